This is an optimization exercise on Yosys and OpenROAD, whose aim is small area, a short achievable clock period and few clock cycles per item, not a production implementation.
In this exercise RTL edits were held to simulation tests only and were not proved equivalent to the original.
The runs stand in the order in which they began. Some may have run side by side, so a run need not build on the results above it, and the first need not be the original design.
The series may have gaps, and a smaller design here may also do less where the tests do not look.
Power figures rest on the tool's default switching activity, not on a simulated workload.

### design/flow/design.v
module rdec (
    input  wire        clk,
    input  wire        rst,           
    input  wire        cfg_valid,
    output wire        cfg_ready,
    input  wire [3:0]  cfg_nch,       
    input  wire [12:0] cfg_slots,     
    input  wire [15:0] cfg_order,     
    input  wire [23:0] cfg_weight,    
    input  wire [39:0] cfg_k0,        
    input  wire [23:0] cfg_map,       
    input  wire        in_valid,
    output wire        in_ready,
    input  wire [31:0] in_data,
    input  wire        in_last,       
    output wire        out_valid,
    input  wire        out_ready,
    output wire [23:0] out_value,
    output wire        out_last       
);
    localparam [2:0] S_IDLE  = 3'd0,
                     S_PRED  = 3'd1,
                     S_Q     = 3'd2,
                     S_BITS  = 3'd3,
                     S_CALC  = 3'd4,
                     S_OUT   = 3'd5,
                     S_DRAIN = 3'd6;
    reg [2:0] state;
    reg [3:0]  nch;
    reg [12:0] slots;
    reg [1:0]  order  [0:7];
    reg [2:0]  weight [0:7];
    reg [2:0]  mapc   [0:7];
    reg [35:0]        acc   [0:7];    
    reg [5:0]         cnt   [0:7];    
    reg signed [27:0] x1    [0:7];    
    reg signed [27:0] x2    [0:7];    
    reg signed [27:0] err   [0:7];    
    reg [2:0]  c;
    reg [12:0] t;
    reg [31:0] wbuf;
    reg [5:0]  wcnt;                  
    reg        wlast;
    reg [4:0]         k;
    reg [5:0]         q;
    reg [4:0]         nbits;
    reg [26:0]        u;
    reg signed [27:0] pt_cur;
    reg signed [27:0] cross_cur;
    reg        ovalid;
    reg [23:0] ovalue;
    reg        olast;
    integer i;
    wire [1:0]  ord_c = order[c];
    wire [1:0]  j     = (t == 13'd0) ? 2'd0 :
                        (t == 13'd1 && ord_c == 2'd2) ? 2'd1 : ord_c;
    reg signed [27:0] pt_w;
    always @(*) begin
        case (j)
            2'd1:    pt_w = x1[c];
            2'd2:    pt_w = (x1[c] <<< 1) - x2[c];
            default: pt_w = 28'sd0;
        endcase
    end
    wire [2:0]         nb       = c - mapc[c];
    wire signed [31:0] wprod    = $signed({1'b0, weight[c]}) * err[nb];
    wire signed [31:0] wq       = wprod >>> 2;
    wire signed [27:0] cross_w  = (mapc[c] == 3'd0) ? 28'sd0 : wq[27:0];
    reg [4:0] k_w;
    always @(*) begin
        k_w = 5'd24;
        for (i = 23; i >= 0; i = i - 1)
            if (({30'd0, cnt[c]} << i) >= acc[c])
                k_w = i[4:0];
    end
    wire signed [27:0] uh   = $signed({2'b00, u[26:1]});
    wire signed [27:0] r_w  = u[0] ? -uh - 28'sd1 : uh;
    wire signed [27:0] x_w  = pt_cur + cross_cur + r_w;
    wire [35:0]        a_up = acc[c] + {9'd0, u};
    wire last_pos  = ({1'b0, c} == nch - 4'd1);
    wire last_slot = (t == slots - 13'd1);
    wire need_bit = (state == S_Q) || (state == S_BITS);
    wire have_bit = (wcnt != 6'd0);
    wire bit_in   = wbuf[31];
    assign cfg_ready = (state == S_IDLE);
    assign in_ready  = ((need_bit && !have_bit) || (state == S_DRAIN && !wlast));
    assign out_valid = ovalid;
    assign out_value = ovalue;
    assign out_last  = olast;
    always @(posedge clk) begin
        if (rst) begin
            state  <= S_IDLE;
            wcnt   <= 6'd0;
            wlast  <= 1'b0;
            ovalid <= 1'b0;
            olast  <= 1'b0;
        end else begin
            case (state)
            S_IDLE: begin
                if (cfg_valid) begin
                    nch   <= cfg_nch;
                    slots <= cfg_slots;
                    for (i = 0; i < 8; i = i + 1) begin
                        order[i]  <= cfg_order[2*i +: 2];
                        weight[i] <= cfg_weight[3*i +: 3];
                        mapc[i]   <= cfg_map[3*i +: 3];
                        acc[i]    <= 36'd1 << cfg_k0[5*i +: 5];
                        cnt[i]    <= 6'd1;
                    end
                    c     <= 3'd0;
                    t     <= 13'd0;
                    wcnt  <= 6'd0;
                    wlast <= 1'b0;
                    state <= S_PRED;
                end
            end
            S_PRED: begin
                pt_cur    <= pt_w;
                cross_cur <= cross_w;
                k         <= k_w;
                q         <= 6'd0;
                u         <= 27'd0;
                state     <= S_Q;
            end
            S_Q: begin
                if (!have_bit) begin
                    if (in_valid) begin
                        wbuf  <= in_data;
                        wcnt  <= 6'd32;
                        wlast <= in_last;
                    end
                end else begin
                    wbuf <= {wbuf[30:0], 1'b0};
                    wcnt <= wcnt - 6'd1;
                    if (bit_in) begin
                        q <= q + 6'd1;
                        if (q == 6'd31) begin
                            u     <= 27'd0;
                            nbits <= 5'd27;
                            state <= S_BITS;
                        end
                    end else begin
                        u     <= {21'd0, q};
                        nbits <= k;
                        state <= (k == 5'd0) ? S_CALC : S_BITS;
                    end
                end
            end
            S_BITS: begin
                if (!have_bit) begin
                    if (in_valid) begin
                        wbuf  <= in_data;
                        wcnt  <= 6'd32;
                        wlast <= in_last;
                    end
                end else begin
                    wbuf  <= {wbuf[30:0], 1'b0};
                    wcnt  <= wcnt - 6'd1;
                    u     <= {u[25:0], bit_in};
                    nbits <= nbits - 5'd1;
                    if (nbits == 5'd1)
                        state <= S_CALC;
                end
            end
            S_CALC: begin
                x2[c]  <= x1[c];
                x1[c]  <= x_w;
                err[c] <= x_w - pt_cur;
                if (cnt[c] == 6'd63) begin
                    acc[c] <= a_up >> 1;
                    cnt[c] <= 6'd32;
                end else begin
                    acc[c] <= a_up;
                    cnt[c] <= cnt[c] + 6'd1;
                end
                ovalid <= 1'b1;
                ovalue <= x_w[23:0];
                olast  <= last_pos && last_slot;
                state  <= S_OUT;
            end
            S_OUT: begin
                if (out_ready) begin
                    ovalid <= 1'b0;
                    olast  <= 1'b0;
                    if (last_pos) begin
                        c <= 3'd0;
                        t <= t + 13'd1;
                    end else begin
                        c <= c + 3'd1;
                    end
                    state <= (last_pos && last_slot) ? S_DRAIN : S_PRED;
                end
            end
            S_DRAIN: begin
                if (wlast) begin
                    wcnt  <= 6'd0;
                    wlast <= 1'b0;
                    state <= S_IDLE;
                end else if (in_valid) begin
                    wcnt  <= 6'd0;
                    wlast <= in_last;
                end
            end
            default: state <= S_IDLE;
            endcase
        end
    end
endmodule
### design/flow/run.sh
#!/bin/bash
# synth_recipe.tcl (not shown) runs the flow's synth.tcl, then flattens the netlist and writes it again
# the make line also repeats each setting of config.mk as NAME=value (left out here)
make -C /OpenROAD-flow-scripts/flow DESIGN_CONFIG=/design/flow/config.mk WORK_HOME=/design/flow/orfs CLKGATE_MAP_FILE= SYNTH_SCRIPT=/design/flow/synth_recipe.tcl finish
### design/flow/config.mk
export PLATFORM = sky130hd
export DESIGN_NAME = rdec
export DESIGN_NICKNAME = rdec
export VERILOG_FILES = /design/flow/design.v
export SDC_FILE = /design/flow/constraint.sdc
export NUM_CORES = 4
export LEC_CHECK = 0
export CAP_MARGIN = 20
export CORE_MARGIN = 2
export CORE_UTILIZATION = 40
export SLEW_MARGIN = 20
### design/flow/constraint.sdc
create_clock -name core_clock -period 10.0 [get_ports {clk}]
set_input_delay 2.0000 -clock core_clock [delete_from_list [all_inputs] [get_ports {clk}]]
set_output_delay 2.0000 -clock core_clock [all_outputs]
set_load 0.01 [all_outputs]
==> results.py, run 1 <==
metrics = {
    "cts": {
        "clockRootBuffer": "clkbuf_16",
        "insertion_delay_ps": 790,
        "cts_buffer_depth": 3,
        "clk_pin_slew_worst_paths_ps": 60,
        "htreeDepth": 4,
        "cts_made_buffers": 140,
        "cts_tree": "done",
        "hold_buffers": 0,
        "cts_setup_buffers": 0,
        "cts.sinks": 1275,
        "cts_resized": 0,
    },
    "outcome": {
        "status": "timing/DRC/antenna clean",
    },
    "synth": {
        "ys_seq_elements": 1275,
        "ys_seq_area_share_pct": 56.6,
        "synth.distinct_cells": 98,
        "synthFlopType": "edfxtp_1",
        "synthArstFlopShare_pct": 0,
        "synth_edf_count": 1260,
        "synth_most_common_cell": "edfxtp_1",
        "netlist.area_leader.share_pct": 56.2,
        "ys_top_cells_by_count": "edfxtp_1, nand2_1, nor2_1",
        "yosysTopAreaCell": "edfxtp_1",
        "syn_area_per_cell_um2": 13.0,
        "synthTopCellsByArea": "edfxtp_1, mux4_2, ha_1",
        "ys.warnings.count": 4,
        "syn_area_mm2": 0.0674,
        "synthCells": 5179,
    },
    "floorplanning": {
        "die-area_mm2": 0.172,
        "row_count": 150,
        "initial_core_util_pct": 40.3,
        "dieHeight_um": 414,
        "die_w_um": 414,
        "io_pins": 187,
        "coreArea_mm2": 0.167,
    },
    "hold_path": {
        "hold_class": "reg -> reg",
    },
    "routing": {
        "wire_per_inst_um": 26.0,
        "wl_mm": 200,
        "vias_per_cell": 5.88,
        "vias": 45200,
        "drcViolationCount": 0,
        "firstDrtPassIters": 6,
        "drt-initial-drc-count": 4848,
        "ant_nets": 0,
    },
    "timing": {
        "max_freq_mhz": 115,
        "setup_violations": 0,
        "relSlewSlack_pct": 17.7,
        "finalCriticalPeriod_ps": 8720,
        "fin_setup_tns_ps": 0,
        "slew_viol_final": 0,
        "rsz0062_at_grt": "false",
        "skew_ps": 37.6,
        "tightest_slew_ps": 1230,
        "final_hold_viol_count": 0,
        "min_period_over_period_pct": 87.2,
    },
    "global_routing": {
        "grt_max_degree": 108,
        "grt_pass1_vias": 44300,
        "grt_pass1_wl_mm": 293,
        "grt.total_usage_pct": 22.9,
        "antenna_found_initial": 2,
        "grt_overflow": 0,
    },
    "worst_setup_path": {
        "cp_max_fo": 38,
        "worstPathArrival_ps": 9210,
        "critical_path_class": "reg -> reg",
        "start_kind": "flop",
        "crit_required_ps": 10500,
        "critPathSlowestCell": "buf_4",
        "cpPeakStageDelay_ps": 640,
        "crit_path_end_kind": "flop",
    },
    "final_layout": {
        "finalNetCount": 5918,
        "n_fill_cell": 14900,
        "areaGrowthSynthToFinish_pct": 13.5,
        "drive_gt1_share_pct": 12.9,
    },
    "placed_design": {
        "globalplace.congestion": 0.937,
        "portBuffers": 186,
        "dp_hpwl_mm": 135,
    },
    "run": {
        "cap_violations": 0,
    },
}
## path summary, 6_finish.rpt
| check | startpoint | to | slack, ps | depth (start not counted) |
|---|---|---|---|---|
| worst max-delay path | c[0] | cross_cur[27] | 1280 | 32 |
| worst min-delay path | olast | olast | 480 | 2 |
| worst max register to register | c[0] | cross_cur[27] | 1280 | 32 |
| worst min register to register | olast | olast | 480 | 2 |
## critical path: cells and delay by family, from the launching register on
kind	cells	cell delay (ps)
compound gates	8	2160
xor+xnor	3	580
fa+ha+maj	6	2010
buf+inv	5	980
flops	1	540
mux	2	840
simple gates	8	1270
## metrics by stage
step                      hold slack, ps  util, %  cell area, µm²  worst slack (ps)  std cells
after floorplan                      448        -           67400              1430       5179
after global placement               452     43.1           72000              1160       7437
after detailed placement             471     43.1           72000              1050       7437
after CTS                            478     45.7           76400              1010       7690
after global routing                 514     45.7           76500               201       7692
final                                480     45.7           76500              1280       7693
## layer usage
metal	global-route usage (%)	wire, µm	vias up
met4	8.84	7970	0
met2	37.1	94300	2015
met5	0	0	-
met3	4.18	15500	443
met1	30.6	82400	22700
li1	-	-	20100
## cell usage in the layout (no fill, tap or decap), types with 20 or more instances in the layout
cell type and count:
nand2_1 459, nand4_1 49, nand3_1 180, xor2_1 60
a21oi_1 156, o31ai_1 68, edfxtp_1 1260, nor2_1 374
o21ai_0 254, a211oi_1 22, nor3_1 78, and3_1 51
mux4_2 244, ha_1 322, o41ai_1 26, clkdlybuf4s50_1 186
clkinv_2 22, or3_1 42, clkinv_1 35, mux2_2 57
nand2b_1 53, nor2b_1 58, and2_1 22, xnor2_1 126
a31oi_1 24, a21o_1 56, o21a_1 39, nor3b_1 20
clkbuf_1 23, inv_1 304, or2_2 40, clkbuf_16 145
buf_4 81, mux2i_1 97, fa_1 58, nand3b_1 23
## layout make-up
cell class	count	area (µm²)	share of cell area [%]
antenna	2	5.00	0.00654
tap	2204	2760	3.61
clock inverter	85	697	0.911
sequential	1275	38100	49.9
inverter	317	1230	1.61
clock buffer	168	3710	4.86
timing repair buffer	273	2580	3.37
multi-input combinational	3369	27300	35.8
## cell families after synthesis
| group | after synthesis | share of synthesized area (%) |
|---|---|---|
| flip-flops | 1275 | 56.6 |
| adder cells (fa/ha/maj) | 383 | 7.77 |
| multiplexers | 408 | 10.8 |
| XOR/XNOR | 193 | 2.51 |
| buffers and inverters | 535 | 3.15 |
| AO/OA/AOI/OAI | 853 | 8.26 |
| AND/OR/NAND/NOR | 1532 | 10.9 |
## registers in the layout (all words and copies together) (netlist names), 27 cells and up, named ones only
| register | cells |
|---|---|
| cnt | 48 |
| x2 | 224 |
| acc | 288 |
| pt_cur | 28 |
| wbuf | 32 |
| err | 224 |
| x1 | 224 |
| cross_cur | 28 |
| u | 27 |
Testbench counts, summed over its fixed seeds: cycles 1,370,443, items 72,418.
Power of run 1 is not shown: the default activity estimate is doubtful for this run.
==> run 2, diff against run 1 <==
==> design/flow/design.v (replaced) <==
`default_nettype none
module rdec (
    input  wire        clk,
    input  wire        rst,           
    input  wire        cfg_valid,
    output wire        cfg_ready,
    input  wire [3:0]  cfg_nch,       
    input  wire [12:0] cfg_slots,     
    input  wire [15:0] cfg_order,     
    input  wire [23:0] cfg_weight,    
    input  wire [39:0] cfg_k0,        
    input  wire [23:0] cfg_map,       
    input  wire        in_valid,
    output wire        in_ready,
    input  wire [31:0] in_data,
    input  wire        in_last,       
    output wire        out_valid,
    input  wire        out_ready,
    output wire [23:0] out_value,
    output wire        out_last       
);
    integer i;
    reg [2:0]  nchm1;
    reg [11:0] slotsm1;
    reg [1:0]  order  [0:7];
    reg [2:0]  weight [0:7];
    reg [2:0]  mapc   [0:7];
    reg [32:0]        acc  [0:7];     
    reg [4:0]         kp   [0:7];     
    reg [7:0]         pend;           
    reg [5:0]         ncnt;           
    reg [23:0]        x1   [0:7];     
    reg [23:0]        x2   [0:7];     
    reg signed [26:0] err  [0:6];     
    reg        fe_act;                
    reg        cfg_rdy;
    reg        ftag;                  
    reg [2:0]  cf;                    
    reg [11:0] tf;                    
    reg [31:0] wb [0:3];
    reg [1:0]  widx;                  
    reg [4:0]  boff;                  
    reg [2:0]  nv;                    
    reg        lastin;                
    reg [1:0]  lastw;                 
    reg        in_rdy;
    reg        xv, xesc, xlast, xlp, xtag;
    reg [4:0]  xq, xk;
    reg [6:0]  xe;                    
    reg [2:0]  xc, xn, xw;
    reg [1:0]  xj;
    reg        rv, rlast, rlp, rtag;
    reg [26:0] ru;
    reg [23:0] rpt;
    reg [2:0]  rc, rn, rw;
    reg        ov, olast, sv, slast;
    reg [23:0] oval, sval;
    wire adv = ~sv;                   
    assign cfg_ready = cfg_rdy;
    assign in_ready  = in_rdy;
    assign out_valid = ov;
    assign out_value = oval;
    assign out_last  = olast;
    wire [1:0]  w1 = widx + 2'd1;
    wire [63:0] pd = {wb[widx], wb[w1]};
    wire [63:0] s;
    genvar g;
    generate for (g = 0; g < 64; g = g + 1) begin : g_s
        assign s[g] = pd[63-g];
    end endgenerate
    wire [31:0] ge;                   
    generate for (g = 0; g < 32; g = g + 1) begin : g_ge
        assign ge[g] = (g >= boff);
    end endgenerate
    wire [63:0] y   = {s[63:32], s[31:0] | ~ge};
    wire        esc = (&(s[31:0] | ~ge)) & (&(s[63:32] | ge));
    reg  [7:0] ghas;
    reg  [2:0] gidx [0:7];
    reg  [2:0] zg;
    reg  [5:0] z;
    always @(*) begin
        for (i = 0; i < 8; i = i + 1) begin
            ghas[i] = ~&y[8*i +: 8];
            gidx[i] = 3'd7;
            if (!y[8*i+6]) gidx[i] = 3'd6;
            if (!y[8*i+5]) gidx[i] = 3'd5;
            if (!y[8*i+4]) gidx[i] = 3'd4;
            if (!y[8*i+3]) gidx[i] = 3'd3;
            if (!y[8*i+2]) gidx[i] = 3'd2;
            if (!y[8*i+1]) gidx[i] = 3'd1;
            if (!y[8*i+0]) gidx[i] = 3'd0;
        end
        zg = 3'd7;
        for (i = 7; i >= 0; i = i - 1)
            if (ghas[i]) zg = i[2:0];
        z = {zg, gidx[zg]};
    end
    wire [4:0] kd    = kp[cf];
    wire [6:0] endp  = esc ? ({2'b00, boff} + 7'd59) : ({1'b0, z} + {2'b00, kd} + 7'd1);
    wire [1:0] wslot = widx + nv[1:0];
    wire [1:0] xwm1  = xe[6:5] - 2'd1;
    wire [1:0] wnext = widx + endp[6:5];
    wire [6:0] pend_addr = {wnext, endp[4:0]};
    wire [5:0] qd    = z - {1'b0, boff};
    wire lastc  = (cf == nchm1);
    wire lastt  = (tf == slotsm1);
    wire lastcode = lastc & lastt;
    wire dec = fe_act & adv & ((nv >= 3'd3) | lastin) & ~pend[cf];
    wire [1:0] ordd = order[cf];
    wire [1:0] jd   = (tf == 12'd0) ? 2'd0 :
                      (tf == 12'd1 && ordd == 2'd2) ? 2'd1 : ordd;
    wire [2:0] mapd = mapc[cf];
    wire [2:0] nd   = cf - mapd;
    wire [2:0] wd   = (mapd == 3'd0) ? 3'd0 : weight[cf];
    wire cfg_fire = cfg_valid & cfg_rdy;
    wire in_fire  = in_valid & in_rdy;
    wire [2:0] nv_after = nv + {2'b00, in_fire} - (dec ? {1'b0, endp[6:5]} : 3'd0);
    wire       fe_act_n = cfg_fire | (fe_act & ~(dec & lastcode));
    wire [2:0] nv_n     = (cfg_fire | (dec & lastcode)) ? 3'd0 : nv_after;
    wire       lastin_n = ~cfg_fire & (lastin | (in_fire & in_last));
    wire [1:0]  xwi = xe[6:5];
    wire [63:0] px  = {wb[xwm1], wb[xwi]};
    wire [62:0] pxs = px[63:1] >> (~xe[4:0]);
    wire [26:0] raw = pxs[26:0];
    wire [26:0] lowmask = ~(27'h7ffffff << xk);
    wire [26:0] qk  = {22'd0, xq} << xk;
    wire [26:0] ux  = xesc ? raw : (qk | (raw & lowmask));
    wire [23:0] x1x = x1[xc];
    wire [23:0] x2x = x2[xc];
    wire [23:0] ptx = (xj == 2'd0) ? 24'd0 :
                      (xj == 2'd1) ? x1x : ((x1x << 1) - x2x);
    wire [32:0] aold = acc[rc];
    wire [33:0] asum = {1'b0, aold} + {7'd0, ru};
    wire        half = (ncnt == 6'd63);
    wire [32:0] anew = half ? asum[33:1] : asum[32:0];
    wire [5:0]  nn   = half ? 6'd32 : ncnt + 6'd1;
    reg  [23:0] kc;
    reg  [32:0] hi;                   
    reg  [32:0] lo;                   
    reg  [24:0] kb;                   
    reg  [4:0]  knew;
    always @(*) begin
        hi[32] = anew[32];
        for (i = 31; i >= 0; i = i - 1) hi[i] = hi[i+1] | anew[i];
        lo[0] = 1'b0;
        for (i = 1; i < 33; i = i + 1) lo[i] = lo[i-1] | anew[i-1];
        for (i = 0; i < 24; i = i + 1)
            kc[i] = ((i + 6 <= 32) ? hi[i+6] : 1'b0) |
                    ({anew[i +: 6], lo[i]} > {nn, 1'b0});
        kb[0] = ~kc[0];
        for (i = 1; i < 24; i = i + 1) kb[i] = kc[i-1] & ~kc[i];
        kb[24] = kc[23];
        knew = 5'd0;
        for (i = 0; i < 25; i = i + 1)
            if (kb[i]) knew = knew | i[4:0];
    end
    wire awr = rv & adv & (rtag == ftag);
    wire signed [26:0] en  = (rn == 3'd7) ? 27'sd0 : err[rn];
    wire signed [30:0] e31 = en;
    wire signed [30:0] ca  = (rw == 3'd1) ? e31 :
                             (rw == 3'd2 || rw == 3'd3) ? (e31 <<< 1) :
                             (rw == 3'd4) ? (e31 <<< 2) : 31'sd0;
    wire signed [30:0] cb  = (rw == 3'd3) ? e31 : 31'sd0;
    wire signed [26:0] rr  = ru[0] ? ~{1'b0, ru[26:1]} : {1'b0, ru[26:1]};
    wire signed [30:0] r31 = rr;
    wire signed [30:0] ssum = ca + cb + (r31 <<< 2);
    wire signed [26:0] errn = ssum[28:2];
    wire [23:0]        xn_  = rpt + errn[23:0];
    wire push = rv & adv;
    wire pop  = ov & out_ready;
    wire sv_n = ~rst & (pop ? 1'b0 : (sv | (push & ov)));
    wire xv_n = adv ? dec : xv;
    always @(posedge clk) begin
        if (push) begin
            x2[rc] <= x1[rc];
            x1[rc] <= xn_;
            if (rc != 3'd7) err[rc] <= errn;
        end
        if (awr) begin
            acc[rc] <= anew;
            kp[rc]  <= knew;
            if (rlp) ncnt <= nn;
        end
        if (awr) pend[rc] <= 1'b0;
        if (dec) pend[cf] <= 1'b1;
        if (in_fire) begin
            wb[wslot] <= in_data;
            if (in_last) lastw <= wslot;
        end
        if (adv) begin
            xv    <= dec;
            xesc  <= esc;
            xq    <= qd[4:0];
            xk    <= kd;
            xe    <= pend_addr;
            xc    <= cf;
            xn    <= nd;
            xw    <= wd;
            xj    <= jd;
            xlast <= lastcode;
            xlp   <= lastc;
            xtag  <= ftag;
            rv    <= xv;
            ru    <= ux;
            rpt   <= ptx;
            rc    <= xc;
            rn    <= xn;
            rw    <= xw;
            rlast <= xlast;
            rlp   <= xlp;
            rtag  <= xtag;
        end
        if (dec) begin
            if (lastcode) begin
                widx <= lastw + 2'd1;
                boff <= 5'd0;
            end else begin
                widx <= pend_addr[6:5];
                boff <= pend_addr[4:0];
            end
            if (lastc) begin
                cf <= 3'd0;
                tf <= tf + 12'd1;
            end else begin
                cf <= cf + 3'd1;
            end
        end
        nv     <= nv_n;
        lastin <= lastin_n;
        fe_act <= fe_act_n;
        cfg_rdy <= ~fe_act_n;
        in_rdy <= fe_act_n & ~lastin_n & (nv_n != 3'd4) & ~(xv_n & sv_n);
        if (pop) begin
            if (sv) begin
                oval  <= sval;
                olast <= slast;
                sv    <= 1'b0;
            end else if (push) begin
                oval  <= xn_;
                olast <= rlast;
            end else begin
                ov <= 1'b0;
            end
        end else if (push) begin
            if (!ov) begin
                ov    <= 1'b1;
                oval  <= xn_;
                olast <= rlast;
            end else begin
                sv    <= 1'b1;
                sval  <= xn_;
                slast <= rlast;
            end
        end
        if (cfg_fire) begin
            nchm1   <= cfg_nch[2:0] - 3'd1;
            slotsm1 <= cfg_slots[11:0] - 12'd1;
            for (i = 0; i < 8; i = i + 1) begin
                order[i]  <= cfg_order[2*i +: 2];
                weight[i] <= cfg_weight[3*i +: 3];
                mapc[i]   <= cfg_map[3*i +: 3];
                acc[i]    <= 33'd1 << cfg_k0[5*i +: 5];
                kp[i]     <= cfg_k0[5*i +: 5];
            end
            pend  <= 8'd0;
            ncnt  <= 6'd1;
            ftag  <= ~ftag;
            cf    <= 3'd0;
            tf    <= 12'd0;
            widx  <= widx;
            boff  <= 5'd0;
        end
        if (rst) begin
            fe_act  <= 1'b0;
            cfg_rdy <= 1'b1;
            in_rdy  <= 1'b0;
            nv      <= 3'd0;
            lastin  <= 1'b0;
            widx    <= 2'd0;
            boff    <= 5'd0;
            xv      <= 1'b0;
            rv      <= 1'b0;
            ov      <= 1'b0;
            sv      <= 1'b0;
            olast   <= 1'b0;
            pend    <= 8'd0;
            ftag    <= 1'b0;
        end
    end
endmodule
`default_nettype wire
==> results.py, run 2 <==
metrics = {
    "timing": {
        "holdWs_ps": 405,
        "slew_viol_final": 0,
        "rsz0062_at_grt": "false",
        "timing.final.ws_setup_ps": 1770,
        "fin_setup_tns_ps": 0,
        "min_period_over_period_pct": 82.3,
        "tightest_slew_ps": 1120,
        "finalCriticalPeriod_ps": 8230,
        "skew_ps": 35.0,
        "max_freq_mhz": 122,
        "setup_violations": 0,
        "final_hold_viol_count": 0,
        "relSlewSlack_pct": 25.3,
    },
    "final_layout": {
        "layout_commonest_cell": "edfxtp_1",
        "largest_reg_flops": 264,
        "mostFrequentLayoutCells": "edfxtp_1, o21ai_0, nand2_1, mux4_2, nor2_1",
        "finalNonFillerCells": 8001,
        "finalNetCount": 6014,
        "areaGrowthSynthToFinish_pct": 12.9,
        "registers.top_by_ff_count": "acc",
        "n_fill_cell": 15700,
        "drive_gt1_share_pct": 17.4,
        "reg_top3": "acc (264), x1 (192), x2 (192)",
    },
    "floorplanning": {
        "die-area_mm2": 0.181,
        "io_pins": 187,
        "coreArea_mm2": 0.176,
        "row_count": 154,
        "die_w_um": 425,
        "initial_core_util_pct": 40.3,
        "dieHeight_um": 425,
    },
    "cts": {
        "hold_buffers": 0,
        "cts_made_buffers": 139,
        "cts_resized": 0,
        "cts_buffer_depth": 3,
        "cts_setup_buffers": 0,
        "insertion_delay_ps": 790,
        "clockRootBuffer": "clkbuf_16",
        "clk_pin_slew_worst_paths_ps": 60,
        "cts_tree": "done",
        "cts.sinks": 1295,
        "htreeDepth": 4,
    },
    "synth": {
        "synth-xor-area-share_pct": 2.09,
        "ys_seq_elements": 1295,
        "synth_comb_area_leader": "multiplexers",
        "synth_mux_area_share_pct": 17.4,
        "synthArstFlopShare_pct": 0,
        "synthCells": 5388,
        "ys_seq_area_share_pct": 53.9,
        "synthTopCellsByArea": "edfxtp_1, mux4_2, ha_1",
        "synth.distinct_cells": 93,
        "ys_top_cells_by_count": "edfxtp_1, o21ai_0, nand2_1",
        "synth_edf_count": 1230,
        "netlist.area_leader.share_pct": 52.0,
        "syn_area_mm2": 0.0710,
        "synthFlopType": "edfxtp_1",
        "yosysTopAreaCell": "edfxtp_1",
        "synth_most_common_cell": "edfxtp_1",
        "syn_area_per_cell_um2": 13.2,
        "synth_adder_area_share_pct": 5.86,
        "synth-compound-area-share_pct": 10.4,
        "ys.warnings.count": 5,
        "yosys.area_share.simple_pct": 8.24,
    },
    "placed_design": {
        "portBuffers": 184,
        "dp_slack_ps": 1740,
        "dp_hpwl_mm": 149,
        "globalplace.congestion": 0.912,
        "place_inst": 7742,
    },
    "global_routing": {
        "grt.total_usage_pct": 22.8,
        "grt_max_degree": 64,
        "antenna_found_initial": 29,
        "grt_pass1_vias": 46800,
        "grt_pass1_wl_mm": 307,
        "grt_overflow": 0,
    },
    "hold_path": {
        "hold_class": "reg -> reg",
    },
    "outcome": {
        "status": "timing/DRC/antenna clean",
    },
    "routing": {
        "ant_nets": 0,
        "wire_per_inst_um": 26.0,
        "wl_mm": 208,
        "drcViolationCount": 0,
        "firstDrtPassIters": 6,
        "vias_per_cell": 5.95,
        "vias": 47600,
        "drt-initial-drc-count": 5512,
    },
    "worst_setup_path": {
        "worstPathArrival_ps": 8890,
        "cp_max_fo": 16,
        "critical_path_class": "reg -> reg",
        "crit_path_end_kind": "flop",
        "crit_required_ps": 10660,
        "start_kind": "flop",
    },
    "power": {
        "p_seq_share_pct": 35.5,
        "pwr-share-clk_pct": 20.3,
        "switchingPower_mw": 9.35,
        "finalPower_mw": 24.2,
        "p_int_mw": 14.8,
        "irDropWorstVdd_uv": 213,
        "netSwitchingFraction_pct": 38.7,
        "p_per_area_mw_per_mm2": 302,
        "power.leakage_nw": 27.3,
        "combPwrFrac_pct": 44.2,
    },
    "run": {
        "cap_violations": 0,
    },
}
[run 2: worst max-delay path, cell delays in order (launching register included)]
cell and delay (ps):
dfxtp_1 920, buf_4 450, nand2_1 100, a21oi_1 310
a22oi_1 140, o21ai_0 210, fa_1 450, ha_1 320
nor2b_1 140, o21a_1 170, o21ai_0 260, a21oi_1 130
o31ai_1 390, a21oi_1 280, xor2_1 580, ha_1 340
or3_1 130, o21ai_0 70, a21oi_1 340, a41oi_1 250
a2111oi_0 640, o21a_1 210, o21a_1 160, o211a_1 180
xor2_1 610, mux2_2 280
[run 2: layout make-up]
class                           count  area, µm²  area share, %
Antenna cell                       13       32.5         0.0406
Clock buffer                      176       3660           4.57
Clock inverter                     70        613          0.765
Inverter                          135        514          0.642
Multi-Input combinational cell   3685      31500           39.3
Sequential cell                  1295      38300           47.8
Tap cell                         2340       2930           3.65
Timing Repair Buffer              287       2630           3.28
[run 2: path summary, 6_finish.rpt]
check              from  endpoint  slack (ps)  depth (start not counted)
setup / recovery   flop  oval[22]        1770                         25
setup reg to reg   flop  oval[22]        1770                         25
hold reg to reg   xw[2]     rw[2]         400                          0
hold / removal    xw[2]     rw[2]         400                          0
[run 2: metal layers]
metal / vias up / routed length (µm) / track usage [%]
li1: 21400 / - / -
met1: 24000 / 87800 / 31.2
met2: 1885 / 99200 / 36.8
met3: 357 / 14000 / 3.41
met4: 0 / 7330 / 8.22
met5: - / 0 / 0
[run 2: power by group through the flow]
| stage | Sequential, mW | Clock, mW | Combinational, mW |
|---|---|---|---|
| floorplan | 8.43 | 0 | 7.41 |
| global placement | 8.66 | 0 | 10.3 |
| detailed placement | 8.69 | 0 | 10.5 |
| CTS | 8.58 | 4.97 | 10.6 |
| global route | 8.61 | 5.17 | 12.0 |
| finish | 8.59 | 4.90 | 10.7 |
[run 2: per-stage QoR]
stage / area, µm² / utilization [%]
after floorplan: 71000 / -
after global placement: 75800 / 43.0
after detailed placement: 75800 / 43.0
after CTS: 80100 / 45.4
after global routing: 80100 / 45.4
final: 80100 / 45.4
[run 2: cell families (layout without fill, tap and decap cells)]
group           Yosys count  after routing
flops                  1295           1295
simple gates           1257           1257
compound gates         1213           1213
mux                     736            736
buf+inv                 408            668
fa+ha+maj               312            312
xor+xnor                166            166
other cells               1             14
Testbench counts for the RTL of run 2, summed over its fixed seeds: cycles 101,636, items 72,418.
==> run 3, diff against run 2 <==
--- a/design/flow/design.v
+++ b/design/flow/design.v
@@ -21,3 +21,3 @@
 );
-    integer i;
+    integer i, j;
     reg [2:0]  nchm1;
@@ -33,3 +33,3 @@
     reg [23:0]        x2   [0:7];     
-    reg signed [26:0] err  [0:6];     
+    reg [26:0]        err  [0:6];     
     reg        fe_act;                
@@ -53,4 +53,10 @@
     reg [26:0] ru;
+    reg [32:0] ra;                    
+    reg [26:0] re;                    
     reg [23:0] rpt;
-    reg [2:0]  rc, rn, rw;
+    reg [2:0]  rc, rw;
+    reg         a2v;
+    reg  [2:0]  a2c;
+    reg  [23:0] a2kc;
+    reg  [4:0]  a2k;
     reg        ov, olast, sv, slast;
@@ -64,42 +70,56 @@
     wire [1:0]  w1 = widx + 2'd1;
-    wire [63:0] pd = {wb[widx], wb[w1]};
-    wire [63:0] s;
-    genvar g;
-    generate for (g = 0; g < 64; g = g + 1) begin : g_s
-        assign s[g] = pd[63-g];
-    end endgenerate
-    wire [31:0] ge;                   
-    generate for (g = 0; g < 32; g = g + 1) begin : g_ge
-        assign ge[g] = (g >= boff);
-    end endgenerate
-    wire [63:0] y   = {s[63:32], s[31:0] | ~ge};
-    wire        esc = (&(s[31:0] | ~ge)) & (&(s[63:32] | ge));
-    reg  [7:0] ghas;
-    reg  [2:0] gidx [0:7];
-    reg  [2:0] zg;
-    reg  [5:0] z;
+    wire [31:0] cw = wb[widx];
+    wire [31:0] nw = wb[w1];
+    reg  [31:0] ge;                   
+    reg  [31:0] n1, n0, pr;
     always @(*) begin
-        for (i = 0; i < 8; i = i + 1) begin
-            ghas[i] = ~&y[8*i +: 8];
-            gidx[i] = 3'd7;
-            if (!y[8*i+6]) gidx[i] = 3'd6;
-            if (!y[8*i+5]) gidx[i] = 3'd5;
-            if (!y[8*i+4]) gidx[i] = 3'd4;
-            if (!y[8*i+3]) gidx[i] = 3'd3;
-            if (!y[8*i+2]) gidx[i] = 3'd2;
-            if (!y[8*i+1]) gidx[i] = 3'd1;
-            if (!y[8*i+0]) gidx[i] = 3'd0;
+        for (i = 0; i < 32; i = i + 1) begin
+            ge[i] = (i >= boff);
+            n1[i] = ~cw[31-i] & ge[i];    
+            n0[i] = ~nw[31-i];
+            pr[i] = nw[31-i] | ge[i];
         end
-        zg = 3'd7;
-        for (i = 7; i >= 0; i = i - 1)
-            if (ghas[i]) zg = i[2:0];
-        z = {zg, gidx[zg]};
     end
-    wire [4:0] kd    = kp[cf];
-    wire [6:0] endp  = esc ? ({2'b00, boff} + 7'd59) : ({1'b0, z} + {2'b00, kd} + 7'd1);
+    function [4:0] pe32(input [31:0] v);
+        reg [15:0] a1; reg [15:0] i1;
+        reg [7:0]  a2; reg [15:0] i2;
+        reg [3:0]  a3; reg [11:0] i3;
+        reg [1:0]  a4; reg [7:0]  i4;
+        integer m;
+        begin
+            for (m = 0; m < 16; m = m + 1) begin
+                a1[m] = v[2*m] | v[2*m+1];
+                i1[m] = ~v[2*m];
+            end
+            for (m = 0; m < 8; m = m + 1) begin
+                a2[m] = a1[2*m] | a1[2*m+1];
+                i2[2*m +: 2] = a1[2*m] ? {1'b0, i1[2*m]} : {1'b1, i1[2*m+1]};
+            end
+            for (m = 0; m < 4; m = m + 1) begin
+                a3[m] = a2[2*m] | a2[2*m+1];
+                i3[3*m +: 3] = a2[2*m] ? {1'b0, i2[4*m +: 2]} : {1'b1, i2[4*m+2 +: 2]};
+            end
+            for (m = 0; m < 2; m = m + 1) begin
+                a4[m] = a3[2*m] | a3[2*m+1];
+                i4[4*m +: 4] = a3[2*m] ? {1'b0, i3[6*m +: 3]} : {1'b1, i3[6*m+3 +: 3]};
+            end
+            pe32 = a4[0] ? {1'b0, i4[3:0]} : {1'b1, i4[7:4]};
+        end
+    endfunction
+    wire       h1    = |n1;
+    wire       esc   = ~h1 & (&pr);
+    wire [4:0] z1    = pe32(n1);
+    wire [4:0] z0    = pe32(n0);
+    wire [4:0] kd    = (a2v && a2c == cf) ? a2k : kp[cf];
+    wire [5:0] kd1   = {1'b0, kd} + 6'd1;
+    wire [5:0] s1    = {1'b0, z1} + kd1;
+    wire [5:0] s0    = {1'b0, z0} + kd1;
+    wire [4:0] be    = boff + 5'd27;
+    wire [4:0] boffn = esc ? be : h1 ? s1[4:0] : s0[4:0];
+    wire [1:0] wadvd = esc ? ((boff >= 5'd5) ? 2'd2 : 2'd1) :
+                       h1  ? {1'b0, s1[5]} : (s0[5] ? 2'd2 : 2'd1);
+    wire [4:0] qd    = (h1 ? z1 : z0) - boff;
     wire [1:0] wslot = widx + nv[1:0];
-    wire [1:0] xwm1  = xe[6:5] - 2'd1;
-    wire [1:0] wnext = widx + endp[6:5];
-    wire [6:0] pend_addr = {wnext, endp[4:0]};
-    wire [5:0] qd    = z - {1'b0, boff};
+    wire [1:0] wnext = widx + wadvd;
+    wire [6:0] eaddr = {wnext, boffn};
     wire lastc  = (cf == nchm1);
@@ -107,3 +127,3 @@
     wire lastcode = lastc & lastt;
-    wire dec = fe_act & adv & ((nv >= 3'd3) | lastin) & ~pend[cf];
+    wire dec = fe_act & adv & (nv[2] | (nv[1] & nv[0]) | lastin) & ~pend[cf];
     wire [1:0] ordd = order[cf];
@@ -116,7 +136,9 @@
     wire in_fire  = in_valid & in_rdy;
-    wire [2:0] nv_after = nv + {2'b00, in_fire} - (dec ? {1'b0, endp[6:5]} : 3'd0);
-    wire       fe_act_n = cfg_fire | (fe_act & ~(dec & lastcode));
-    wire [2:0] nv_n     = (cfg_fire | (dec & lastcode)) ? 3'd0 : nv_after;
-    wire       lastin_n = ~cfg_fire & (lastin | (in_fire & in_last));
-    wire [1:0]  xwi = xe[6:5];
+    wire [1:0] wadv   = dec ? wadvd : 2'd0;
+    wire [2:0] nv_pre = nv + {2'b00, in_fire};
+    wire [2:0] nv_n   = (cfg_fire | rst | (dec & lastcode)) ? 3'd0 : nv_pre - {1'b0, wadv};
+    wire       fe_act_n = ~rst & (cfg_fire | (fe_act & ~(dec & lastcode)));
+    wire       lastin_n = ~rst & ~cfg_fire & (lastin | (in_fire & in_last));
+    wire [1:0]  xwi  = xe[6:5];
+    wire [1:0]  xwm1 = xe[6:5] - 2'd1;
     wire [63:0] px  = {wb[xwm1], wb[xwi]};
@@ -131,4 +153,3 @@
                       (xj == 2'd1) ? x1x : ((x1x << 1) - x2x);
-    wire [32:0] aold = acc[rc];
-    wire [33:0] asum = {1'b0, aold} + {7'd0, ru};
+    wire [33:0] asum = {1'b0, ra} + {7'd0, ru};
     wire        half = (ncnt == 6'd63);
@@ -139,4 +160,2 @@
     reg  [32:0] lo;                   
-    reg  [24:0] kb;                   
-    reg  [4:0]  knew;
     always @(*) begin
@@ -149,21 +168,29 @@
                     ({anew[i +: 6], lo[i]} > {nn, 1'b0});
-        kb[0] = ~kc[0];
-        for (i = 1; i < 24; i = i + 1) kb[i] = kc[i-1] & ~kc[i];
-        kb[24] = kc[23];
-        knew = 5'd0;
+    end
+    reg  [24:0] kb;                   
+    always @(*) begin
+        kb[0] = ~a2kc[0];
+        for (i = 1; i < 24; i = i + 1) kb[i] = a2kc[i-1] & ~a2kc[i];
+        kb[24] = a2kc[23];
+        a2k = 5'd0;
         for (i = 0; i < 25; i = i + 1)
-            if (kb[i]) knew = knew | i[4:0];
+            if (kb[i]) a2k = a2k | i[4:0];
     end
     wire awr = rv & adv & (rtag == ftag);
-    wire signed [26:0] en  = (rn == 3'd7) ? 27'sd0 : err[rn];
-    wire signed [30:0] e31 = en;
-    wire signed [30:0] ca  = (rw == 3'd1) ? e31 :
-                             (rw == 3'd2 || rw == 3'd3) ? (e31 <<< 1) :
-                             (rw == 3'd4) ? (e31 <<< 2) : 31'sd0;
-    wire signed [30:0] cb  = (rw == 3'd3) ? e31 : 31'sd0;
-    wire signed [26:0] rr  = ru[0] ? ~{1'b0, ru[26:1]} : {1'b0, ru[26:1]};
-    wire signed [30:0] r31 = rr;
-    wire signed [30:0] ssum = ca + cb + (r31 <<< 2);
-    wire signed [26:0] errn = ssum[28:2];
-    wire [23:0]        xn_  = rpt + errn[23:0];
+    function [61:0] csa(input [30:0] a, input [30:0] b, input [30:0] c);
+        csa = {a ^ b ^ c, ((a & b) | (a & c) | (b & c)) << 1};
+    endfunction
+    wire [30:0] e31 = {{4{re[26]}}, re};
+    wire [30:0] ca  = (rw == 3'd1) ? e31 :
+                      (rw == 3'd2 || rw == 3'd3) ? {e31[29:0], 1'b0} :
+                      (rw == 3'd4) ? {e31[28:0], 2'b00} : 31'd0;
+    wire [30:0] cb  = (rw == 3'd3) ? e31 : 31'd0;
+    wire [26:0] rr  = {27{ru[0]}} ^ {1'b0, ru[26:1]};
+    wire [30:0] r4  = {{2{rr[26]}}, rr, 2'b00};
+    wire [61:0] cs1 = csa(ca, cb, r4);
+    wire [30:0] esum = cs1[61:31] + cs1[30:0];
+    wire [26:0] errn = esum[28:2];
+    wire [61:0] cs2 = csa(cs1[61:31], cs1[30:0], {5'd0, rpt, 2'b00});
+    wire [30:0] xsum = cs2[61:31] + cs2[30:0];
+    wire [23:0] xn_  = xsum[25:2];
     wire push = rv & adv;
@@ -172,2 +199,4 @@
     wire xv_n = adv ? dec : xv;
+    wire [26:0] erd  = (xn == 3'd7) ? 27'd0 : err[xn];
+    wire [26:0] ebyp = (rv && rc == xn) ? errn : erd;
     always @(posedge clk) begin
@@ -180,11 +209,12 @@
             acc[rc] <= anew;
-            kp[rc]  <= knew;
             if (rlp) ncnt <= nn;
         end
+        a2v  <= awr & ~cfg_fire;
+        a2c  <= rc;
+        a2kc <= kc;
+        if (a2v) kp[a2c] <= a2k;
         if (awr) pend[rc] <= 1'b0;
         if (dec) pend[cf] <= 1'b1;
-        if (in_fire) begin
-            wb[wslot] <= in_data;
-            if (in_last) lastw <= wslot;
-        end
+        if (in_rdy) wb[wslot] <= in_data;
+        if (in_fire && in_last) lastw <= wslot;
         if (adv) begin
@@ -192,5 +222,5 @@
             xesc  <= esc;
-            xq    <= qd[4:0];
+            xq    <= qd;
             xk    <= kd;
-            xe    <= pend_addr;
+            xe    <= eaddr;
             xc    <= cf;
@@ -204,5 +234,6 @@
             ru    <= ux;
+            ra    <= acc[xc];
+            re    <= ebyp;
             rpt   <= ptx;
             rc    <= xc;
-            rn    <= xn;
             rw    <= xw;
@@ -217,4 +248,4 @@
             end else begin
-                widx <= pend_addr[6:5];
-                boff <= pend_addr[4:0];
+                widx <= wnext;
+                boff <= boffn;
             end
@@ -227,7 +258,9 @@
         end
-        nv     <= nv_n;
-        lastin <= lastin_n;
-        fe_act <= fe_act_n;
+        nv      <= nv_n;
+        lastin  <= lastin_n;
+        fe_act  <= fe_act_n;
         cfg_rdy <= ~fe_act_n;
-        in_rdy <= fe_act_n & ~lastin_n & (nv_n != 3'd4) & ~(xv_n & sv_n);
+        in_rdy  <= fe_act_n & ~lastin_n & ~(nv_pre[2] & (wadv == 2'd0)) & ~(xv_n & sv_n);
+        ftag    <= ftag ^ cfg_fire;
+        sv <= sv_n;
         if (pop) begin
@@ -236,3 +269,2 @@
                 olast <= slast;
-                sv    <= 1'b0;
             end else if (push) begin
@@ -249,3 +281,2 @@
             end else begin
-                sv    <= 1'b1;
                 sval  <= xn_;
@@ -254,3 +285,3 @@
         end
-        if (cfg_fire) begin
+        if (cfg_rdy) begin
             nchm1   <= cfg_nch[2:0] - 3'd1;
@@ -266,14 +297,6 @@
             ncnt  <= 6'd1;
-            ftag  <= ~ftag;
             cf    <= 3'd0;
             tf    <= 12'd0;
-            widx  <= widx;
-            boff  <= 5'd0;
         end
         if (rst) begin
-            fe_act  <= 1'b0;
-            cfg_rdy <= 1'b1;
-            in_rdy  <= 1'b0;
-            nv      <= 3'd0;
-            lastin  <= 1'b0;
             widx    <= 2'd0;
@@ -282,6 +305,5 @@
             rv      <= 1'b0;
+            a2v     <= 1'b0;
             ov      <= 1'b0;
-            sv      <= 1'b0;
             olast   <= 1'b0;
-            pend    <= 8'd0;
             ftag    <= 1'b0;
--- a/design/flow/config.mk
+++ b/design/flow/config.mk
@@ -10,2 +10,3 @@
 export CORE_UTILIZATION = 40
+export SETUP_SLACK_MARGIN = 5
 export SLEW_MARGIN = 20
==> results.py, run 3 <==
metrics = {
    "cts": {
        "clk_pin_slew_worst_paths_ps": 60,
        "cts_buffer_depth": 3,
        "cts_tree": "done",
        "cts.sinks": 1380,
        "cts_made_buffers": 155,
        "clockRootBuffer": "clkbuf_16",
        "insertion_delay_ps": 810,
        "htreeDepth": 4,
    },
    "placed_design": {
        "globalplace.congestion": 0.955,
        "dp_hpwl_mm": 151,
        "portBuffers": 184,
    },
    "worst_setup_path": {
        "worstPathArrival_ps": 5540,
        "critical_path_class": "reg -> reg",
        "reg2reg_from": "rw[0]",
        "cp-startpoint": "rw[0]",
        "start_kind": "flop",
        "crit_path_end_kind": "flop",
        "critPathTopFamily": "compound AO/OA/AOI/OAI gates",
        "cp_num_buf_inv": 4,
        "critPathSlowestCell": "fa_1",
        "cp_max_fo": 6,
        "crit_required_ps": 10550,
        "crit_chain": "buf_6, nor2_4, and2_4, buf_12, a21oi_2, fa_1, inv_2, fa_1, ha_4, a21o_1, a211oi_2, inv_1, a211o_1, nand4_1, a32oi_2, a41o_1, o41ai_4, o2111ai_2, xor2_4, mux2_4",
        "crit_top_cell": "fa_1",
        "cpPeakStageDelay_ps": 530,
    },
    "synth": {
        "ys.warnings.count": 4,
        "ys_top_cells_by_count": "edfxtp_1, nand2_1, o21ai_0",
        "synthCells": 5606,
        "netlist.area_leader.share_pct": 52.2,
        "synth_most_common_cell": "edfxtp_1",
        "yosysTopAreaCell": "edfxtp_1",
        "synth.distinct_cells": 101,
        "ys_seq_area_share_pct": 54.7,
        "syn_area_mm2": 0.0741,
        "syn_area_per_cell_um2": 13.2,
        "synthArstFlopShare_pct": 0,
        "synthFlopType": "edfxtp_1",
        "synth_edf_count": 1287,
        "synthTopCellsByArea": "edfxtp_1, mux4_2, ha_1",
        "ys_seq_elements": 1380,
    },
    "hold_path": {
        "hold_class": "reg -> reg",
        "min_from": "xtag",
    },
    "routing": {
        "wl_mm": 225,
        "drt-initial-drc-count": 5463,
        "vias_per_cell": 5.95,
        "ant_nets": 0,
        "drcViolationCount": 0,
        "vias": 50500,
        "wire_per_inst_um": 26.5,
        "firstDrtPassIters": 6,
    },
    "floorplanning": {
        "dieHeight_um": 434,
        "coreArea_mm2": 0.183,
        "die_w_um": 434,
        "initial_core_util_pct": 40.4,
        "io_pins": 187,
        "die-area_mm2": 0.189,
        "row_count": 157,
    },
    "final_layout": {
        "reg_top3": "acc (264), x1 (192), x2 (192)",
        "mostFrequentLayoutCells": "edfxtp_1, nand2_1, o21ai_0, mux4_2, ha_1",
        "layout_commonest_cell": "edfxtp_1",
        "seqCellArea_mm2": 0.0406,
        "final_core_util_pct": 46.9,
        "largest_reg_flops": 264,
        "drive_gt1_share_pct": 19.4,
        "areaGrowthSynthToFinish_pct": 16.2,
        "multi_input_area_mm2": 0.0326,
        "registers.top_by_ff_count": "acc",
        "finalNetCount": 6403,
        "n_fill_cell": 16200,
    },
    "timing": {
        "tightest_slew_ps": 1140,
        "fin_setup_tns_ps": 0,
        "min_period_over_period_pct": 49.9,
        "max_freq_mhz": 200,
        "final_hold_viol_count": 0,
        "slew_viol_final": 0,
        "setup_violations": 0,
        "relSlewSlack_pct": 23.8,
        "finalCriticalPeriod_ps": 4990,
        "skew_ps": 58.4,
        "rsz0062_at_grt": "true",
    },
    "global_routing": {
        "antenna_found_initial": 8,
        "grt_overflow": 0,
        "grt.total_usage_pct": 23.5,
        "grt_max_degree": 96,
        "grt_pass1_wl_mm": 328,
        "grt_pass1_vias": 49900,
    },
    "run": {
        "cap_violations": 0,
    },
    "power": {
        "power.leakage_nw": 30.7,
        "p_per_area_mw_per_mm2": 303,
        "irDropWorstVdd_uv": 255,
    },
    "outcome": {
        "status": "timing/DRC/antenna clean",
    },
}
## run 3: layer usage
layer  track usage (%)  part of all wire, %  up-vias
met3              4.61                  8.1      459
met1              31.6                   41    25500
met2              37.2                   46     2295
li1                  -                    -    22300
met5                 0               0.0058        -
met4              9.80                  4.5        2
## run 3: final cells by class
class / count / area share, %
multi-input cells: 3729 / 37.9
clock buffers: 200 / 4.77
inverters: 233 / 1.04
repair buffers: 401 / 4.65
clock inverters: 82 / 0.972
diodes: 2 / 0.00581
flip-flops and latches: 1380 / 47.1
well taps: 2464 / 3.58
## run 3: timing repair
item                       in CTS  in global routing
hold endpoints to repair        0                  0
setup buffers                  44                 53
setup endpoints to repair     229                174
pin swaps                      26                 45
gates cloned                    8                  5
hold buffers                    0                  0
gates resized for setup       100                105
## run 3: report_power, final
| group | switching [mW] | internal [mW] | leakage (nW) |
|---|---|---|---|
| combinational | 7.48 | 4.11 | 15.0 |
| clock | 2.40 | 3.16 | 2.39 |
| sequential | 0.342 | 8.55 | 13.4 |
| total | 10.2 | 15.8 | 30.7 |
## run 3: path summary, 6_finish.rpt
path,to,slack [ps],cells past startpoint
worst max-delay path,oval[23],5010,20
worst min-delay path,rtag,420,0
worst max register to register,oval[23],5010,20
worst min register to register,rtag,420,0
## run 3: logic make-up after synthesis
logic type | after synthesis | synth area share, %
mux | 691 | 15.9
xor+xnor | 196 | 2.32
compound gates | 1227 | 10.2
buf+inv | 500 | 2.64
simple gates | 1265 | 7.81
fa+ha+maj | 346 | 6.42
other cells | 1 | 0.00506
flops | 1380 | 54.7
## run 3: per-stage QoR
stage / worst slack (ps) / cells / hold WS, ps / total power, mW / area, µm²
3_3_place_gp: 3970 / 8094 / 401 / 19.4 / 79000
3_5_place_dp: 3890 / 8094 / 409 / 19.7 / 79100
5_1_grt: 4820 / 8491 / 440 / 27.5 / 86100
4_1_cts: 4980 / 8428 / 420 / 25.6 / 85000
6_report: 5010 / 8491 / 419 / 26.0 / 86100
2_1_floorplan: 4780 / 5607 / 346 / 15.9 / 74100
Testbench counts for the RTL of run 3, summed over its fixed seeds: cycles 101,636, items 72,418.
==> run 4, diff against run 3 <==
--- a/design/flow/design.v
+++ b/design/flow/design.v
@@ -51,5 +51,4 @@
     reg [1:0]  xj;
-    reg        rv, rlast, rlp, rtag;
+    reg        rv, rlast;
     reg [26:0] ru;
-    reg [32:0] ra;                    
     reg [26:0] re;                    
@@ -59,4 +58,5 @@
     reg  [2:0]  a2c;
-    reg  [23:0] a2kc;
-    reg  [4:0]  a2k;
+    reg  [32:0] a2a;
+    reg  [5:0]  a2n;
+    reg  [4:0]  a2k, a2k1;
     reg        ov, olast, sv, slast;
@@ -112,4 +112,5 @@
     wire [4:0] z0    = pe32(n0);
-    wire [4:0] kd    = (a2v && a2c == cf) ? a2k : kp[cf];
-    wire [5:0] kd1   = {1'b0, kd} + 6'd1;
+    wire       kbyp  = a2v && (a2c == cf);
+    wire [4:0] kd    = kbyp ? a2k : kp[cf];
+    wire [5:0] kd1   = kbyp ? {1'b0, a2k1} : ({1'b0, kp[cf]} + 6'd1);
     wire [5:0] s1    = {1'b0, z1} + kd1;
@@ -153,3 +154,19 @@
                       (xj == 2'd1) ? x1x : ((x1x << 1) - x2x);
-    wire [33:0] asum = {1'b0, ra} + {7'd0, ru};
+    wire [32:0] aold = acc[xc];
+    wire [33:0] asum = add33(aold, {6'd0, ux});
+    function [33:0] add33(input [32:0] a, input [32:0] b);
+        reg [32:0] g, p, p0;
+        integer d, m;
+        begin
+            g  = a & b;
+            p  = a ^ b;
+            p0 = p;
+            for (d = 1; d < 33; d = d * 2)
+                for (m = 32; m >= d; m = m - 1) begin
+                    g[m] = g[m] | (p[m] & g[m-d]);
+                    p[m] = p[m] & p[m-d];
+                end
+            add33 = {g[32], p0 ^ {g[31:0], 1'b0}};
+        end
+    endfunction
     wire        half = (ncnt == 6'd63);
@@ -157,2 +174,3 @@
     wire [5:0]  nn   = half ? 6'd32 : ncnt + 6'd1;
+    wire        awr  = xv & adv & (xtag == ftag);
     reg  [23:0] kc;
@@ -160,21 +178,22 @@
     reg  [32:0] lo;                   
+    reg  [24:0] kb;                   
     always @(*) begin
-        hi[32] = anew[32];
-        for (i = 31; i >= 0; i = i - 1) hi[i] = hi[i+1] | anew[i];
+        hi[32] = a2a[32];
+        for (i = 31; i >= 0; i = i - 1) hi[i] = hi[i+1] | a2a[i];
         lo[0] = 1'b0;
-        for (i = 1; i < 33; i = i + 1) lo[i] = lo[i-1] | anew[i-1];
+        for (i = 1; i < 33; i = i + 1) lo[i] = lo[i-1] | a2a[i-1];
         for (i = 0; i < 24; i = i + 1)
             kc[i] = ((i + 6 <= 32) ? hi[i+6] : 1'b0) |
-                    ({anew[i +: 6], lo[i]} > {nn, 1'b0});
-    end
-    reg  [24:0] kb;                   
-    always @(*) begin
-        kb[0] = ~a2kc[0];
-        for (i = 1; i < 24; i = i + 1) kb[i] = a2kc[i-1] & ~a2kc[i];
-        kb[24] = a2kc[23];
-        a2k = 5'd0;
+                    ({a2a[i +: 6], lo[i]} > {a2n, 1'b0});
+        kb[0] = ~kc[0];
+        for (i = 1; i < 24; i = i + 1) kb[i] = kc[i-1] & ~kc[i];
+        kb[24] = kc[23];
+        a2k  = 5'd0;
+        a2k1 = 5'd0;
         for (i = 0; i < 25; i = i + 1)
-            if (kb[i]) a2k = a2k | i[4:0];
+            if (kb[i]) begin
+                a2k  = a2k  | i[4:0];
+                a2k1 = a2k1 | (i + 1);
+            end
     end
-    wire awr = rv & adv & (rtag == ftag);
     function [61:0] csa(input [30:0] a, input [30:0] b, input [30:0] c);
@@ -208,10 +227,11 @@
         if (awr) begin
-            acc[rc] <= anew;
-            if (rlp) ncnt <= nn;
+            acc[xc] <= anew;
+            if (xlp) ncnt <= nn;
         end
         a2v  <= awr & ~cfg_fire;
-        a2c  <= rc;
-        a2kc <= kc;
+        a2c  <= xc;
+        a2a  <= anew;
+        a2n  <= nn;
         if (a2v) kp[a2c] <= a2k;
-        if (awr) pend[rc] <= 1'b0;
+        if (awr) pend[xc] <= 1'b0;
         if (dec) pend[cf] <= 1'b1;
@@ -234,3 +254,2 @@
             ru    <= ux;
-            ra    <= acc[xc];
             re    <= ebyp;
@@ -240,4 +259,2 @@
             rlast <= xlast;
-            rlp   <= xlp;
-            rtag  <= xtag;
         end
==> results.py, run 4 <==
metrics = {
    "outcome": {
        "status": "timing/DRC/antenna clean",
    },
    "global_routing": {
        "antenna_found_initial": 3,
        "grt.total_usage_pct": 23.2,
        "grt_max_degree": 81,
        "grt_overflow": 0,
        "grt_pass1_vias": 50700,
        "grt_pass1_wl_mm": 325,
    },
    "cts": {
        "cts_buffer_depth": 3,
        "cts_made_buffers": 150,
        "cts_tree": "done",
        "clockRootBuffer": "clkbuf_16",
        "htreeDepth": 4,
        "clk_pin_slew_worst_paths_ps": 60,
        "insertion_delay_ps": 850,
        "cts.sinks": 1360,
        "hold_buffers": 0,
    },
    "floorplanning": {
        "initial_core_util_pct": 40.3,
        "coreArea_mm2": 0.183,
        "die-area_mm2": 0.188,
        "io_pins": 187,
        "die_w_um": 433,
        "row_count": 157,
        "dieHeight_um": 433,
    },
    "synth": {
        "syn_area_per_cell_um2": 13.1,
        "syn_area_mm2": 0.0738,
        "ys.warnings.count": 4,
        "synthTopCellsByArea": "edfxtp_1, mux4_2, ha_1",
        "yosysTopAreaCell": "edfxtp_1",
        "synth_edf_count": 1252,
        "synthFlopType": "edfxtp_1",
        "synth_most_common_cell": "edfxtp_1",
        "synthArstFlopShare_pct": 0,
        "synthCells": 5653,
        "synth.distinct_cells": 91,
        "ys_top_cells_by_count": "edfxtp_1, nand2_1, o21ai_0",
        "ys_seq_area_share_pct": 53.9,
        "ys_seq_elements": 1360,
        "netlist.area_leader.share_pct": 51.0,
    },
    "final_layout": {
        "layout_commonest_cell": "edfxtp_1",
        "n_fill_cell": 15800,
        "finalNetCount": 6545,
        "final_core_util_pct": 48.6,
        "areaGrowthSynthToFinish_pct": 20.7,
        "registers.top_by_ff_count": "acc",
        "mostFrequentLayoutCells": "edfxtp_1, nand2_1, mux4_2, nor2_1, ha_1",
        "largest_reg_flops": 264,
        "reg_top3": "acc (264), x1 (192), x2 (192)",
        "drive_gt1_share_pct": 25.7,
    },
    "routing": {
        "vias": 51500,
        "firstDrtPassIters": 8,
        "wl_met3_mm": 19.3,
        "drt-initial-drc-count": 5283,
        "wl_mm": 222,
        "drt-met1-wl_mm": 89.3,
        "drcViolationCount": 0,
        "ant_nets": 0,
        "wire_per_inst_um": 25.7,
        "wl_met2_mm": 103,
        "highest_layer": "met5",
        "vias_per_cell": 5.97,
    },
    "timing": {
        "final_hold_viol_count": 0,
        "tightest_slew_ps": 1210,
        "relSlewSlack_pct": 18.8,
        "min_period_over_period_pct": 55.4,
        "setup_violations": 0,
        "fin_setup_tns_ps": 0,
        "max_freq_mhz": 181,
        "finalCriticalPeriod_ps": 5540,
        "rsz0062_at_grt": "true",
        "timing.final.ws_setup_ps": 4460,
        "skew_ps": 66.7,
        "slew_viol_final": 0,
    },
    "hold_path": {
        "hold_class": "reg -> reg",
        "hold-path-cell-count": 0,
        "min_from": "xw[1]",
    },
    "power": {
        "power.leakage_nw": 31.5,
        "p_per_area_mw_per_mm2": 305,
        "irDropWorstVdd_uv": 237,
    },
    "worst_setup_path": {
        "reg2reg_depth": 26,
        "worstPathArrival_ps": 6110,
        "crit_required_ps": 10570,
        "start_kind": "flop",
        "cp_max_fo": 8,
        "crit_path_end_kind": "flop",
        "critical_path_class": "reg -> reg",
    },
    "placed_design": {
        "dp_slack_ps": 2650,
        "globalplace.congestion": 0.950,
        "portBuffers": 184,
        "dp_hpwl_mm": 146,
    },
    "run": {
        "cap_violations": 0,
    },
}
[run 4: what timing repair did]
action | in CTS | in global routing
pin swaps | 115 | 90
setup buffers | 158 | 56
endpoints found under the setup margin | 474 | 412
resized for setup | 590 | 346
gates cloned | 12 | 3
[run 4: final timing paths]
kind	slack, ps	to
setup / recovery	4460	acc[0][26]
hold / removal	420	rw[1]
setup reg to reg	4460	acc[0][26]
hold reg to reg	420	rw[1]
[run 4: metrics by stage]
step	area, µm²	power (mW)	instances	hold WS (ps)
finish	89000	27.1	8633	423
global route	89000	28.5	8633	431
global placement	78600	18.4	8126	404
detailed placement	78600	18.7	8126	412
floorplan	74000	15.3	5654	363
CTS	87400	26.0	8573	425
[run 4: cells by family after synthesis]
group | share of synthesized area, %
buffers and inverters | 2.69
other | 0.00508
adder cells (fa/ha/maj) | 6.41
XOR/XNOR | 2.21
AND/OR/NAND/NOR | 8.13
AO/OA/AOI/OAI | 10.6
multiplexers | 16.1
flip-flops | 53.9
[run 4: cell type report]
type	count	area, µm²	share of cell area (%)
flip-flops and latches	1360	39800	44.7
multi-input cells	3796	35300	39.6
repair buffers	500	5080	5.71
clock buffers	185	3880	4.36
well taps	2464	3080	3.46
clock inverters	92	978	1.10
inverters	233	891	1.00
repair inverters	2	12.5	0.0141
diodes	1	2.50	0.00281
[run 4: worst max-delay path: stages, from the launching register on]
cell and delay (ps):
dfxtp_4 420, buf_12 140, buf_12 100, buf_16 110, mux4_2 600, mux2i_2 230
nand2_1 120, a31oi_2 220, mux2_4 200, o21ai_4 70, o21ai_2 100, o21ai_4 140
ha_4 200, fa_2 390, a21o_1 210, a21oi_2 160, o21a_1 200, o211ai_1 110
buf_4 180, a211oi_2 180, buf_4 180, nor4_4 50, nor3_2 180, nand2b_4 200
o32ai_4 100, buf_12 180, or3_1 340
[run 4: routing by layer]
| metal | track usage [%] | vias to the layer above |
|---|---|---|
| met1 | 31.0 | 25800 |
| met2 | 36.5 | 2433 |
| met4 | 10.1 | 2 |
| li1 | - | 22800 |
| met3 | 4.88 | 478 |
| met5 | 0 | - |
[run 4: where the power goes]
part | internal [mW] | switching, mW | total, mW
clock | 3.11 | 2.36 | 5.47
combinational | 5.04 | 7.61 | 12.7
sequential | 8.56 | 0.437 | 9.00
Testbench counts for the RTL of run 4, summed over its fixed seeds: cycles 84,953, items 72,418.
==> run 5, diff against run 4 <==
--- a/design/flow/design.v
+++ b/design/flow/design.v
@@ -46,3 +46,3 @@
     reg        in_rdy;
-    reg        xv, xesc, xlast, xlp, xtag;
+    reg        xv, xesc, xlast, xlp, xtag, xt0;
     reg [4:0]  xq, xk;
@@ -128,3 +128,3 @@
     wire lastcode = lastc & lastt;
-    wire dec = fe_act & adv & (nv[2] | (nv[1] & nv[0]) | lastin) & ~pend[cf];
+    wire dec = fe_act & adv & (nv[2] | (nv[1] & nv[0]) | (nv[1] & (boff <= 5'd5)) | lastin) & ~pend[cf];
     wire [1:0] ordd = order[cf];
@@ -139,5 +139,5 @@
     wire [2:0] nv_pre = nv + {2'b00, in_fire};
-    wire [2:0] nv_n   = (cfg_fire | rst | (dec & lastcode)) ? 3'd0 : nv_pre - {1'b0, wadv};
+    wire [2:0] nv_n   = (rst | (dec & lastcode)) ? 3'd0 : nv_pre - {1'b0, wadv};
     wire       fe_act_n = ~rst & (cfg_fire | (fe_act & ~(dec & lastcode)));
-    wire       lastin_n = ~rst & ~cfg_fire & (lastin | (in_fire & in_last));
+    wire       lastin_n = ~rst & ((~cfg_fire & lastin) | (in_fire & in_last));
     wire [1:0]  xwi  = xe[6:5];
@@ -154,3 +154,3 @@
                       (xj == 2'd1) ? x1x : ((x1x << 1) - x2x);
-    wire [32:0] aold = acc[xc];
+    wire [32:0] aold = xt0 ? (33'd1 << xk) : acc[xc];    
     wire [33:0] asum = add33(aold, {6'd0, ux});
@@ -252,2 +252,3 @@
             xtag  <= ftag;
+            xt0   <= (tf == 12'd0);
             rv    <= xv;
@@ -279,3 +280,4 @@
         cfg_rdy <= ~fe_act_n;
-        in_rdy  <= fe_act_n & ~lastin_n & ~(nv_pre[2] & (wadv == 2'd0)) & ~(xv_n & sv_n);
+        in_rdy  <= ~rst & ~(xv_n & sv_n) &
+                   (fe_act_n ? (~lastin_n & ~(nv_pre[2] & (wadv == 2'd0))) : cfg_valid);
         ftag    <= ftag ^ cfg_fire;
@@ -309,3 +311,2 @@
                 mapc[i]   <= cfg_map[3*i +: 3];
-                acc[i]    <= 33'd1 << cfg_k0[5*i +: 5];
                 kp[i]     <= cfg_k0[5*i +: 5];
--- a/design/flow/config.mk
+++ b/design/flow/config.mk
@@ -7,2 +7,3 @@
 export LEC_CHECK = 0
+export ABC_AREA = 1
 export CAP_MARGIN = 20
==> results.py, run 5 <==
metrics = {
    "hold_path": {
        "min_from": "xw[2]",
        "hold_class": "reg -> reg",
    },
    "routing": {
        "drcViolationCount": 0,
        "vias": 58600,
        "vias_per_cell": 5.71,
        "wl_mm": 234,
        "ant_nets": 0,
        "firstDrtPassIters": 6,
        "drt-initial-drc-count": 5830,
        "wire_per_inst_um": 22.8,
    },
    "synth": {
        "synthFlopType": "edfxtp_1",
        "syn_area_mm2": 0.0728,
        "ys_seq_elements": 1361,
        "synthArstFlopShare_pct": 0,
        "netlist.area_leader.share_pct": 51.7,
        "ys.warnings.count": 4,
        "synth.distinct_cells": 82,
        "synth_most_common_cell": "edfxtp_1",
        "synthCells": 7494,
        "synthTopCellsByArea": "edfxtp_1, o21ai_0, nand2_1",
        "ys_seq_area_share_pct": 54.7,
        "yosysTopAreaCell": "edfxtp_1",
        "ys_top_cells_by_count": "edfxtp_1, nand2_1, o21ai_0",
        "synth_edf_count": 1253,
        "syn_area_per_cell_um2": 9.71,
    },
    "final_layout": {
        "design_area_mm2": 0.0869,
        "finalNetCount": 8267,
        "layout_commonest_cell": "edfxtp_1",
        "drive_gt1_share_pct": 14.0,
        "registers.top_by_ff_count": "acc",
        "reg_top3": "acc (264), x1 (192), x2 (192)",
        "largest_reg_flops": 264,
        "areaGrowthSynthToFinish_pct": 19.4,
        "mostFrequentLayoutCells": "edfxtp_1, nand2_1, o21ai_0, nor2_1, inv_1",
    },
    "placed_design": {
        "dp_hpwl_mm": 147,
        "dpl_cell_area_mm2": 0.0770,
        "portBuffers": 184,
        "dp_slack_ps": 2730,
        "globalplace.congestion": 0.959,
    },
    "power": {
        "combPwrFrac_pct": 46.4,
        "switchingPower_mw": 11.0,
        "p_seq_share_pct": 33.5,
        "pwr-share-clk_pct": 20.1,
        "irDropWorstVdd_uv": 338,
        "power.leakage_nw": 32.7,
        "p_per_area_mw_per_mm2": 310,
        "p_int_mw": 15.9,
        "finalPower_mw": 26.9,
        "netSwitchingFraction_pct": 40.8,
    },
    "global_routing": {
        "grt_max_degree": 174,
        "antenna_found_initial": 3,
        "grt_pass1_wl_mm": 339,
        "grt_pass1_vias": 55400,
        "grt_overflow": 0,
        "grt.total_usage_pct": 23.9,
    },
    "cts": {
        "htreeDepth": 4,
        "cts_made_buffers": 149,
        "cts_tree": "done",
        "clk_pin_slew_worst_paths_ps": 60,
        "cts_buffer_depth": 3,
        "cts.sinks": 1361,
        "hold_buffers": 0,
        "clockRootBuffer": "clkbuf_16",
        "insertion_delay_ps": 810,
    },
    "floorplanning": {
        "row_count": 156,
        "coreArea_mm2": 0.181,
        "die_w_um": 431,
        "dieHeight_um": 431,
        "die-area_mm2": 0.185,
        "io_pins": 187,
        "initial_core_util_pct": 40.3,
    },
    "timing": {
        "min_period_over_period_pct": 51.3,
        "skew_ps": 32.9,
        "fin_setup_tns_ps": 0,
        "timing.final.ws_setup_ps": 4870,
        "slew_viol_final": 0,
        "final_hold_viol_count": 0,
        "rsz0062_at_grt": "true",
        "holdWs_ps": 420,
        "tightest_slew_ps": 1170,
        "setup_violations": 0,
        "relSlewSlack_pct": 21.5,
        "finalCriticalPeriod_ps": 5130,
        "max_freq_mhz": 195,
    },
    "outcome": {
        "status": "timing/DRC/antenna clean",
    },
    "worst_setup_path": {
        "cp-startpoint": "rw[2]",
        "crit_path_end_kind": "flop",
        "cp_max_fo": 7,
        "critical_path_class": "reg -> reg",
        "crit_required_ps": 10550,
        "worstPathArrival_ps": 5670,
        "start_kind": "flop",
        "reg2reg_from": "rw[2]",
    },
    "run": {
        "cap_violations": 0,
    },
}
==> run 5: power groups by stage <==
stage | Combinational [mW] | Sequential [mW] | Clock [mW]
after global placement | 9.58 | 9.13 | 0
after CTS | 10.5 | 9.01 | 5.50
after floorplan | 6.36 | 8.85 | 0
after detailed placement | 9.73 | 9.13 | 0
after global routing | 13.6 | 9.05 | 5.72
final | 12.5 | 9.03 | 5.41
==> run 5: path summary, 6_finish.rpt <==
check | endpoint | slack (ps) | depth (start not counted)
max | sval[22] | 4870 | 23
min | rw[2] | 420 | 0
max reg2reg | sval[22] | 4870 | 23
min reg2reg | rw[2] | 420 | 0
==> run 5: per-stage QoR <==
| stage | utilization (%) | instances |
|---|---|---|
| 2_1_floorplan | - | 7495 |
| 3_3_place_gp | 42.6 | 9769 |
| 3_5_place_dp | 42.6 | 9769 |
| 4_1_cts | 46.3 | 10100 |
| 5_1_grt | 48.1 | 10300 |
| 6_report | 48.1 | 10300 |
==> run 5: area by class of cell <==
class	instances	area, µm²
multi-input combinational	5100	31700
sequential	1361	39800
clock buffer	196	4060
timing repair inverter	3	36.3
fill	16400	93800
tap	2370	2970
clock inverter	79	751
inverter	667	2630
timing repair buffer	483	4930
antenna	1	2.50
==> run 5: worst max-delay path: stages, from the launching register on <==
cell and delay (ps):
edfxtp_1 570, buf_6 170, inv_4 40, nor3_4 260, inv_4 120, o22ai_4 160, a21oi_4 40, fa_1 520
inv_2 60, fa_1 600, inv_2 60, fa_2 420, o21ai_4 190, a21oi_2 90, o21ai_2 160, a21boi_2 100
o21ai_2 230, a21boi_4 120, o21bai_4 220, a21boi_4 110, o21ai_4 210, xor2_4 120, buf_12 150, clkbuf_16 150
==> run 5: repair_timing <==
action,in CTS,in global routing
pin swaps,59,174
resized for setup,313,472
setup buffers,73,105
setup endpoints to repair,524,464
gates cloned,14,22
==> run 5: logic make-up (layout without fill, tap and decap cells) <==
| group | Yosys count | count (layout) | synth area share, % |
|---|---|---|---|
| and+or+nand+nor | 2293 | 2301 | 13.1 |
| AOI/OAI and AO/OA | 2261 | 2267 | 17.8 |
| DFF | 1361 | 1361 | 54.7 |
| buffers and inverters | 1048 | 1428 | 5.61 |
| adders and majority gates | 343 | 343 | 6.49 |
| xor gates and xnor gates | 161 | 161 | 1.95 |
| muxes | 26 | 26 | 0.358 |
| other | 1 | 3 | 0.00515 |
==> run 5: routing by layer <==
layer  part of all wire [%]  routed length, µm  vias to the layer above  global-route usage (%)
met5                      0                  0                        -                       0
met3                    6.9              16300                      468                    3.56
met2                     47             110000                     2228                    38.7
met4                    4.1               9560                        0                    9.63
li1                       -                  -                    27300                       -
met1                     42              98700                    28600                    32.2
Testbench counts for the RTL of run 5, summed over its fixed seeds: cycles 84,711, items 72,418.
==> run 6, diff against run 5 <==
--- a/design/flow/design.v
+++ b/design/flow/design.v
@@ -47,2 +47,5 @@
     reg        xv, xesc, xlast, xlp, xtag, xt0;
+    reg        xspec;                 
+    reg [6:0]  xs;                    
+    reg [1:0]  xwadv;                 
     reg [4:0]  xq, xk;
@@ -51,3 +54,5 @@
     reg [1:0]  xj;
-    reg        rv, rlast;
+    reg        rv, rlast, rfwd;
+    reg [1:0]  rj;
+    reg [23:0] lx;                    
     reg [26:0] ru;
@@ -128,3 +133,5 @@
     wire lastcode = lastc & lastt;
-    wire dec = fe_act & adv & (nv[2] | (nv[1] & nv[0]) | (nv[1] & (boff <= 5'd5)) | lastin) & ~pend[cf];
+    wire spec_ok = (nchm1 == 3'd0) & xv & ~lastcode;
+    wire dec = fe_act & adv & (nv[2] | (nv[1] & nv[0]) | (nv[1] & (boff <= 5'd5)) | lastin) &
+               (~pend[cf] | spec_ok);
     wire [1:0] ordd = order[cf];
@@ -137,6 +144,14 @@
     wire in_fire  = in_valid & in_rdy;
-    wire [1:0] wadv   = dec ? wadvd : 2'd0;
+    wire [4:0] ktrue  = (a2v && a2c == xc) ? a2k : kp[xc];
+    wire       squash = adv & xv & xspec & (ktrue != xk);
+    wire       decv   = dec & ~squash;
+    wire [1:0] wadv   = decv ? wadvd : 2'd0;
     wire [2:0] nv_pre = nv + {2'b00, in_fire};
-    wire [2:0] nv_n   = (rst | (dec & lastcode)) ? 3'd0 : nv_pre - {1'b0, wadv};
-    wire       fe_act_n = ~rst & (cfg_fire | (fe_act & ~(dec & lastcode)));
+    wire [2:0] nv_n   = (rst | (decv & lastcode)) ? 3'd0 :
+                        squash ? nv_pre + {1'b0, xwadv} : nv_pre - {1'b0, wadv};
+    wire [2:0] nv_px  = nv_pre + {1'b0, xwadv};
+    wire       room_n = squash ? ~nv_px[2] :
+                        (~adv & xv & xspec) ? ~nv_px[2] :
+                        (dec & ~pend[cf]) ? (~nv_pre[2] | (wadvd != 2'd0)) : ~nv_pre[2];
+    wire       fe_act_n = ~rst & (cfg_fire | (fe_act & ~(decv & lastcode)));
     wire       lastin_n = ~rst & ((~cfg_fire & lastin) | (in_fire & in_last));
@@ -174,3 +189,3 @@
     wire [5:0]  nn   = half ? 6'd32 : ncnt + 6'd1;
-    wire        awr  = xv & adv & (xtag == ftag);
+    wire        awr  = xv & adv & (xtag == ftag) & ~squash;
     reg  [23:0] kc;
@@ -180,6 +195,10 @@
     always @(*) begin
-        hi[32] = a2a[32];
-        for (i = 31; i >= 0; i = i - 1) hi[i] = hi[i+1] | a2a[i];
-        lo[0] = 1'b0;
-        for (i = 1; i < 33; i = i + 1) lo[i] = lo[i-1] | a2a[i-1];
+        hi = a2a;
+        for (j = 1; j < 33; j = j * 2)
+            for (i = 0; i < 33; i = i + 1)
+                if (i + j < 33) hi[i] = hi[i] | hi[i+j];
+        lo = {a2a[31:0], 1'b0};
+        for (j = 1; j < 33; j = j * 2)
+            for (i = 32; i >= 0; i = i - 1)
+                if (i - j >= 0) lo[i] = lo[i] | lo[i-j];
         for (i = 0; i < 24; i = i + 1)
@@ -202,3 +221,6 @@
     wire [30:0] e31 = {{4{re[26]}}, re};
-    wire [30:0] ca  = (rw == 3'd1) ? e31 :
+    wire        fw2 = rfwd & (rj == 2'd2);
+    wire [30:0] p2  = {5'h1f, ~rpt, 2'b11};    
+    wire [30:0] ca  = fw2 ? p2 :
+                      (rw == 3'd1) ? e31 :
                       (rw == 3'd2 || rw == 3'd3) ? {e31[29:0], 1'b0} :
@@ -209,6 +231,25 @@
     wire [61:0] cs1 = csa(ca, cb, r4);
-    wire [30:0] esum = cs1[61:31] + cs1[30:0];
+    wire [30:0] esum = add31(cs1[61:31], cs1[30:0], 1'b0);
     wire [26:0] errn = esum[28:2];
-    wire [61:0] cs2 = csa(cs1[61:31], cs1[30:0], {5'd0, rpt, 2'b00});
-    wire [30:0] xsum = cs2[61:31] + cs2[30:0];
+    wire [30:0] p1  = ~rfwd ? {5'd0, rpt, 2'b00} :
+                      (rj == 2'd2) ? {4'd0, lx, 3'b000} :
+                      (rj == 2'd1) ? {5'd0, lx, 2'b00} : 31'd0;
+    wire [61:0] cs2 = csa(cs1[61:31], cs1[30:0], p1);
+    wire [30:0] xsum = add31(cs2[61:31], cs2[30:0], fw2);
+    function [30:0] add31(input [30:0] a, input [30:0] b, input ci);
+        reg [30:0] g, p, p0;
+        integer d, m;
+        begin
+            g  = a & b;
+            p  = a ^ b;
+            p0 = p;
+            g[0] = g[0] | (p[0] & ci);
+            for (d = 1; d < 31; d = d * 2)
+                for (m = 30; m >= d; m = m - 1) begin
+                    g[m] = g[m] | (p[m] & g[m-d]);
+                    p[m] = p[m] & p[m-d];
+                end
+            add31 = p0 ^ {g[29:0], ci};
+        end
+    endfunction
     wire [23:0] xn_  = xsum[25:2];
@@ -217,3 +258,3 @@
     wire sv_n = ~rst & (pop ? 1'b0 : (sv | (push & ov)));
-    wire xv_n = adv ? dec : xv;
+    wire xv_n = adv ? decv : xv;
     wire [26:0] erd  = (xn == 3'd7) ? 27'd0 : err[xn];
@@ -222,2 +263,3 @@
         if (push) begin
+            lx     <= xn_;
             x2[rc] <= x1[rc];
@@ -236,3 +278,4 @@
         if (awr) pend[xc] <= 1'b0;
-        if (dec) pend[cf] <= 1'b1;
+        if (decv) pend[cf] <= 1'b1;
+        if (squash) pend[xc] <= 1'b0;
         if (in_rdy) wb[wslot] <= in_data;
@@ -240,3 +283,6 @@
         if (adv) begin
-            xv    <= dec;
+            xv    <= decv;
+            xspec <= pend[cf];
+            xs    <= {widx, boff};
+            xwadv <= wadvd;
             xesc  <= esc;
@@ -253,6 +299,8 @@
             xt0   <= (tf == 12'd0);
-            rv    <= xv;
+            rv    <= xv & ~squash;
             ru    <= ux;
             re    <= ebyp;
-            rpt   <= ptx;
+            rfwd  <= rv & (rc == xc);
+            rpt   <= (rv && rc == xc) ? x1x : ptx;
+            rj    <= xj;
             rc    <= xc;
@@ -261,3 +309,7 @@
         end
-        if (dec) begin
+        if (squash) begin
+            widx <= xs[6:5];
+            boff <= xs[4:0];
+            tf   <= tf - 12'd1;
+        end else if (dec) begin
             if (lastcode) begin
@@ -281,3 +333,3 @@
         in_rdy  <= ~rst & ~(xv_n & sv_n) &
-                   (fe_act_n ? (~lastin_n & ~(nv_pre[2] & (wadv == 2'd0))) : cfg_valid);
+                   (fe_act_n ? (~lastin_n & room_n) : cfg_valid);
         ftag    <= ftag ^ cfg_fire;
--- a/design/flow/config.mk
+++ b/design/flow/config.mk
@@ -7,3 +7,2 @@
 export LEC_CHECK = 0
-export ABC_AREA = 1
 export CAP_MARGIN = 20
==> results.py, run 6 <==
metrics = {
    "outcome": {
        "status": "timing/DRC/antenna clean",
    },
    "run": {
        "cap_violations": 0,
    },
    "synth": {
        "synth.distinct_cells": 90,
        "synth_edf_count": 1290,
        "yosysTopAreaCell": "edfxtp_1",
        "syn_area_per_cell_um2": 13.7,
        "ys_seq_area_share_pct": 55.3,
        "synthArstFlopShare_pct": 0,
        "syn_area_mm2": 0.0740,
        "synthTopCellsByArea": "edfxtp_1, mux4_2, ha_1",
        "ys.warnings.count": 4,
        "ys_seq_elements": 1398,
        "synth_most_common_cell": "edfxtp_1",
        "synthFlopType": "edfxtp_1",
        "synthCells": 5420,
        "ys_top_cells_by_count": "edfxtp_1, nand2_1, mux4_2",
        "netlist.area_leader.share_pct": 52.3,
    },
    "timing": {
        "rsz0062_at_grt": "true",
        "max_freq_mhz": 172,
        "setup_violations": 0,
        "timing.final.ws_setup_ps": 4200,
        "fin_setup_tns_ps": 0,
        "finalCriticalPeriod_ps": 5800,
        "slew_viol_final": 0,
        "min_period_over_period_pct": 58.0,
        "skew_ps": 48.2,
        "final_hold_viol_count": 0,
        "relSlewSlack_pct": 23.9,
        "holdWs_ps": 409,
        "tightest_slew_ps": 1130,
    },
    "worst_setup_path": {
        "reg2reg_depth": 27,
        "start_kind": "flop",
        "crit_path_end_kind": "flop",
        "cp_max_fo": 7,
        "worstPathArrival_ps": 6320,
        "crit_required_ps": 10530,
        "critical_path_class": "reg -> reg",
    },
    "final_layout": {
        "layout_commonest_cell": "edfxtp_1",
        "drive_gt1_share_pct": 26.7,
        "mostFrequentLayoutCells": "edfxtp_1, nand2_1, mux4_2, inv_1, ha_1",
        "reg_top3": "acc (264), x1 (192), x2 (192)",
        "areaGrowthSynthToFinish_pct": 23.2,
        "registers.top_by_ff_count": "acc",
        "diodes": 0,
        "largest_reg_flops": 264,
        "finalNetCount": 6405,
    },
    "global_routing": {
        "met1_usage_pct": 29.5,
        "antenna_found_initial": 5,
        "grt_pass1_vias": 48700,
        "grt_overflow": 0,
        "grt_use_met3_pct": 3.53,
        "grt.total_usage_pct": 21.8,
        "met2_usage_pct": 35.8,
        "grt_max_degree": 87,
        "grt_pass1_wl_mm": 310,
        "top_usage_layer": "met2",
    },
    "floorplanning": {
        "row_count": 157,
        "io_pins": 187,
        "dieHeight_um": 434,
        "die-area_mm2": 0.188,
        "die_w_um": 434,
        "initial_core_util_pct": 40.3,
        "coreArea_mm2": 0.183,
    },
    "routing": {
        "vias": 49600,
        "ant_nets": 0,
        "wire_per_inst_um": 25.3,
        "drcViolationCount": 0,
        "firstDrtPassIters": 6,
        "drt-initial-drc-count": 4813,
        "vias_per_cell": 5.85,
        "wl_mm": 215,
    },
    "cts": {
        "cts_tree": "done",
        "clockRootBuffer": "clkbuf_16",
        "cts.sinks": 1398,
        "hold_buffers": 0,
        "insertion_delay_ps": 820,
        "cts_made_buffers": 153,
        "htreeDepth": 4,
        "cts_buffer_depth": 3,
        "clk_pin_slew_worst_paths_ps": 70,
    },
    "power": {
        "irDropWorstVdd_uv": 257,
        "p_per_area_mw_per_mm2": 295,
        "power.leakage_nw": 31.8,
    },
    "placed_design": {
        "dp_hpwl_mm": 129,
        "dp_slack_ps": 3360,
        "portBuffers": 184,
        "globalplace.congestion": 0.923,
    },
    "hold_path": {
        "hold_class": "reg -> reg",
        "hold-path-cell-count": 0,
    },
}
run 6: what timing repair did:
item | 4_1_cts | 5_1_grt
setup endpoints to repair | 957 | 959
resized for setup | 416 | 265
cloned | 33 | 34
setup buffers | 162 | 101
pin swaps | 114 | 149
run 6: worst paths after layout:
path	startpoint	endpoint	slack (ps)
worst max-delay path	xe[6]	acc[3][29]	4200
worst min-delay path	xw[1]	rw[1]	410
worst max register to register	xe[6]	acc[3][29]	4200
worst min register to register	xw[1]	rw[1]	410
run 6: final cells by class:
cell class / instances / area [µm²]
clock buffers: 193 / 4080
clock inverters: 90 / 935
fillers: 15600 / 92300
inverters: 261 / 996
multi-input cells: 3483 / 34100
flip-flops and latches: 1398 / 41000
well taps: 2464 / 3080
repair buffers: 600 / 6990
repair inverters: 2 / 12.5
run 6: critical path: stages, from the launching register on:
cell	delay [ps]
edfxtp_1	370
buf_12	130
buf_12	140
mux4_2	580
buf_6	160
mux2i_4	180
nand2_1	100
o21ai_2	110
mux2i_2	110
o21ai_2	220
o21ai_2	110
o21ai_1	90
nand2_1	110
ha_2	200
fa_2	340
a21o_1	180
a21oi_2	190
o21ai_2	90
a211o_1	340
a2111oi_4	420
o31ai_4	110
a211oi_2	260
nor2b_2	90
o21ai_4	250
nor2b_1	130
o21bai_4	120
o31a_1	240
o21bai_2	110
run 6: logic make-up (layout without fill, tap and decap cells):
| logic type | count (synthesis) | count (layout) | share of synthesized area, % |
|---|---|---|---|
| AOI/OAI and AO/OA | 1047 | 1055 | 9.03 |
| DFF | 1398 | 1398 | 55.3 |
| xor gates and xnor gates | 201 | 201 | 2.38 |
| and+or+nand+nor | 1127 | 1127 | 7.20 |
| adders and majority gates | 349 | 349 | 6.48 |
| buffers and inverters | 550 | 1146 | 2.83 |
| muxes | 748 | 751 | 16.8 |
run 6: stage by stage:
step | std cells | power, mW | instance area [µm²] | util, %
global route | 8491 | 28.2 | 91200 | 49.7
global placement | 7877 | 17.7 | 79300 | 43.2
detailed placement | 7877 | 17.9 | 79300 | 43.2
finish | 8491 | 26.9 | 91200 | 49.7
CTS | 8355 | 25.6 | 88300 | 48.1
floorplan | 5420 | 14.7 | 74800 | -
run 6: metal layers:
| metal | vias up | share of wire, % | wire, µm |
|---|---|---|---|
| met5 | - | 0.016 | 34 |
| met4 | 6 | 3.5 | 7480 |
| met3 | 392 | 6.7 | 14400 |
| met2 | 1994 | 48 | 104000 |
| met1 | 25100 | 41 | 88800 |
| li1 | 22200 | - | - |
run 6: power by group:
part	leakage, nW	switching, mW	internal (mW)	total, mW
Clock	2.41	2.43	3.17	5.60
Combinational	16.4	7.13	5.12	12.2
Sequential	13.0	0.420	8.62	9.04
Total	31.8	9.98	16.9	26.9
Testbench counts for the RTL of run 6, summed over its fixed seeds: cycles 74,283, items 72,418.
==> run 7, diff against run 6 <==
--- a/design/flow/config.mk
+++ b/design/flow/config.mk
@@ -7,2 +7,3 @@
 export LEC_CHECK = 0
+export ABC_AREA = 1
 export CAP_MARGIN = 20
==> results.py, run 7 <==
metrics = {
    "outcome": {
        "status": "timing/DRC/antenna clean",
    },
    "floorplanning": {
        "initial_core_util_pct": 40.2,
        "row_count": 160,
        "dieHeight_um": 441,
        "coreArea_mm2": 0.190,
        "die-area_mm2": 0.194,
        "io_pins": 187,
        "die_w_um": 441,
    },
    "hold_path": {
        "hold-path-cell-count": 0,
        "hold_path_end": "rw[1]",
        "hold_class": "reg -> reg",
        "min_from": "xw[1]",
    },
    "placed_design": {
        "dpl_cell_area_mm2": 0.0808,
        "dp_hpwl_mm": 169,
        "dp_slack_ps": 2630,
        "portBuffers": 184,
        "globalplace.congestion": 0.950,
        "place_inst": 10500,
    },
    "global_routing": {
        "grt_max_degree": 99,
        "grt.total_usage_pct": 25.6,
        "antenna_found_initial": 1,
        "grt_pass1_wl_mm": 376,
        "grt_pass1_vias": 59500,
        "grt_overflow": 0,
    },
    "synth": {
        "synth-compound-area-share_pct": 17.5,
        "synth-xor-area-share_pct": 2.08,
        "yosys.area_share.simple_pct": 14.4,
        "synth_most_common_cell": "nand2_1",
        "ys_seq_area_share_pct": 53.6,
        "synthFlopType": "edfxtp_1",
        "synth_edf_count": 1290,
        "ys_top_cells_by_count": "nand2_1, edfxtp_1, o21ai_0",
        "synthCells": 8118,
        "ys_seq_elements": 1398,
        "synth_comb_area_leader": "compound AO/OA/AOI/OAI gates",
        "synth_mux_area_share_pct": 0.538,
        "yosysTopAreaCell": "edfxtp_1",
        "synthTopCellsByArea": "edfxtp_1, nand2_1, o21ai_0",
        "syn_area_mm2": 0.0762,
        "synth_adder_area_share_pct": 6.27,
        "netlist.area_leader.share_pct": 50.8,
        "ys.warnings.count": 4,
        "syn_area_per_cell_um2": 9.39,
        "synth.distinct_cells": 68,
        "synthArstFlopShare_pct": 0,
    },
    "cts": {
        "cts.sinks": 1398,
        "cts_tree": "done",
        "clk_pin_slew_worst_paths_ps": 60,
        "cts_buffer_depth": 3,
        "insertion_delay_ps": 820,
        "htreeDepth": 4,
        "clockRootBuffer": "clkbuf_16",
        "cts_made_buffers": 152,
    },
    "timing": {
        "timing.final.ws_setup_ps": 4920,
        "relSlewSlack_pct": 28.9,
        "max_freq_mhz": 197,
        "holdWs_ps": 419,
        "fin_setup_tns_ps": 0,
        "skew_ps": 44.1,
        "min_period_over_period_pct": 50.8,
        "setup_violations": 0,
        "slew_viol_final": 0,
        "rsz0062_at_grt": "true",
        "tightest_slew_ps": 1060,
        "finalCriticalPeriod_ps": 5080,
        "final_hold_viol_count": 0,
    },
    "worst_setup_path": {
        "reg2reg_depth": 27,
        "crit_required_ps": 10550,
        "critPathSlowestCell": "edfxtp_1",
        "worstPathArrival_ps": 5630,
        "cp_max_fo": 5,
        "cpPeakStageDelay_ps": 450,
        "critical_path_class": "reg -> reg",
        "r2r-end": "acc[3][30]",
        "reg2reg_setup_slack_ps": 4920,
        "crit_path_end_kind": "flop",
        "start_kind": "flop",
        "reg2reg_from": "xe[5]",
    },
    "power": {
        "power.leakage_nw": 34.4,
        "pwr-share-clk_pct": 20.6,
        "netSwitchingFraction_pct": 41.7,
        "finalPower_mw": 28.3,
        "p_int_mw": 16.5,
        "irDropWorstVdd_uv": 323,
        "p_per_area_mw_per_mm2": 311,
        "p_seq_share_pct": 33.2,
        "combPwrFrac_pct": 46.3,
        "switchingPower_mw": 11.8,
    },
    "final_layout": {
        "registers.top_by_ff_count": "acc",
        "layout_commonest_cell": "nand2_1",
        "areaGrowthSynthToFinish_pct": 19.3,
        "final_core_util_pct": 47.9,
        "reg_top3": "acc (264), x1 (192), x2 (192)",
        "design_area_mm2": 0.0909,
        "mostFrequentLayoutCells": "nand2_1, edfxtp_1, o21ai_0, nor2_1, inv_1",
        "finalNetCount": 8888,
        "drive_gt1_share_pct": 12.8,
        "finalNonFillerCells": 11000,
        "largest_reg_flops": 264,
    },
    "routing": {
        "vias_per_cell": 5.71,
        "drcViolationCount": 0,
        "vias": 62900,
        "drt-initial-drc-count": 6090,
        "firstDrtPassIters": 7,
        "wl_mm": 259,
        "ant_nets": 0,
        "wire_per_inst_um": 23.5,
    },
    "run": {
        "cap_violations": 0,
    },
}
-- run 7: cell types whose count changed in the layout (fill, tap and decap cells not counted), moves of 163 or more --
| cell | delta |
|---|---|
| nand2_1 | +1054 |
| o21ai_0 | +773 |
| inv_1 | +372 |
| mux4_2 | -384 |
| mux2i_1 | -187 |
| nand3_1 | +163 |
| nor2_1 | +477 |
| a21oi_1 | +339 |
-- run 7: kinds of logic (layout without fill, tap and decap cells) --
logic type	Yosys count	after routing
other	0	1
AO/OA/AOI/OAI	2355	2359
flip-flops	1398	1398
adder cells (fa/ha/maj)	347	347
XOR/XNOR	181	181
buffers and inverters	1098	1477
AND/OR/NAND/NOR	2698	2704
multiplexers	41	42
-- run 7: how the worst max path moves through the flow --
stage / from / end / slack (ps) / cells past startpoint
6_report: xe[5] / acc[3][30] / 4920 / 27
4_1_cts: xe[5] / acc[3][30] / 4910 / 32
3_3_place_gp: xe[5] / acc[3][28] / 2660 / 29
2_1_floorplan: sv / acc[6][0] / 4410 / 7
3_5_place_dp: xe[5] / acc[1][28] / 2630 / 29
5_1_grt: xe[5] / a2a[29] / 4740 / 33
-- run 7: layout make-up --
type | instances | area, µm²
antenna | 1 | 2.50
clock buffer | 196 | 4090
clock inverter | 84 | 1110
fill | 17600 | 98900
inverter | 692 | 2720
multi-input combinational | 5633 | 33600
sequential | 1398 | 41000
tap | 2511 | 3140
timing repair buffer | 500 | 5260
timing repair inverter | 5 | 28.8
-- run 7: timing repair --
action	CTS	global route
pin swaps	51	116
gates resized for setup	380	436
cloned	13	20
setup buffers	79	86
endpoints found under the setup margin	635	740
hold buffers	0	0
-- run 7: worst max-delay path: cells and delay by family, from the launching register on --
kind	cells	cell delay, ps
buffers and inverters	7	840
AO/OA/AOI/OAI	9	1740
AND/OR/NAND/NOR	7	780
adder cells (fa/ha/maj)	1	290
flip-flops	1	450
XOR/XNOR	1	190
multiplexers	2	510
-- run 7: power groups by stage --
stage                     Clock, mW  Combinational, mW  Sequential [mW]
after CTS                      5.92               11.9             9.37
after global routing           6.15               14.3             9.41
final                          5.82               13.1             9.38
after floorplan                   0               6.88             9.22
after global placement            0               10.9             9.50
after detailed placement          0               11.1             9.50
-- run 7: layer usage --
layer / GRT usage, % / up-vias / routed length (µm)
met5: 0 / - / 0
met3: 3.24 / 604 / 16300
met1: 32.9 / 30500 / 105000
met2: 43.1 / 2483 / 125000
li1: - / 29300 / -
met4: 11.2 / 0 / 12900
==> run 8, diff against run 7 <==
--- a/design/flow/design.v
+++ b/design/flow/design.v
@@ -41,2 +41,3 @@
     reg [1:0]  widx;                  
+    reg [3:0]  wo;                    
     reg [4:0]  boff;                  
@@ -49,2 +50,3 @@
     reg [6:0]  xs;                    
+    reg [3:0]  xso;                   
     reg [1:0]  xwadv;                 
@@ -52,2 +54,4 @@
     reg [6:0]  xe;                    
+    reg [3:0]  xoh;                   
+    reg [3:0]  xohm1;                 
     reg [2:0]  xc, xn, xw;
@@ -60,3 +64,4 @@
     reg [23:0] rpt;
-    reg [2:0]  rc, rw;
+    reg [2:0]  rc;
+    reg [4:0]  rsel;                  
     reg         a2v;
@@ -75,4 +80,7 @@
     wire [1:0]  w1 = widx + 2'd1;
-    wire [31:0] cw = wb[widx];
-    wire [31:0] nw = wb[w1];
+    wire [3:0]  wo1 = {wo[2:0], wo[3]};
+    wire [31:0] cw = ({32{wo[0]}} & wb[0]) | ({32{wo[1]}} & wb[1]) |
+                     ({32{wo[2]}} & wb[2]) | ({32{wo[3]}} & wb[3]);
+    wire [31:0] nw = ({32{wo1[0]}} & wb[0]) | ({32{wo1[1]}} & wb[1]) |
+                     ({32{wo1[2]}} & wb[2]) | ({32{wo1[3]}} & wb[3]);
     reg  [31:0] ge;                   
@@ -130,2 +138,5 @@
     wire [6:0] eaddr = {wnext, boffn};
+    wire [3:0] eoh   = (wadvd == 2'd0) ? wo :
+                       (wadvd == 2'd1) ? {wo[2:0], wo[3]} : {wo[1:0], wo[3:2]};
+    wire [1:0] lw1   = lastw + 2'd1;
     wire lastc  = (cf == nchm1);
@@ -157,5 +168,7 @@
     wire       lastin_n = ~rst & ((~cfg_fire & lastin) | (in_fire & in_last));
-    wire [1:0]  xwi  = xe[6:5];
-    wire [1:0]  xwm1 = xe[6:5] - 2'd1;
-    wire [63:0] px  = {wb[xwm1], wb[xwi]};
+    wire [31:0] pxh = ({32{xohm1[0]}} & wb[0]) | ({32{xohm1[1]}} & wb[1]) |
+                      ({32{xohm1[2]}} & wb[2]) | ({32{xohm1[3]}} & wb[3]);
+    wire [31:0] pxl = ({32{xoh[0]}} & wb[0]) | ({32{xoh[1]}} & wb[1]) |
+                      ({32{xoh[2]}} & wb[2]) | ({32{xoh[3]}} & wb[3]);
+    wire [63:0] px  = {pxh, pxl};
     wire [62:0] pxs = px[63:1] >> (~xe[4:0]);
@@ -221,9 +234,9 @@
     wire [30:0] e31 = {{4{re[26]}}, re};
-    wire        fw2 = rfwd & (rj == 2'd2);
+    wire        fw2 = rsel[4];
     wire [30:0] p2  = {5'h1f, ~rpt, 2'b11};    
-    wire [30:0] ca  = fw2 ? p2 :
-                      (rw == 3'd1) ? e31 :
-                      (rw == 3'd2 || rw == 3'd3) ? {e31[29:0], 1'b0} :
-                      (rw == 3'd4) ? {e31[28:0], 2'b00} : 31'd0;
-    wire [30:0] cb  = (rw == 3'd3) ? e31 : 31'd0;
+    wire [30:0] ca  = ({31{rsel[4]}} & p2) |
+                      ({31{rsel[0]}} & e31) |
+                      ({31{rsel[1]}} & {e31[29:0], 1'b0}) |
+                      ({31{rsel[2]}} & {e31[28:0], 2'b00});
+    wire [30:0] cb  = {31{rsel[3]}} & e31;
     wire [26:0] rr  = {27{ru[0]}} ^ {1'b0, ru[26:1]};
@@ -286,2 +299,3 @@
             xs    <= {widx, boff};
+            xso   <= wo;
             xwadv <= wadvd;
@@ -291,2 +305,4 @@
             xe    <= eaddr;
+            xoh   <= eoh;
+            xohm1 <= {eoh[0], eoh[3:1]};
             xc    <= cf;
@@ -306,3 +322,4 @@
             rc    <= xc;
-            rw    <= xw;
+            rsel  <= {(rv && rc == xc && xj == 2'd2), (xw == 3'd3), (xw == 3'd4),
+                      (xw == 3'd2 || xw == 3'd3), (xw == 3'd1)};
             rlast <= xlast;
@@ -311,2 +328,3 @@
             widx <= xs[6:5];
+            wo   <= xso;
             boff <= xs[4:0];
@@ -315,3 +333,4 @@
             if (lastcode) begin
-                widx <= lastw + 2'd1;
+                widx <= lw1;
+                wo   <= 4'b0001 << lw1;
                 boff <= 5'd0;
@@ -319,2 +338,3 @@
                 widx <= wnext;
+                wo   <= eoh;
                 boff <= boffn;
@@ -372,2 +392,3 @@
             widx    <= 2'd0;
+            wo      <= 4'b0001;
             boff    <= 5'd0;
==> results.py, run 8 <==
metrics = {
    "final_layout": {
        "finalNetCount": 8618,
        "layout_commonest_cell": "nand2_1",
        "registers.top_by_ff_count": "acc",
        "mostFrequentLayoutCells": "nand2_1, edfxtp_1, o21ai_0, nor2_1, inv_1",
        "largest_reg_flops": 264,
        "drive_gt1_share_pct": 12.4,
        "final_core_util_pct": 47.6,
        "areaGrowthSynthToFinish_pct": 18.0,
        "reg_top3": "acc (264), x1 (192), x2 (192)",
    },
    "synth": {
        "synthFlopType": "edfxtp_1",
        "netlist.area_leader.share_pct": 51.4,
        "synthTopCellsByArea": "edfxtp_1, nand2_1, o21ai_0",
        "yosysTopAreaCell": "edfxtp_1",
        "synth_edf_count": 1298,
        "syn_area_mm2": 0.0758,
        "synth.distinct_cells": 73,
        "ys_top_cells_by_count": "nand2_1, edfxtp_1, o21ai_0",
        "synth_most_common_cell": "nand2_1",
        "synthCells": 7874,
        "ys.warnings.count": 4,
        "syn_area_per_cell_um2": 9.62,
        "ys_seq_area_share_pct": 54.3,
        "ys_seq_elements": 1406,
        "synthArstFlopShare_pct": 0,
    },
    "power": {
        "irDropWorstVdd_uv": 256,
        "p_int_mw": 15.6,
        "switchingPower_mw": 10.7,
        "power.leakage_nw": 34.1,
        "combPwrFrac_pct": 44.3,
        "netSwitchingFraction_pct": 40.6,
        "p_seq_share_pct": 35.1,
        "pwr-share-clk_pct": 20.6,
        "p_per_area_mw_per_mm2": 294,
    },
    "worst_setup_path": {
        "crit_end": "acc[2][27]",
        "crit_required_ps": 10500,
        "start_kind": "flop",
        "critical_path_class": "reg -> reg",
        "reg2reg_depth": 32,
        "critPathSlowestCell": "edfxtp_1",
        "reg2reg_setup_slack_ps": 4730,
        "crit_top_cell": "nand2_2",
        "cpPeakStageDelay_ps": 430,
        "r2r-end": "acc[2][27]",
        "reg2reg_from": "xoh[0]",
        "cp-startpoint": "xoh[0]",
        "worstPathArrival_ps": 5770,
        "crit_path_end_kind": "flop",
        "cp_max_fo": 5,
    },
    "placed_design": {
        "dp_slack_ps": 2380,
        "globalplace.congestion": 0.966,
        "portBuffers": 184,
        "dp_hpwl_mm": 156,
    },
    "global_routing": {
        "grt.total_usage_pct": 24.0,
        "grt_max_degree": 107,
        "grt_overflow": 0,
        "antenna_found_initial": 6,
        "grt_pass1_wl_mm": 355,
        "grt_pass1_vias": 57800,
    },
    "floorplanning": {
        "die-area_mm2": 0.193,
        "row_count": 159,
        "initial_core_util_pct": 40.3,
        "die_w_um": 439,
        "io_pins": 187,
        "dieHeight_um": 439,
        "coreArea_mm2": 0.188,
    },
    "routing": {
        "vias_per_cell": 5.71,
        "wl_met2_mm": 113,
        "drt-initial-drc-count": 6597,
        "wire_per_inst_um": 22.7,
        "vias": 61200,
        "drcViolationCount": 0,
        "wl_mm": 243,
        "drt-met1-wl_mm": 101,
        "ant_nets": 0,
        "highest_layer": "met5",
        "firstDrtPassIters": 8,
        "wl_met3_mm": 18.8,
    },
    "timing": {
        "finalCriticalPeriod_ps": 5270,
        "final_hold_viol_count": 0,
        "relSlewSlack_pct": 21.3,
        "timing.final.ws_setup_ps": 4730,
        "fin_setup_tns_ps": 0,
        "slew_viol_final": 0,
        "min_period_over_period_pct": 52.7,
        "rsz0062_at_grt": "true",
        "skew_ps": 54.2,
        "tightest_slew_ps": 1180,
        "setup_violations": 0,
        "max_freq_mhz": 190,
    },
    "cts": {
        "cts_tree": "done",
        "cts_buffer_depth": 3,
        "clockRootBuffer": "clkbuf_16",
        "cts_made_buffers": 148,
        "cts.sinks": 1406,
        "htreeDepth": 4,
        "clk_pin_slew_worst_paths_ps": 60,
        "insertion_delay_ps": 810,
    },
    "run": {
        "cap_violations": 0,
    },
    "hold_path": {
        "hold_class": "reg -> reg",
    },
    "outcome": {
        "status": "timing/DRC/antenna clean",
    },
}
run 8: area by class of cell:
type | instances | area [µm²]
repair buffers | 453 | 4640
fillers | 17100 | 98600
clock inverters | 74 | 793
inverters | 680 | 2650
well taps | 2495 | 3120
repair inverters | 3 | 23.8
flip-flops and latches | 1406 | 41200
clock buffers | 187 | 3950
diodes | 3 | 7.51
multi-input cells | 5414 | 33000
run 8: repair_timing:
action / in CTS / in global routing
resized for setup: 374 / 284
hold buffers: 0 / 0
pin swaps: 59 / 74
setup endpoints to repair: 580 / 378
setup buffers: 75 / 62
gates cloned: 18 / 12
run 8: logic make-up (layout without fill, tap and decap cells):
| group | count (synthesis) | in the layout | share of synthesized area [%] |
|---|---|---|---|
| multiplexers | 43 | 44 | 0.601 |
| other | 0 | 3 | 0 |
| AND/OR/NAND/NOR | 2592 | 2597 | 14.0 |
| buffers and inverters | 1069 | 1397 | 5.48 |
| XOR/XNOR | 179 | 179 | 2.07 |
| flip-flops | 1406 | 1406 | 54.3 |
| adder cells (fa/ha/maj) | 353 | 353 | 6.40 |
| AO/OA/AOI/OAI | 2232 | 2241 | 17.2 |
run 8: worst min-delay path by stage:
stage                       start  endpoint  slack [ps]  cells after the start
final                     pend[6]   pend[6]         480                      2
after global routing        rlast     slast         510                      0
after CTS                 pend[6]   pend[6]         480                      2
after detailed placement    rlast     slast         450                      0
after global placement      rlast     slast         440                      0
after floorplan             xc[2]    a2c[2]         360                      0
run 8: per-layer routing:
layer	track usage, %	vias to the layer above
met4	9.23	2
li1	-	28500
met5	0	-
met1	32.1	29700
met3	4.09	447
met2	39.0	2511
run 8: through the flow:
stage / area, µm² / power, mW / hold WS [ps] / cells
floorplan: 75800 / 15.5 / 363 / 7874
global placement: 80300 / 19.3 / 445 / 10300
detailed placement: 80300 / 19.4 / 452 / 10300
CTS: 87500 / 25.7 / 478 / 10600
global route: 89400 / 27.8 / 508 / 10700
finish: 89400 / 26.3 / 479 / 10700
run 8: critical path, delay by kind of cell, from the launching register on:
family | cells | cell delay (ps)
adders and majority gates | 1 | 270
AOI/OAI and AO/OA | 16 | 2540
DFF | 1 | 430
buffers and inverters | 7 | 930
and+or+nand+nor | 8 | 750
run 8: power by group through the flow:
stage | clock network (mW) | logic [mW] | registers, mW
floorplan | 0 | 6.42 | 9.11
global placement | 0 | 9.95 | 9.36
detailed placement | 0 | 10.1 | 9.35
CTS | 5.52 | 11.0 | 9.23
global route | 5.75 | 12.7 | 9.28
finish | 5.43 | 11.7 | 9.24
Testbench counts for the RTL of run 8, summed over its fixed seeds: cycles 74,283, items 72,418.
==> run 9, diff against run 8 <==
--- a/design/flow/config.mk
+++ b/design/flow/config.mk
@@ -10,3 +10,3 @@
 export CORE_MARGIN = 2
-export CORE_UTILIZATION = 40
+export CORE_UTILIZATION = 60
 export SETUP_SLACK_MARGIN = 5
==> results.py, run 9 <==
metrics = {
    "cts": {
        "cts.sinks": 1406,
        "htreeDepth": 4,
        "clockRootBuffer": "clkbuf_16",
        "hold_buffers": 0,
        "cts_tree": "done",
        "clk_pin_slew_worst_paths_ps": 60,
        "cts_buffer_depth": 3,
        "insertion_delay_ps": 820,
        "cts_made_buffers": 144,
    },
    "placed_design": {
        "globalplace.congestion": 0.990,
        "portBuffers": 184,
        "dpl_cell_area_mm2": 0.0791,
        "dp_hpwl_mm": 148,
    },
    "routing": {
        "firstDrtPassIters": 7,
        "drt-initial-drc-count": 7872,
        "vias_per_cell": 6.27,
        "vias": 61700,
        "drcViolationCount": 0,
        "wl_mm": 230,
        "ant_nets": 0,
        "wire_per_inst_um": 23.4,
    },
    "global_routing": {
        "grt.total_usage_pct": 34.5,
        "grt_pass1_wl_mm": 343,
        "grt_pass1_vias": 58000,
        "antenna_found_initial": 2,
        "grt_max_degree": 142,
        "grt_overflow": 0,
    },
    "final_layout": {
        "mostFrequentLayoutCells": "nand2_1, edfxtp_1, o21ai_0, nor2_1, inv_1",
        "registers.top_by_ff_count": "acc",
        "drive_gt1_share_pct": 11.6,
        "areaGrowthSynthToFinish_pct": 16.0,
        "diodes": 0,
        "reg_top3": "acc (264), x1 (192), x2 (192)",
        "finalNetCount": 8583,
        "design_area_mm2": 0.0879,
        "layout_commonest_cell": "nand2_1",
        "largest_reg_flops": 264,
        "n_fill_cell": 9470,
    },
    "timing": {
        "max_freq_mhz": 196,
        "tightest_slew_ps": 1160,
        "rsz0062_at_grt": "true",
        "setup_violations": 0,
        "finalCriticalPeriod_ps": 5090,
        "slew_viol_final": 0,
        "min_period_over_period_pct": 50.9,
        "final_hold_viol_count": 0,
        "relSlewSlack_pct": 22.6,
        "skew_ps": 59.8,
        "fin_setup_tns_ps": 0,
    },
    "synth": {
        "ys_top_cells_by_count": "nand2_1, edfxtp_1, o21ai_0",
        "ys_seq_elements": 1406,
        "ys_seq_area_share_pct": 54.3,
        "synthTopCellsByArea": "edfxtp_1, nand2_1, o21ai_0",
        "synth.distinct_cells": 73,
        "synthFlopType": "edfxtp_1",
        "yosysTopAreaCell": "edfxtp_1",
        "ys.warnings.count": 4,
        "synthCells": 7874,
        "synthArstFlopShare_pct": 0,
        "syn_area_mm2": 0.0758,
        "syn_area_per_cell_um2": 9.62,
        "synth_most_common_cell": "nand2_1",
        "netlist.area_leader.share_pct": 51.4,
        "synth_edf_count": 1298,
    },
    "worst_setup_path": {
        "start_kind": "flop",
        "cp_num_buf_inv": 4,
        "worstPathArrival_ps": 5730,
        "cpPeakStageDelay_ps": 540,
        "crit_required_ps": 10640,
        "critPathSlowestCell": "a21oi_1",
        "crit_path_end_kind": "flop",
        "critPathTopFamily": "compound AO/OA/AOI/OAI gates",
        "cp_max_fo": 7,
        "crit_chain": "buf_4, clkinvlp_4, buf_12, buf_4, o22ai_1, a221oi_4, nand2_1, o21ai_0, mux2i_1, o21ai_0, o211ai_1, nand3_1, a21oi_1, ha_1, a21oi_1, o21a_1, a21boi_2, o21bai_4, nand2_2, xor2_2, nand2_2, o21ai_4",
        "critical_path_class": "reg -> reg",
    },
    "floorplanning": {
        "die-area_mm2": 0.129,
        "io_pins": 187,
        "dieHeight_um": 359,
        "die_w_um": 359,
        "row_count": 130,
        "coreArea_mm2": 0.125,
        "initial_core_util_pct": 60.4,
    },
    "power": {
        "finalPower_mw": 25.9,
        "power.leakage_nw": 33.9,
        "p_per_area_mw_per_mm2": 294,
        "irDropWorstVdd_uv": 310,
    },
    "hold_path": {
        "hold_class": "reg -> reg",
    },
    "outcome": {
        "status": "timing/DRC/antenna clean",
    },
    "run": {
        "cap_violations": 0,
    },
}
-- run 9: cell counts after synthesis --
No cell type changed its count.
-- run 9: what timing repair did --
| action | CTS | global route |
|---|---|---|
| endpoints found under the setup margin | 611 | 468 |
| setup buffers | 92 | 41 |
| pin swaps | 54 | 67 |
| cloned | 16 | 6 |
| resized for setup | 363 | 234 |
-- run 9: cells by family after synthesis --
logic type / synth area share (%)
XOR/XNOR: 2.07
AND/OR/NAND/NOR: 14.0
adder cells (fa/ha/maj): 6.40
flip-flops: 54.3
multiplexers: 0.601
AO/OA/AOI/OAI: 17.2
buffers and inverters: 5.48
-- run 9: path summary, 6_finish.rpt --
check,startpoint,to,slack (ps),cells past startpoint
worst max-delay path,xohm1[0],acc[0][32],4910,22
worst min-delay path,xlast,rlast,430,0
worst min register to register,xlast,rlast,430,0
worst max register to register,xohm1[0],acc[0][32],4910,22
-- run 9: metrics by stage --
stage / worst slack, ps / util, % / std cells / hold slack [ps]
after floorplan: 5000 / - / 7874 / 363
after global placement: 2640 / 63.1 / 9420 / 403
after detailed placement: 2520 / 63.1 / 9420 / 412
after CTS: 4950 / 68.9 / 9793 / 425
after global routing: 4780 / 70.1 / 9840 / 443
final: 4910 / 70.1 / 9840 / 427
-- run 9: worst reg2reg max path, stage by stage, from the launching register on --
cell and delay (ps):
edfxtp_1 360, buf_4 150, clkinvlp_4 220, buf_12 210
buf_4 140, o22ai_1 260, a221oi_4 110, nand2_1 80
o21ai_0 110, mux2i_1 360, o21ai_0 180, o211ai_1 230
nand3_1 100, a21oi_1 540, ha_1 460, a21oi_1 260
o21a_1 130, a21boi_2 250, o21bai_4 160, nand2_2 120
xor2_2 210, nand2_2 160, o21ai_4 150
-- run 9: layout make-up --
cell class / instances / area [µm²] / share of cell area (%)
clock buffer: 192 / 3910 / 4.45
sequential: 1406 / 41200 / 46.9
inverter: 680 / 2650 / 3.01
clock inverter: 73 / 927 / 1.05
timing repair buffer: 426 / 4330 / 4.93
timing repair inverter: 4 / 31.3 / 0.0356
multi-input combinational: 5409 / 32800 / 37.3
tap: 1650 / 2060 / 2.35
-- run 9: power by group --
part / switching, mW / internal [mW]
clock: 2.36 / 3.11
sequential: 0.429 / 8.82
combinational: 7.55 / 3.62
-- run 9: routing by layer --
| layer | track usage [%] | up-vias | share of wire [%] |
|---|---|---|---|
| met3 | 5.01 | 512 | 8.3 |
| met1 | 46.0 | 29700 | 40 |
| met5 | 0 | - | 0 |
| li1 | - | 28400 | - |
| met2 | 56.8 | 3123 | 48 |
| met4 | 14.7 | 0 | 4.3 |
==> run 10, diff against run 9 <==
--- a/design/flow/config.mk
+++ b/design/flow/config.mk
@@ -8,3 +8,3 @@
 export ABC_AREA = 1
-export CAP_MARGIN = 20
+export CAP_MARGIN = 5
 export CORE_MARGIN = 2
@@ -12,2 +12,2 @@
 export SETUP_SLACK_MARGIN = 5
-export SLEW_MARGIN = 20
+export SLEW_MARGIN = 5
==> results.py, run 10 <==
metrics = {
    "placed_design": {
        "dp_hpwl_mm": 148,
        "dpl_cell_area_mm2": 0.0791,
        "portBuffers": 184,
        "dp_slack_ps": 2510,
        "globalplace.congestion": 0.990,
    },
    "global_routing": {
        "grt_max_degree": 98,
        "grt_pass1_vias": 58400,
        "grt_overflow": 0,
        "grt.total_usage_pct": 34.8,
        "grt_pass1_wl_mm": 345,
        "antenna_found_initial": 0,
    },
    "cts": {
        "clk_pin_slew_worst_paths_ps": 60,
        "cts_buffer_depth": 3,
        "cts_made_buffers": 144,
        "clockRootBuffer": "clkbuf_16",
        "cts.sinks": 1406,
        "hold_buffers": 0,
        "insertion_delay_ps": 810,
        "htreeDepth": 4,
        "cts_tree": "done",
    },
    "final_layout": {
        "areaGrowthSynthToFinish_pct": 16.7,
        "design_area_mm2": 0.0884,
        "finalNetCount": 8604,
        "largest_reg_flops": 264,
        "mostFrequentLayoutCells": "nand2_1, edfxtp_1, o21ai_0, nor2_1, inv_1",
        "layout_commonest_cell": "nand2_1",
        "reg_top3": "acc (264), x1 (192), x2 (192)",
        "diodes": 0,
        "drive_gt1_share_pct": 12.0,
        "registers.top_by_ff_count": "acc",
    },
    "synth": {
        "yosys.area_share.simple_pct": 14.0,
        "synth_most_common_cell": "nand2_1",
        "netlist.area_leader.share_pct": 51.4,
        "synthTopCellsByArea": "edfxtp_1, nand2_1, o21ai_0",
        "syn_area_mm2": 0.0758,
        "synth_comb_area_leader": "compound AO/OA/AOI/OAI gates",
        "synth-compound-area-share_pct": 17.2,
        "ys_seq_area_share_pct": 54.3,
        "synth_mux_area_share_pct": 0.601,
        "synthArstFlopShare_pct": 0,
        "syn_area_per_cell_um2": 9.62,
        "ys_top_cells_by_count": "nand2_1, edfxtp_1, o21ai_0",
        "synth_edf_count": 1298,
        "synth.distinct_cells": 73,
        "synthFlopType": "edfxtp_1",
        "ys.warnings.count": 4,
        "ys_seq_elements": 1406,
        "synthCells": 7874,
        "synth_adder_area_share_pct": 6.40,
        "yosysTopAreaCell": "edfxtp_1",
        "synth-xor-area-share_pct": 2.07,
    },
    "timing": {
        "holdWs_ps": 424,
        "slew_viol_final": 0,
        "min_period_over_period_pct": 51.9,
        "relSlewSlack_pct": 8.55,
        "rsz0062_at_grt": "true",
        "skew_ps": 47.2,
        "setup_violations": 0,
        "final_hold_viol_count": 0,
        "timing.final.ws_setup_ps": 4810,
        "fin_setup_tns_ps": 0,
        "tightest_slew_ps": 1360,
        "finalCriticalPeriod_ps": 5190,
        "max_freq_mhz": 193,
    },
    "floorplanning": {
        "dieHeight_um": 359,
        "row_count": 130,
        "die-area_mm2": 0.129,
        "initial_core_util_pct": 60.4,
        "io_pins": 187,
        "die_w_um": 359,
        "coreArea_mm2": 0.125,
    },
    "worst_setup_path": {
        "crit_required_ps": 10590,
        "start_kind": "flop",
        "cp_max_fo": 7,
        "critical_path_class": "reg -> reg",
        "crit_path_end_kind": "flop",
        "worstPathArrival_ps": 5790,
        "reg2reg_setup_slack_ps": 4810,
        "critPathSlowestCell": "a21oi_1",
        "crit_chain": "buf_4, clkinvlp_4, buf_4, o22ai_1, a221oi_2, buf_4, o21ai_0, nand2_1, nand3_1, o21ai_0, o211ai_1, o221ai_1, a21oi_1, ha_1, a21oi_1, o21ai_0, o21bai_4, buf_6, xor2_4, buf_12, o21ai_4",
        "cpPeakStageDelay_ps": 700,
    },
    "power": {
        "power.leakage_nw": 34.0,
        "p_per_area_mw_per_mm2": 295,
        "finalPower_mw": 26.1,
        "irDropWorstVdd_uv": 354,
    },
    "routing": {
        "drcViolationCount": 0,
        "vias": 62000,
        "wl_mm": 233,
        "ant_nets": 0,
        "firstDrtPassIters": 8,
        "wire_per_inst_um": 23.6,
        "drt-initial-drc-count": 7667,
        "vias_per_cell": 6.28,
    },
    "hold_path": {
        "hold_class": "reg -> reg",
    },
    "run": {
        "cap_violations": 0,
    },
    "outcome": {
        "status": "timing/DRC/antenna clean",
    },
}
run 10: layer usage:
layer	GRT usage [%]	wire, µm	up-vias
li1	-	-	28500
met1	46.1	91500	29700
met2	56.8	110000	3141
met3	5.21	19800	625
met4	15.8	11400	0
met5	0	0	-
run 10: final cells by class:
class	count	area, µm²
Clock buffer	194	3930
Clock inverter	75	1030
Fill cell	9364	37000
Inverter	680	2660
Multi-Input combinational cell	5409	33000
Sequential cell	1406	41200
Tap cell	1650	2060
Timing Repair Buffer	445	4480
Timing Repair inverter	6	47.5
run 10: worst paths after layout:
path                                   end      from  cells past startpoint
worst max-delay path            acc[3][27]  xohm1[0]                     21
worst min-delay path                 rlast     xlast                      0
worst min register to register       rlast     xlast                      0
worst max register to register  acc[3][27]  xohm1[0]                     21
run 10: what timing repair did:
item / in CTS / in global routing
endpoints found under the setup margin: 613 / 453
cloned: 16 / 9
setup buffers: 96 / 55
pin swaps: 63 / 85
gates resized for setup: 357 / 295
run 10: critical path, delay by kind of cell (launching register included):
family | cells | cell delay, ps
adders and majority gates | 1 | 430
and+or+nand+nor | 2 | 300
xor gates and xnor gates | 1 | 150
AOI/OAI and AO/OA | 11 | 2600
DFF | 1 | 410
buffers and inverters | 6 | 1080
run 10: where the power goes:
group | total, mW | leakage [nW] | internal [mW] | switching (mW)
registers | 9.25 | 13.1 | 8.82 | 0.432
clock network | 5.58 | 2.39 | 3.22 | 2.36
logic | 11.3 | 18.5 | 3.64 | 7.62
run 10: logic make-up after synthesis:
logic type | after synthesis
flops | 1406
simple gates | 2592
mux | 43
fa+ha+maj | 353
xor+xnor | 179
buf+inv | 1069
compound gates | 2232
run 10: per-stage QoR:
stage | cells | util, %
2_1_floorplan | 7874 | -
3_3_place_gp | 9420 | 63.1
3_5_place_dp | 9420 | 63.1
4_1_cts | 9801 | 69.0
5_1_grt | 9865 | 70.5
6_report | 9865 | 70.5

==> re-timing with driven ports <==
In the flow no input, the clock included, has a driving cell. The finished layouts below were timed again as built, in two steps.
Step 1 assumes that a clkbuf_16 drives the clock port and a buf_2 every other input.
Step 2, shift: input delay + t, output delay - t, t = (earliest + latest rising clock arrival at the registers) / 2. This alone moves slack from input paths to output paths.
Slacks: ideal / step 1 / step 2; pairs: ideal / step 1.
| run | t (ns) | setup slack, ns | clock arrival spread, ns | worst register clock-pin slew, ns | cell pins on the clock port's net |
|---|---|---|---|---|---|
| run 1 | 0.856 | 1.285 / 1.285 / 1.285 | 0.039 / 0.040 | 0.07 / 0.07 | 1 |
| run 2 | 0.859 | 1.773 / 1.773 / 1.773 | 0.036 / 0.036 | 0.06 / 0.06 | 1 |
| run 3 | 0.867 | 5.012 / 5.012 / 5.012 | 0.062 / 0.062 | 0.07 / 0.07 | 1 |
| run 4 | 0.901 | 4.462 / 4.462 / 4.462 | 0.068 / 0.067 | 0.07 / 0.07 | 1 |
| run 5 | 0.883 | 4.874 / 4.874 / 4.874 | 0.032 / 0.033 | 0.07 / 0.07 | 1 |
| run 6 | 0.885 | 4.203 / 4.203 / 4.203 | 0.048 / 0.049 | 0.07 / 0.07 | 1 |
| run 7 | 0.897 | 4.924 / 4.924 / 4.924 | 0.058 / 0.058 | 0.07 / 0.07 | 1 |
| run 8 | 0.872 | 4.728 / 4.728 / 4.728 | 0.055 / 0.054 | 0.07 / 0.07 | 1 |
| run 9 | 0.871 | 4.906 / 4.906 / 4.906 | 0.061 / 0.061 | 0.07 / 0.07 | 1 |
| run 10 | 0.871 | 4.807 / 4.807 / 4.807 | 0.051 / 0.051 | 0.07 / 0.07 | 1 |
After both steps every run listed still meets setup and hold.
